This is an optimization exercise on Yosys and OpenROAD, whose aim is small area, a short achievable clock period and few clock cycles, not a production implementation. In this exercise RTL edits were held to simulation tests only and were not proved equivalent to the original. Order is by start time. A run may have started before the one above it ended, and the first run may already hold edits. Some runs may be left out. An edit can pass the tests and still lose a function that they never use. Power is estimated from default activity; no workload was simulated.

==> design.v <==
module plait_decoder (
    input  wire        clk,
    input  wire        rst,
    input  wire        start,
    input  wire [18:0] cfg_comp_length,
    input  wire [6:0]  cfg_line_count,
    input  wire [2:0]  cfg_code_width,
    input  wire [12:0] cfg_line_bytes,
    input  wire [31:0] cfg_block_number,
    output wire        idle,
    input  wire        in_valid,
    input  wire [7:0]  in_data,
    output reg         in_ready,
    output reg         out_valid,
    output reg  [7:0]  out_data,
    output reg         hist_rd_en,
    output reg  [12:0] hist_rd_addr,
    input  wire [7:0]  hist_rd_data,
    output reg         done,
    output reg  [15:0] result
);
    localparam [15:0] R_OK        = 16'h0000;
    localparam [15:0] R_HDR_INV   = 16'h0710;
    localparam [15:0] R_HDR_MIS   = 16'h0711;
    localparam [15:0] R_TOK_INV   = 16'h0712;
    localparam [15:0] R_OVERRUN   = 16'h0713;
    localparam [15:0] R_REF_INV   = 16'h0714;
    localparam [15:0] R_TRUNC     = 16'h0715;
    localparam [15:0] R_LEN_MIS   = 16'h0716;
    localparam [15:0] R_CRC_MIS   = 16'h0717;
    localparam [4:0] S_IDLE   = 5'd0,
                     S_HDR    = 5'd1,
                     S_HCHK   = 5'd2,
                     S_CTRL   = 5'd3,
                     S_EXT0   = 5'd4,
                     S_EXT1   = 5'd5,
                     S_OPCHK  = 5'd6,
                     S_OP0    = 5'd7,
                     S_OP1    = 5'd8,
                     S_TCHK   = 5'd9,
                     S_FILL   = 5'd10,
                     S_LIT    = 5'd11,
                     S_MRD    = 5'd12,
                     S_MWR    = 5'd13,
                     S_STORED = 5'd14,
                     S_CRC    = 5'd15;
    reg [4:0]  state;
    reg [18:0] i_cl;
    reg [6:0]  i_lc;
    reg [2:0]  i_cw;
    reg [12:0] i_lb;
    reg [31:0] i_bn;
    reg [15:0] h_magic;
    reg [7:0]  h_ver;
    reg [7:0]  h_flags;
    reg [31:0] h_cl;
    reg [15:0] h_lb;
    reg [7:0]  h_lc;
    reg [7:0]  h_cw;
    reg [31:0] h_bn;
    reg [18:0] off;       
    reg [18:0] e_off;     
    reg [18:0] u_len;     
    reg [18:0] pos;       
    reg [2:0]  kind;
    reg [16:0] n_len;     
    reg [16:0] rem;       
    reg [7:0]  ext_lo;
    reg [7:0]  op0;
    reg [7:0]  op1;
    reg [7:0]  fill_v;
    reg [13:0] m_dist;      
    reg [31:0] crc;
    reg [23:0] crc_in;    
    function [31:0] crc32c_byte;
        input [31:0] c;
        input [7:0]  b;
        integer k;
        reg [31:0] x;
        begin
            x = c ^ {24'd0, b};
            for (k = 0; k < 8; k = k + 1)
                x = x[0] ? ((x >> 1) ^ 32'h82F63B78) : (x >> 1);
            crc32c_byte = x;
        end
    endfunction
    assign idle = (state == S_IDLE);
    wire take = in_valid && in_ready;
    wire [23:0] u_full = h_lb * h_lc;
    wire cw_ok  = (h_cw == 8'd1) || (h_cw == 8'd2) || (h_cw == 8'd4);
    wire hdr_ok = (h_magic == 16'hD2A6) && (h_ver == 8'd1) && (h_flags[7:1] == 7'd0)
               && (h_cl >= 32'd21) && (h_cl <= 32'd266240)
               && (h_lb >= 16'd1) && (h_lb <= 16'd4096)
               && (h_lc >= 8'd1) && (h_lc <= 8'd64)
               && cw_ok
               && ({8'd0, h_lb} <= {14'd0, h_cw[2:0], 10'd0})
               && (!h_flags[0] || (h_cl == {8'd0, u_full} + 32'd20));
    wire hdr_match = (h_cl == {13'd0, i_cl}) && (h_lc == {1'b0, i_lc})
                  && (h_cw == {5'd0, i_cw}) && (h_lb == {3'd0, i_lb})
                  && (h_bn == i_bn);
    wire [2:0]  c_kind = in_data[7:5];
    wire [4:0]  c_len  = in_data[4:0];
    reg  [16:0] n_ops;
    always @(*) begin
        case (kind)
            3'd1:    n_ops = 17'd1;
            3'd2:    n_ops = n_len;
            3'd4:    n_ops = 17'd2;
            3'd5:    n_ops = 17'd1;
            default: n_ops = 17'd0;
        endcase
    end
    wire [19:0] ops_end = {1'b0, off} + {3'd0, n_ops};
    reg signed [17:0] d_calc;
    always @(*) begin
        case (kind)
            3'd3:    d_calc = {5'd0, h_lb[12:0]};
            3'd4:    d_calc = {2'd0, op1, op0};
            default: d_calc = $signed({5'd0, h_lb[12:0]}) - $signed({{10{op0[7]}}, op0});
        endcase
    end
    wire [19:0] room = {1'b0, u_len} - {1'b0, pos};
    wire overrun  = {3'd0, n_len} > room;
    wire ref_bad  = (d_calc < 18'sd1) || (d_calc > 18'sd8192) || ({1'b0, pos} < d_calc[18-1:0]);
    wire [18:0] src_pos = pos - {5'd0, m_dist};
    always @(*) begin
        in_ready     = 1'b0;
        out_valid    = 1'b0;
        out_data     = 8'd0;
        hist_rd_en   = 1'b0;
        hist_rd_addr = 13'd0;
        case (state)
            S_HDR, S_EXT1, S_OP0, S_OP1, S_CRC:
                in_ready = 1'b1;
            S_CTRL:
                in_ready = (off < e_off);
            S_EXT0:
                in_ready = ({1'b0, off} + 20'd2 <= {1'b0, e_off});
            S_STORED: begin
                in_ready  = 1'b1;
                out_valid = in_valid;
                out_data  = in_data;
            end
            S_LIT: begin
                in_ready  = 1'b1;
                out_valid = in_valid;
                out_data  = in_data;
            end
            S_FILL: begin
                out_valid = 1'b1;
                out_data  = fill_v;
            end
            S_MRD: begin
                hist_rd_en   = 1'b1;
                hist_rd_addr = src_pos[12:0];
            end
            S_MWR: begin
                out_valid = 1'b1;
                out_data  = hist_rd_data;
            end
            default: ;
        endcase
    end
    always @(posedge clk) begin
        if (rst) begin
            state  <= S_IDLE;
            done   <= 1'b0;
            result <= 16'd0;
        end else begin
            done <= 1'b0;
            if (out_valid) begin
                crc <= crc32c_byte(crc, out_data);
                pos <= pos + 19'd1;
            end
            case (state)
                S_IDLE: begin
                    if (start) begin
                        i_cl <= cfg_comp_length;
                        i_lc <= cfg_line_count;
                        i_cw <= cfg_code_width;
                        i_lb <= cfg_line_bytes;
                        i_bn <= cfg_block_number;
                        off  <= 19'd0;
                        if (cfg_comp_length < 19'd21) begin
                            done   <= 1'b1;
                            result <= R_HDR_MIS;
                        end else begin
                            state <= S_HDR;
                        end
                    end
                end
                S_HDR: begin
                    if (take) begin
                        off <= off + 19'd1;
                        case (off[3:0])
                            4'd0:  h_magic[7:0]   <= in_data;
                            4'd1:  h_magic[15:8]  <= in_data;
                            4'd2:  h_ver          <= in_data;
                            4'd3:  h_flags        <= in_data;
                            4'd4:  h_cl[7:0]      <= in_data;
                            4'd5:  h_cl[15:8]     <= in_data;
                            4'd6:  h_cl[23:16]    <= in_data;
                            4'd7:  h_cl[31:24]    <= in_data;
                            4'd8:  h_lb[7:0]      <= in_data;
                            4'd9:  h_lb[15:8]     <= in_data;
                            4'd10: h_lc           <= in_data;
                            4'd11: h_cw           <= in_data;
                            4'd12: h_bn[7:0]      <= in_data;
                            4'd13: h_bn[15:8]     <= in_data;
                            4'd14: h_bn[23:16]    <= in_data;
                            default: h_bn[31:24]  <= in_data;
                        endcase
                        if (off[3:0] == 4'd15)
                            state <= S_HCHK;
                    end
                end
                S_HCHK: begin
                    pos   <= 19'd0;
                    crc   <= 32'hFFFFFFFF;
                    u_len <= u_full[18:0];
                    e_off <= i_cl - 19'd4;
                    if (!hdr_ok) begin
                        done   <= 1'b1;
                        result <= R_HDR_INV;
                        state  <= S_IDLE;
                    end else if (!hdr_match) begin
                        done   <= 1'b1;
                        result <= R_HDR_MIS;
                        state  <= S_IDLE;
                    end else if (h_flags[0]) begin
                        state <= S_STORED;
                    end else begin
                        state <= S_CTRL;
                    end
                end
                S_STORED: begin
                    if (take) begin
                        off <= off + 19'd1;
                        if (pos + 19'd1 == u_len)
                            state <= S_CRC;
                    end
                end
                S_CTRL: begin
                    if (off >= e_off) begin
                        done   <= 1'b1;
                        result <= R_TRUNC;
                        state  <= S_IDLE;
                    end else if (take) begin
                        off  <= off + 19'd1;
                        kind <= c_kind;
                        n_len <= {12'd0, c_len} + 17'd1;
                        if (c_kind == 3'd7 || (c_kind == 3'd6 && c_len != 5'd0)) begin
                            done   <= 1'b1;
                            result <= R_TOK_INV;
                            state  <= S_IDLE;
                        end else if (c_kind == 3'd6) begin
                            if (pos < u_len) begin
                                done   <= 1'b1;
                                result <= R_TRUNC;
                                state  <= S_IDLE;
                            end else if (off + 19'd1 != e_off) begin
                                done   <= 1'b1;
                                result <= R_LEN_MIS;
                                state  <= S_IDLE;
                            end else begin
                                state <= S_CRC;
                            end
                        end else if (c_len == 5'd31) begin
                            state <= S_EXT0;
                        end else begin
                            state <= S_OPCHK;
                        end
                    end
                end
                S_EXT0: begin
                    if ({1'b0, off} + 20'd2 > {1'b0, e_off}) begin
                        done   <= 1'b1;
                        result <= R_TRUNC;
                        state  <= S_IDLE;
                    end else if (take) begin
                        off    <= off + 19'd1;
                        ext_lo <= in_data;
                        state  <= S_EXT1;
                    end
                end
                S_EXT1: begin
                    if (take) begin
                        off   <= off + 19'd1;
                        n_len <= {1'b0, in_data, ext_lo} + 17'd32;
                        state <= S_OPCHK;
                    end
                end
                S_OPCHK: begin
                    if (ops_end > {1'b0, e_off}) begin
                        done   <= 1'b1;
                        result <= R_TRUNC;
                        state  <= S_IDLE;
                    end else if (kind == 3'd1 || kind == 3'd4 || kind == 3'd5) begin
                        state <= S_OP0;
                    end else begin
                        state <= S_TCHK;
                    end
                end
                S_OP0: begin
                    if (take) begin
                        off <= off + 19'd1;
                        op0 <= in_data;
                        state <= (kind == 3'd4) ? S_OP1 : S_TCHK;
                    end
                end
                S_OP1: begin
                    if (take) begin
                        off   <= off + 19'd1;
                        op1   <= in_data;
                        state <= S_TCHK;
                    end
                end
                S_TCHK: begin
                    rem    <= n_len;
                    m_dist   <= d_calc[13:0];
                    fill_v <= (kind == 3'd1) ? op0 : 8'd0;
                    if (kind == 3'd4 && op1 == 8'd0 && op0 == 8'd0) begin
                        done   <= 1'b1;
                        result <= R_TOK_INV;
                        state  <= S_IDLE;
                    end else if (overrun) begin
                        done   <= 1'b1;
                        result <= R_OVERRUN;
                        state  <= S_IDLE;
                    end else if (kind >= 3'd3 && ref_bad) begin
                        done   <= 1'b1;
                        result <= R_REF_INV;
                        state  <= S_IDLE;
                    end else if (kind == 3'd2) begin
                        state <= S_LIT;
                    end else if (kind >= 3'd3) begin
                        state <= S_MRD;
                    end else begin
                        state <= S_FILL;
                    end
                end
                S_FILL: begin
                    rem <= rem - 17'd1;
                    if (rem == 17'd1)
                        state <= S_CTRL;
                end
                S_LIT: begin
                    if (take) begin
                        off <= off + 19'd1;
                        rem <= rem - 17'd1;
                        if (rem == 17'd1)
                            state <= S_CTRL;
                    end
                end
                S_MRD: begin
                    state <= S_MWR;
                end
                S_MWR: begin
                    rem <= rem - 17'd1;
                    state <= (rem == 17'd1) ? S_CTRL : S_MRD;
                end
                S_CRC: begin
                    if (take) begin
                        off    <= off + 19'd1;
                        crc_in <= {in_data, crc_in[23:8]};
                        if (off == e_off + 19'd3) begin
                            done   <= 1'b1;
                            result <= ({in_data, crc_in} == ~crc) ? R_OK : R_CRC_MIS;
                            state  <= S_IDLE;
                        end
                    end
                end
                default: state <= S_IDLE;
            endcase
        end
    end
endmodule
==> run.sh <==
#!/bin/bash
# synth_recipe.tcl (not shown) runs the flow's synth.tcl, then flattens the netlist and writes it again
# the make line also repeats each setting of config.mk as NAME=value (left out here)
make -C /OpenROAD-flow-scripts/flow DESIGN_CONFIG=/design/flow/config.mk WORK_HOME=/design/flow/orfs CLKGATE_MAP_FILE= SYNTH_SCRIPT=/design/flow/synth_recipe.tcl finish
==> config.mk <==
export PLATFORM = sky130hd
export DESIGN_NAME = plait_decoder
export DESIGN_NICKNAME = plait_decoder
export VERILOG_FILES = /design/flow/design.v
export SDC_FILE = /design/flow/constraint.sdc
export NUM_CORES = 4
export LEC_CHECK = 0
export CAP_MARGIN = 20
export CORE_MARGIN = 2
export CORE_UTILIZATION = 40
export SLEW_MARGIN = 20
==> constraint.sdc <==
create_clock -name core_clock -period 8.5 [get_ports {clk}]
set_input_delay 1.7000 -clock core_clock [delete_from_list [all_inputs] [get_ports {clk}]]
set_output_delay 1.7000 -clock core_clock [all_outputs]
set_load 0.01 [all_outputs]
==> results of run 1 <==
per-stage QoR:
| step | total power, uW | instance area [sq um] | utilization |
|---|---|---|---|
| 3_5_place_dp | 3203 | 33050 | 0.4359 |
| 5_1_grt | 5463 | 34660 | 0.4571 |
| 2_1_floorplan | 2926 | 30670 | - |
| 3_3_place_gp | 3188 | 33040 | 0.4358 |
| 6_report | 5266 | 34660 | 0.4571 |
| 4_1_cts | 5301 | 34630 | 0.4567 |
cells in the final DEF (no fill, tap or decap), types with 17 or more instances in the layout:
| cell | Yosys | final |
|---|---|---|
| edfxtp_1 | 416 | 416 |
| xnor2_1 | 264 | 264 |
| inv_1 | 252 | 252 |
| nor2_1 | 218 | 214 |
| ha_1 | 214 | 214 |
| nand2_1 | 186 | 186 |
| xor2_1 | 134 | 134 |
| clkdlybuf4s50_1 | 0 | 126 |
| and2_1 | 119 | 119 |
| a21oi_1 | 115 | 115 |
| o21ai_0 | 93 | 93 |
| fa_1 | 88 | 88 |
| nor3_1 | 76 | 72 |
| nand3_1 | 71 | 71 |
| nor4_1 | 67 | 66 |
| nand4_1 | 64 | 64 |
| a21o_1 | 60 | 60 |
| clkbuf_16 | 0 | 52 |
| buf_4 | 12 | 35 |
| o21a_1 | 27 | 27 |
| and3_1 | 26 | 26 |
| a211oi_1 | 27 | 25 |
| o22ai_1 | 19 | 19 |
| nor2b_1 | 18 | 18 |
| or4_1 | 17 | 17 |
logic make-up after synthesis:
kind of cell	Yosys count	share of synthesized area
muxes	16	0.005595
AOI/OAI and AO/OA	507	0.1113
DFF	425	0.4136
buffers and inverters	354	0.04550
and+or+nand+nor	962	0.1635
other	1	0.0001224
xor gates and xnor gates	401	0.1154
adders and majority gates	302	0.1449
how the worst min path moves through the flow:
stage               startpoint   endpoint  depth (start not counted)  slack [ns]
floorplan              i_cl[1]   e_off[1]                          0        0.45
finish              crc_in[10]  crc_in[2]                          0        0.47
global placement    crc_in[10]  crc_in[2]                          0        0.46
global route         crc_in[9]  crc_in[1]                          0        0.48
CTS                 crc_in[13]  crc_in[5]                          0        0.47
detailed placement  crc_in[10]  crc_in[2]                          0        0.46
sequential cells by signal, indices dropped and copies added, names as in the netlist, 17 cells and up:
signal  flops
crc        32
crc_in     24
e_off      19
h_bn       32
h_cl       32
i_bn       32
i_cl       19
n_len      17
off        19
pos        19
rem        17
u_len      19
final cells by class:
cell class              count  area [sq um]  area share
clock inverters            31         242.7    0.007004
diodes                      1         2.502  0.00007221
well taps                 978          1224     0.03531
clock buffers              60          1331     0.03841
multi-input cells        2197         16680      0.4813
flip-flops and latches    425         12670      0.3657
inverters                 256         960.9     0.02773
repair buffers            162          1544     0.04455
worst max-delay path, stage by stage (launching register included):
cell and delay (ns):
edfxtp_1 0.70, inv_1 0.33, nor2_1 0.22, fa_1 0.43, fa_1 0.49, fa_1 0.55
inv_1 0.05, fa_1 0.54, inv_1 0.05, ha_1 0.36, a211oi_1 0.36, and3_1 0.27
a21oi_2 0.09, xnor2_1 0.30, nor4b_4 0.54, and2_1 0.22, nand2_1 0.05, a2111oi_0 0.40
o211ai_1 0.26, a2111oi_4 0.49, nor3_2 0.15, mux2_4 0.31
per-layer routing:
| metal | up-vias | track usage | share of wire |
|---|---|---|---|
| met5 | - | 0 | 0 |
| met4 | 0 | 0.08296 | 0.032 |
| met3 | 146 | 0.03450 | 0.062 |
| met2 | 837 | 0.4135 | 0.46 |
| met1 | 11670 | 0.3474 | 0.44 |
| li1 | 10880 | - | - |
report_power, final:
part	leakage, uW	internal, uW	total (uW)	switching, uW
logic	0.00856	290	703	413
clock network	0.000778	1180	2090	913
registers	0.00384	2370	2470	96.3
==> flow_metrics.py, run 1 <==
metrics = {
    "drt": {
        "drt-initial-drc-count": 2056,
        "routed_wl_um": 100300,
        "ant_nets": 0,
        "wl_per_cell_um": 24.40,
        "vias": 23530,
        "via_per_inst": 5.724,
        "drc": 0,
        "first_pass_iters": 5,
    },
    "worst_setup_path": {
        "worst-r2r-setup-slack_ns": 1.14,
        "arrival_ns": 7.81,
        "end_kind": "flop",
        "worstSetupStartpointType": "flop",
        "reg2reg_depth": 21,
        "cp.required_ns": 8.95,
        "r2r_end": "result[1]",
        "cp-startpoint": "h_lc[4]",
        "crit_fanout": 12,
        "setup.worst_path.end": "result[1]",
        "path_class": "reg2reg",
        "r2r-start": "h_lc[4]",
    },
    "synth": {
        "synth_cell_type_count": 101,
        "ys_seq_area_frac": 0.4136,
        "synth_flop_cell": "edfxtp_1",
        "yosysMostFrequentCell": "edfxtp_1",
        "async_reset_ff_frac": 0,
        "syn_inst": 2968,
        "synth_top_area_frac": 0.4078,
        "synth_top_area_cell": "edfxtp_1",
        "synth_area_sq_um": 30640,
        "synthTopCellsByArea": "edfxtp_1 (41%), ha_1 (8.7%), xnor2_1 (7.5%), fa_1 (5.8%), xor2_1 (3.8%)",
        "synth_common_cells": "edfxtp_1 (416), xnor2_1 (264), inv_1 (252)",
        "synth-edff-count": 416,
        "yosysWarnings": 1,
        "avgSynthCellArea_sq_um": 10.32,
        "synth.ff_latch_count": 425,
    },
    "grt": {
        "grt_start_max_net_pins": 75,
        "grt_usage": 0.2534,
        "antenna_found_initial": 3,
        "grt_pass1_vias": 23480,
        "overflow": 0,
        "grt_pass1_wl_um": 149200,
    },
    "sta": {
        "rsz0062_at_grt": "false",
        "period_share": 0.8658,
        "slew_viol_final": 0,
        "setup_violations": 0,
        "timing.fmax_mhz": 135.9,
        "fin_worst_skew_ns": 0.07010,
        "hold_slack_ns": 0.4673,
        "layout_setup_ws_ns": 1.140,
        "slew_headroom": 0.2566,
        "setup_tns_ns": 0,
        "worst_pin_slew_ns": 1.105,
        "report.final.hold_viol_count": 0,
        "post-route-min-period_ns": 7.360,
    },
    "placement": {
        "gp_congestion": 0.9599,
        "dp_slack_ns": 1.295,
        "numPortBuffers": 126,
        "post-dp-hpwl_um": 76560,
        "place_inst": 4017,
    },
    "layout": {
        "syn2layout_area_growth_pct": 13.12,
        "fill_cells": 7175,
        "fin_cells": 4110,
        "final_nets": 3489,
        "final_layout_size_suffix_gt1_frac": 0.05238,
    },
    "cts": {
        "cts_tree": "done",
        "postCtsHoldBufs": 0,
        "cts.sinks": 425,
        "cts.repair.resized": 0,
        "cts_setup_buffers": 0,
        "htree_levels": 2,
        "insertion_delay_ns": 0.63,
        "clk_pin_slew_ns": 0.06,
        "cts_root_buf": "clkbuf_16",
        "numCtsBuffers": 51,
        "clockBufferDepth": 3,
    },
    "pwr": {
        "power_density_nw_per_um2": 151.9,
        "leakage_uw": 0.01318,
        "irDropWorstVdd_mv": 0.1660,
    },
    "die": {
        "start_util": 0.4040,
        "num_rows": 101,
        "io_pins": 136,
        "die_w_um": 280.7,
        "fp.dieH_um": 280.7,
        "core_sq_um": 75820,
        "dieArea_sq_um": 78820,
    },
    "worst_hold_path": {
        "hp-class": "reg2reg",
    },
    "run": {
        "maxCapViolations": 0,
    },
    "run_status": {
        "status": "timing/DRC/antenna clean",
    },
}
Testbench counts, summed over its fixed seeds: cycles 1,398,588.
==> run 2, diff against run 1 <==
==> design.v (replaced) <==
module plait_decoder (
    input  wire        clk,
    input  wire        rst,
    input  wire        start,
    input  wire [18:0] cfg_comp_length,
    input  wire [6:0]  cfg_line_count,
    input  wire [2:0]  cfg_code_width,
    input  wire [12:0] cfg_line_bytes,
    input  wire [31:0] cfg_block_number,
    output wire        idle,
    input  wire        in_valid,
    input  wire [7:0]  in_data,
    output wire        in_ready,
    output reg         out_valid,
    output reg  [7:0]  out_data,
    output wire        hist_rd_en,
    output wire [12:0] hist_rd_addr,
    input  wire [7:0]  hist_rd_data,
    output reg         done,
    output wire [15:0] result
);
    localparam [2:0] C_HDR_INV = 3'd0,
                     C_HDR_MIS = 3'd1,
                     C_TOK_INV = 3'd2,
                     C_OVERRUN = 3'd3,
                     C_REF_INV = 3'd4,
                     C_TRUNC   = 3'd5,
                     C_LEN_MIS = 3'd6,
                     C_CRC_MIS = 3'd7;
    localparam [31:0] CRC_RESIDUE = 32'hB798B438;
    localparam [2:0] PH_IDLE = 3'd0,
                     PH_HDR  = 3'd1,
                     PH_HC1  = 3'd2,
                     PH_HC2  = 3'd3,
                     PH_RUN  = 3'd4;
    localparam [3:0] P_IDLE  = 4'd0,
                     P_CTRL  = 4'd1,
                     P_DEC   = 4'd2,
                     P_EXT0  = 4'd3,
                     P_EXT1  = 4'd4,
                     P_ADD   = 4'd5,
                     P_OPCHK = 4'd6,
                     P_OP0   = 4'd7,
                     P_OP1   = 4'd8,
                     P_D     = 4'd9,
                     P_CHK   = 4'd10,
                     P_RDY   = 4'd11,
                     P_WLIT  = 4'd12;
    localparam [1:0] K_DATA = 2'd0,
                     K_END  = 2'd1,
                     K_ERR  = 2'd2;
    localparam [1:0] E_IMM   = 2'd0,
                     E_LIT   = 2'd1,
                     E_MATCH = 2'd2,
                     E_CRC   = 2'd3;
    localparam [1:0] S_IMM  = 2'd0,
                     S_HIST = 2'd1,
                     S_F1   = 2'd2,
                     S_F2   = 2'd3;
    reg [2:0]  ph;
    reg [18:0] rcl;       
    reg [12:0] rlb;
    reg [6:0]  rlc;
    reg [2:0]  rcw;
    reg [31:0] rbn;
    reg        h_inv, h_mis, h_stored;
    reg [4:0]  hidx;      
    reg        hv;        
    reg [2:0]  mcnt;      
    reg [7:0]  ib;        
    reg [18:0] trem;      
    reg [12:0] tpos;      
    reg        tsat;      
    reg [3:0]  ps;
    reg [16:0] p_n;
    reg [7:0]  op0, op1;  
    reg        dneg;
    reg [12:0] p_src;
    reg        p_f1, p_f2;
    reg [1:0]  p_cls;
    reg [2:0]  p_code;
    reg        e_act;
    reg [1:0]  e_typ;
    reg [18:0] e_cnt;
    reg [12:0] e_addr;
    reg [7:0]  e_fill;
    reg        e_f1, e_f2;
    reg        fin;
    reg        s1_v, s1_c;
    reg [1:0]  s1_sel;
    reg [7:0]  s1_imm;
    reg        o_c;
    reg [7:0]  o_prev;
    reg [31:0] crc;
    reg        r_nz;
    reg [2:0]  r_code;
    function [31:0] crc32c_byte;
        input [31:0] c;
        input [7:0]  b;
        integer k;
        reg [31:0] x;
        begin
            x = c ^ {24'd0, b};
            for (k = 0; k < 8; k = k + 1)
                x = x[0] ? ((x >> 1) ^ 32'h82F63B78) : (x >> 1);
            crc32c_byte = x;
        end
    endfunction
    assign idle   = (ph == PH_IDLE);
    assign result = {5'd0, r_nz, r_nz, r_nz, 3'd0, r_nz, 1'b0, r_code};
    wire [2:0] kind = ib[7:5];
    wire [4:0] len  = ib[4:0];
    wire p_in  = (ps == P_CTRL) || (ps == P_EXT0) || (ps == P_EXT1)
              || (ps == P_OP0) || (ps == P_OP1);
    wire e_in  = e_act && e_typ[0];                     
    assign in_ready = ((ph == PH_HDR) && !hidx[4]) || ((ph == PH_RUN) && (p_in || e_in));
    wire take  = in_valid && in_ready;
    wire e_last  = (e_cnt == 19'd1);
    wire e_issue = e_act && (!e_typ[0] || in_valid);
    assign hist_rd_en   = e_act && (e_typ == E_MATCH);
    assign hist_rd_addr = e_addr;
    wire        rem_z   = (rcl == 19'd0);
    wire        rem_lt2 = (rcl[18:1] == 18'd0);
    wire        lit_tr  = {2'd0, p_n} > rcl;
    wire        overrun = {2'd0, p_n} > trem;
    wire [15:0] dd      = {op1, op0};
    wire        ref_bad = dneg || (dd == 16'd0) || (dd > 16'd8192)
                       || (!tsat && ({3'd0, tpos} < dd));
    wire [16:0] near_d  = {4'd0, rlb} - {{9{op0[7]}}, op0};
    wire e_free  = !e_act || (e_last && !e_typ[0]);
    wire commit  = (ph == PH_RUN) && (ps == P_RDY) && ((p_cls == K_DATA) ? e_free : !e_act);
    wire [17:0] tsum = {5'd0, tpos} + {1'b0, p_n};
    always @(posedge clk) begin
        if (rst) begin
            ph        <= PH_IDLE;
            ps        <= P_IDLE;
            hv        <= 1'b0;
            mcnt      <= 3'd0;
            e_act     <= 1'b0;
            fin       <= 1'b0;
            s1_v      <= 1'b0;
            s1_c      <= 1'b0;
            out_valid <= 1'b0;
            o_c       <= 1'b0;
            done      <= 1'b0;
            r_nz      <= 1'b0;
            r_code    <= 3'd0;
        end else begin
            done <= 1'b0;
            s1_v <= e_issue && (e_typ != E_CRC);
            s1_c <= e_issue && (e_typ == E_CRC);
            if (e_issue) begin
                s1_imm <= (e_typ == E_IMM) ? e_fill : in_data;
                s1_sel <= (e_typ != E_MATCH) ? S_IMM : e_f1 ? S_F1 : e_f2 ? S_F2 : S_HIST;
            end
            out_valid <= s1_v;
            o_c       <= s1_c;
            if (s1_v || s1_c) begin
                o_prev <= out_data;
                case (s1_sel)
                    S_IMM:   out_data <= s1_imm;
                    S_HIST:  out_data <= hist_rd_data;
                    S_F1:    out_data <= out_data;
                    default: out_data <= o_prev;
                endcase
            end
            if (out_valid || o_c)
                crc <= crc32c_byte(crc, out_data);
            if (e_issue) begin
                e_cnt  <= e_cnt - 19'd1;
                e_addr <= e_addr + 13'd1;
                if (e_last)
                    e_act <= 1'b0;
            end
            if (take && ph == PH_RUN)
                rcl <= rcl - 19'd1;
            if (ph == PH_IDLE) begin
                if (start) begin
                    rcl   <= cfg_comp_length;
                    rlc   <= cfg_line_count;
                    rcw   <= cfg_code_width;
                    rlb   <= cfg_line_bytes;
                    rbn   <= cfg_block_number;
                    hidx  <= 5'd0;
                    hv    <= 1'b0;
                    h_inv <= 1'b0;
                    h_mis <= 1'b0;
                    if (cfg_comp_length < 19'd21) begin
                        done   <= 1'b1;
                        r_nz   <= 1'b1;
                        r_code <= C_HDR_MIS;
                    end else begin
                        ph <= PH_HDR;
                    end
                end
            end
            if (ph == PH_HDR) begin
                hv <= take;
                if (take) begin
                    ib   <= in_data;
                    hidx <= hidx + 5'd1;
                end
                if (hv) begin
                    case (hidx)
                        5'd1: h_inv <= h_inv | (ib != 8'hA6);
                        5'd2: h_inv <= h_inv | (ib != 8'hD2);
                        5'd3: h_inv <= h_inv | (ib != 8'h01);
                        5'd4: begin
                            h_inv    <= h_inv | (ib[7:1] != 7'd0);
                            h_stored <= ib[0];
                        end
                        5'd5: begin
                            h_mis     <= h_mis | (ib != rcl[7:0]);
                            rcl[7:0]  <= ib;
                        end
                        5'd6: begin
                            h_mis     <= h_mis | (ib != rcl[15:8]);
                            rcl[15:8] <= ib;
                        end
                        5'd7: begin
                            h_mis      <= h_mis | (ib != {5'd0, rcl[18:16]});
                            h_inv      <= h_inv | (ib[7:3] != 5'd0);
                            rcl[18:16] <= ib[2:0];
                        end
                        5'd8: begin
                            h_mis <= h_mis | (ib != 8'd0);
                            h_inv <= h_inv | (ib != 8'd0);
                        end
                        5'd9: begin
                            h_mis     <= h_mis | (ib != rlb[7:0]);
                            rlb[7:0]  <= ib;
                        end
                        5'd10: begin
                            h_mis     <= h_mis | (ib != {3'd0, rlb[12:8]});
                            h_inv     <= h_inv | (ib[7:5] != 3'd0);
                            rlb[12:8] <= ib[4:0];
                        end
                        5'd11: begin
                            h_mis <= h_mis | (ib != {1'b0, rlc});
                            h_inv <= h_inv | (ib == 8'd0) | (ib > 8'd64);
                            rlc   <= ib[6:0];
                            trem  <= 19'd0;
                            mcnt  <= 3'd7;
                        end
                        5'd12: begin
                            h_mis <= h_mis | (ib != {5'd0, rcw});
                            h_inv <= h_inv | !((ib == 8'd1) || (ib == 8'd2) || (ib == 8'd4));
                            rcw   <= ib[2:0];
                        end
                        5'd13: h_mis <= h_mis | (ib != rbn[7:0]);
                        5'd14: h_mis <= h_mis | (ib != rbn[15:8]);
                        5'd15: h_mis <= h_mis | (ib != rbn[23:16]);
                        default: h_mis <= h_mis | (ib != rbn[31:24]);
                    endcase
                end
                if (hidx[4] && !hv && mcnt == 3'd0)
                    ph <= PH_HC1;
            end
            if (mcnt != 3'd0) begin
                mcnt <= mcnt - 3'd1;
                trem <= {trem[17:0], 1'b0} + (rlc[6] ? {6'd0, rlb} : 19'd0);
                rlc  <= {rlc[5:0], rlc[6]};
            end
            if (ph == PH_HC1) begin
                h_inv <= h_inv | (rcl < 19'd21) | (rcl > 19'd266240) | (rlb == 13'd0)
                       | (rlb > 13'd4096) | (rlb > {rcw, 10'd0});
                rcl   <= rcl - 19'd20;
                ph    <= PH_HC2;
            end
            if (ph == PH_HC2) begin
                crc  <= 32'hFFFFFFFF;
                tpos <= 13'd0;
                tsat <= 1'b0;
                if (h_inv || (h_stored && rcl != trem)) begin
                    done   <= 1'b1;
                    r_nz   <= 1'b1;
                    r_code <= C_HDR_INV;
                    ph     <= PH_IDLE;
                end else if (h_mis) begin
                    done   <= 1'b1;
                    r_nz   <= 1'b1;
                    r_code <= C_HDR_MIS;
                    ph     <= PH_IDLE;
                end else if (h_stored) begin
                    ph    <= PH_RUN;
                    e_act <= 1'b1;
                    e_typ <= E_LIT;
                    e_cnt <= trem;
                    ps    <= P_RDY;
                    p_cls <= K_END;
                end else begin
                    ph <= PH_RUN;
                    ps <= P_CTRL;
                end
            end
            if (ph == PH_RUN) begin
                case (ps)
                    P_CTRL: begin
                        if (rem_z) begin
                            p_cls  <= K_ERR;
                            p_code <= C_TRUNC;
                            ps     <= P_RDY;
                        end else if (take) begin
                            ib <= in_data;
                            ps <= P_DEC;
                        end
                    end
                    P_DEC: begin
                        p_n <= {12'd0, len} + 17'd1;
                        if (kind == 3'd7 || (kind == 3'd6 && len != 5'd0)) begin
                            p_cls  <= K_ERR;
                            p_code <= C_TOK_INV;
                            ps     <= P_RDY;
                        end else if (kind == 3'd6) begin
                            p_cls  <= (trem != 19'd0 || !rem_z) ? K_ERR : K_END;
                            p_code <= (trem != 19'd0) ? C_TRUNC : C_LEN_MIS;
                            ps     <= P_RDY;
                        end else if (len == 5'd31) begin
                            if (rem_lt2) begin
                                p_cls  <= K_ERR;
                                p_code <= C_TRUNC;
                                ps     <= P_RDY;
                            end else begin
                                ps <= P_EXT0;
                            end
                        end else begin
                            ps <= P_OPCHK;
                        end
                    end
                    P_EXT0: if (take) begin
                        p_n[7:0] <= in_data;
                        ps       <= P_EXT1;
                    end
                    P_EXT1: if (take) begin
                        p_n[16:8] <= {1'b0, in_data};
                        ps        <= P_ADD;
                    end
                    P_ADD: begin
                        p_n <= p_n + 17'd32;
                        ps  <= P_OPCHK;
                    end
                    P_OPCHK: begin
                        if ((kind == 3'd2 && lit_tr) || (kind == 3'd4 && rem_lt2)
                            || ((kind == 3'd1 || kind == 3'd5) && rem_z)) begin
                            p_cls  <= K_ERR;
                            p_code <= C_TRUNC;
                            ps     <= P_RDY;
                        end else if (kind == 3'd1 || kind == 3'd4 || kind == 3'd5) begin
                            ps <= P_OP0;
                        end else begin
                            ps <= P_D;
                        end
                    end
                    P_OP0: if (take) begin
                        op0 <= in_data;
                        ps  <= (kind == 3'd4) ? P_OP1 : P_D;
                    end
                    P_OP1: if (take) begin
                        op1 <= in_data;
                        ps  <= P_D;
                    end
                    P_D: begin
                        dneg <= 1'b0;
                        if (kind == 3'd3)
                            {op1, op0} <= {3'd0, rlb};
                        else if (kind == 3'd5)
                            {dneg, op1, op0} <= near_d;
                        ps <= P_CHK;
                    end
                    P_CHK: begin
                        p_src <= tpos - dd[12:0];
                        p_f1  <= (dd == 16'd1);
                        p_f2  <= (dd == 16'd2);
                        ps    <= P_RDY;
                        if (kind == 3'd4 && dd == 16'd0) begin
                            p_cls  <= K_ERR;
                            p_code <= C_TOK_INV;
                        end else if (overrun) begin
                            p_cls  <= K_ERR;
                            p_code <= C_OVERRUN;
                        end else if ((kind == 3'd3 || kind == 3'd4 || kind == 3'd5) && ref_bad) begin
                            p_cls  <= K_ERR;
                            p_code <= C_REF_INV;
                        end else begin
                            p_cls  <= K_DATA;
                        end
                    end
                    P_RDY: if (commit) begin
                        case (p_cls)
                            K_DATA: begin
                                e_act  <= 1'b1;
                                e_cnt  <= {2'd0, p_n};
                                e_typ  <= (kind == 3'd2) ? E_LIT : kind[2:1] != 2'd0 ? E_MATCH : E_IMM;
                                e_fill <= (kind == 3'd1) ? op0 : 8'd0;
                                e_addr <= p_src;
                                e_f1   <= p_f1;
                                e_f2   <= p_f2;
                                trem   <= trem - {2'd0, p_n};
                                tpos   <= tsum[12:0];
                                tsat   <= tsat | (tsum[17:13] != 5'd0);
                                ps     <= (kind == 3'd2) ? P_WLIT : P_CTRL;
                            end
                            K_END: begin
                                e_act <= 1'b1;
                                e_cnt <= 19'd4;
                                e_typ <= E_CRC;
                                fin   <= 1'b1;
                                ps    <= P_IDLE;
                            end
                            default: begin
                                done   <= 1'b1;
                                r_nz   <= 1'b1;
                                r_code <= p_code;
                                ph     <= PH_IDLE;
                                ps     <= P_IDLE;
                            end
                        endcase
                    end
                    P_WLIT: if (e_last && in_valid)
                        ps <= P_CTRL;
                    default: ;
                endcase
                if (fin && !e_act && !s1_c && !o_c) begin
                    fin    <= 1'b0;
                    done   <= 1'b1;
                    r_nz   <= (crc != CRC_RESIDUE);
                    r_code <= (crc != CRC_RESIDUE) ? C_CRC_MIS : 3'd0;
                    ph     <= PH_IDLE;
                end
            end
        end
    end
endmodule
==> run 2 against run 1 <==
Effect of this change:
- final area down 28%
- die area down 29%
- power up 7.5%
- clock power down 16%
- synthesized cell count down 22%
==> flow_metrics.py, run 2 <==
metrics = {
    "cts": {
        "insertion_delay_ns": 0.58,
        "htree_levels": 2,
        "clockBufferDepth": 3,
        "cts.repair.resized": 0,
        "cts_root_buf": "clkbuf_16",
        "cts_setup_buffers": 0,
        "cts.sinks": 301,
        "cts_tree": "done",
        "numCtsBuffers": 39,
        "clk_pin_slew_ns": 0.06,
        "postCtsHoldBufs": 0,
    },
    "synth": {
        "avgSynthCellArea_sq_um": 9.287,
        "async_reset_ff_frac": 0,
        "synthTopCellsByArea": "edfxtp_1 (39%), xnor2_1 (7.1%), ha_1 (6.2%), nand2_1 (4.4%), a21oi_1 (3.7%)",
        "synth-edff-count": 279,
        "ys_seq_area_frac": 0.4081,
        "synth_common_cells": "edfxtp_1 (279), nand2_1 (255), xnor2_1 (175)",
        "synth.ff_latch_count": 301,
        "synth_area_sq_um": 21610,
        "syn_inst": 2327,
        "yosysWarnings": 1,
        "synth_flop_cell": "edfxtp_1",
        "synth_top_area_frac": 0.3877,
        "yosysMostFrequentCell": "edfxtp_1",
        "synth_top_area_cell": "edfxtp_1",
        "synth_cell_type_count": 92,
    },
    "layout": {
        "final_cell_mix": "edfxtp_1 (279), nand2_1 (254), xnor2_1 (175), nor2_1 (167), a21oi_1 (158)",
        "syn2layout_area_growth_pct": 14.86,
        "fill_cells": 5146,
        "final_nets": 2615,
        "final_layout_size_suffix_gt1_frac": 0.06765,
        "layout_commonest_cell": "edfxtp_1",
        "fin_cells": 3138,
        "largestRegisters": "crc x32, rbn x32",
    },
    "drt": {
        "drt-initial-drc-count": 1733,
        "via_per_inst": 5.937,
        "drc": 0,
        "vias": 18630,
        "wl_per_cell_um": 23.81,
        "ant_nets": 0,
        "routed_wl_um": 74710,
        "first_pass_iters": 6,
    },
    "sta": {
        "rsz0062_at_grt": "false",
        "setup_tns_ns": 0,
        "worst_pin_slew_ns": 1.091,
        "timing.fmax_mhz": 208.6,
        "hold_slack_ns": 0.4288,
        "report.final.hold_viol_count": 0,
        "slew_viol_final": 0,
        "fin_worst_skew_ns": 0.03063,
        "setup_violations": 0,
        "post-route-min-period_ns": 4.794,
        "period_share": 0.5641,
        "layout_setup_ws_ns": 3.706,
        "slew_headroom": 0.2662,
    },
    "grt": {
        "antenna_found_initial": 2,
        "grt_start_max_net_pins": 65,
        "overflow": 0,
        "grt_pass1_vias": 17770,
        "grt_usage": 0.2615,
        "grt_pass1_wl_um": 111200,
    },
    "worst_setup_path": {
        "cp_cell_sequence": "nor4b_2 -> a21oi_1 -> a21oi_1 -> or2_2 -> clkdlybuf4s50_1",
        "path_class": "reg2out",
        "slowest_delay_ns": 0.77,
        "cp.required_ns": 6.80,
        "slowest_stage": "dfxtp_1",
        "crit_fanout": 17,
        "end_kind": "output pin",
        "arrival_ns": 3.09,
        "path_common_cell": "a21oi_1",
        "worstSetupStartpointType": "flop",
    },
    "die": {
        "die_w_um": 236.4,
        "fp.dieH_um": 236.4,
        "num_rows": 85,
        "core_sq_um": 53600,
        "dieArea_sq_um": 55900,
        "start_util": 0.4032,
        "io_pins": 136,
    },
    "worst_hold_path": {
        "hp-class": "reg2reg",
    },
    "placement": {
        "place_inst": 3064,
        "dp_slack_ns": 4.120,
        "post-dp-hpwl_um": 56470,
        "gp_congestion": 0.9892,
        "numPortBuffers": 126,
    },
    "pwr": {
        "power_density_nw_per_um2": 228.1,
        "p_total_uw": 5661,
        "leakage_uw": 0.008942,
        "irDropWorstVdd_mv": 0.1194,
    },
    "run": {
        "maxCapViolations": 0,
    },
    "run_status": {
        "status": "timing/DRC/antenna clean",
    },
}
-- run 2: cell count changes after synthesis, sizes merged, moves of 40 or more --
| cell | previous run | this run |
|---|---|---|
| and2 | 122 | 28 |
| o21ai | 98 | 155 |
| xor2 | 135 | 57 |
| fa | 88 | 5 |
| ha | 214 | 107 |
| edfxtp | 416 | 279 |
| inv | 254 | 99 |
| a21oi | 117 | 160 |
| nand2 | 186 | 255 |
| clkbuf | 71 | 111 |
| nor2 | 219 | 168 |
| xnor2 | 266 | 184 |
-- run 2: cell type report --
cell class              count  area (sq um)  area share
well taps                 696         870.8     0.03508
inverters                 100         377.9     0.01522
diodes                      3         7.507   0.0003024
flip-flops and latches    301          8818      0.3553
repair buffers            168          1577     0.06351
clock inverters            26         351.6     0.01416
multi-input cells        1799         11820      0.4762
clock buffers              45         998.5     0.04023
-- run 2: where the power goes --
part           switching (uW)  leakage, uW  total [uW]  internal [uW]
Clock                     696     0.000643        1760           1060
Combinational             993      0.00549        1750            752
Sequential                318      0.00281        2160           1840
-- run 2: through the flow --
| step | cell area (sq um) | utilization |
|---|---|---|
| 2_1_floorplan | 21640 | - |
| 3_3_place_gp | 23450 | 0.4374 |
| 3_5_place_dp | 23460 | 0.4376 |
| 4_1_cts | 24810 | 0.4628 |
| 5_1_grt | 24810 | 0.4629 |
| 6_report | 24820 | 0.4631 |
-- run 2: worst max-delay path: cells and delay by family (launching register included) --
kind,cells,cell delay (ns)
buffers and inverters,1,0.57
and+or+nand+nor,2,0.77
AOI/OAI and AO/OA,2,0.43
DFF,1,0.77
-- run 2: worst paths after layout --
check         start   endpoint  slack (ns)  depth (start not counted)
max           ps[3]   in_ready        3.71                          5
min            p_f2       e_f2        0.43                          0
max reg2reg  rcl[2]  p_code[0]        4.67                         10
min reg2reg    p_f2       e_f2        0.43                          0
-- run 2: cell families after synthesis --
| kind of cell | count (synthesis) | share of synthesized area |
|---|---|---|
| compound gates | 602 | 0.1758 |
| xor+xnor | 241 | 0.1050 |
| fa+ha+maj | 112 | 0.06658 |
| buf+inv | 235 | 0.04811 |
| flops | 301 | 0.4081 |
| mux | 32 | 0.01557 |
| other cells | 1 | 0.0001735 |
| simple gates | 803 | 0.1807 |
-- run 2: routing by layer --
layer	up-vias	global-route usage	wire (um)
met3	209	0.03745	4685
met5	-	0	27
met2	762	0.4252	34470
li1	8713	-	-
met1	8941	0.3348	31120
met4	4	0.1454	4408
Testbench counts for the RTL of run 2, summed over its fixed seeds: cycles 892,583.
==> run 3, diff against run 2 <==
==> design.v (replaced) <==
module plait_decoder (
    input  wire        clk,
    input  wire        rst,
    input  wire        start,
    input  wire [18:0] cfg_comp_length,
    input  wire [6:0]  cfg_line_count,
    input  wire [2:0]  cfg_code_width,
    input  wire [12:0] cfg_line_bytes,
    input  wire [31:0] cfg_block_number,
    output reg         idle,
    input  wire        in_valid,
    input  wire [7:0]  in_data,
    output reg         in_ready,
    output reg         out_valid,
    output reg  [7:0]  out_data,
    output reg         hist_rd_en,
    output reg  [12:0] hist_rd_addr,
    input  wire [7:0]  hist_rd_data,
    output reg         done,
    output wire [15:0] result
);
    localparam [2:0] C_HDR_INV = 3'd0,
                     C_HDR_MIS = 3'd1,
                     C_TOK_INV = 3'd2,
                     C_OVERRUN = 3'd3,
                     C_REF_INV = 3'd4,
                     C_TRUNC   = 3'd5,
                     C_LEN_MIS = 3'd6,
                     C_CRC_MIS = 3'd7;
    localparam [31:0] CRC_RESIDUE = 32'hB798B438;
    localparam [2:0] PH_IDLE = 3'd0,
                     PH_HDR  = 3'd1,
                     PH_HC1  = 3'd2,
                     PH_HC2  = 3'd3,
                     PH_RUN  = 3'd4;
    localparam [3:0] P_IDLE  = 4'd0,
                     P_CTRL  = 4'd1,
                     P_DEC   = 4'd2,
                     P_EXT0  = 4'd3,
                     P_EXT1  = 4'd4,
                     P_ADD   = 4'd5,
                     P_OPCHK = 4'd6,
                     P_OP0   = 4'd7,
                     P_OP1   = 4'd8,
                     P_D     = 4'd9,
                     P_CHK   = 4'd10,
                     P_RDY   = 4'd11,
                     P_WLIT  = 4'd12;
    localparam [1:0] K_DATA = 2'd0,
                     K_END  = 2'd1,
                     K_ERR  = 2'd2;
    localparam [1:0] S_IMM  = 2'd0,
                     S_HIST = 2'd1,
                     S_F1   = 2'd2,
                     S_F2   = 2'd3;
    reg [2:0]  ph;
    reg [18:0] rcl;       
    reg [12:0] rlb;
    reg [6:0]  rlc;
    reg [2:0]  rcw;
    reg [31:0] rbn;
    reg        h_inv, h_mis, h_stored;
    reg        h_rdy;     
    reg [4:0]  hidx;      
    reg        hv;        
    reg [2:0]  mcnt;      
    reg [7:0]  ib;        
    reg [18:0] trem;      
    reg [12:0] tpos;      
    reg        tsat;      
    reg [3:0]  ps;
    reg        p_in;      
    reg        p_rdy;     
    reg [16:0] p_n;
    reg [7:0]  op0, op1;  
    reg        dneg;
    reg        ovr;
    reg [1:0]  p_cls;
    reg [2:0]  p_code;
    reg        e_act;
    reg        e_in;      
    reg        e_crc;     
    reg        e_last;    
    reg [18:0] e_cnt;
    reg [7:0]  e_fill;
    reg        e_f1, e_f2;
    reg        fin;
    reg        s1_v, s1_c;
    reg [1:0]  s1_sel;
    reg [7:0]  s1_imm;
    reg        o_c;
    reg [7:0]  o_prev;
    reg [31:0] crc;
    reg        r_nz;
    reg [2:0]  r_code;
    function [31:0] crc32c_byte;
        input [31:0] c;
        input [7:0]  b;
        integer k;
        reg [31:0] x;
        begin
            x = c ^ {24'd0, b};
            for (k = 0; k < 8; k = k + 1)
                x = x[0] ? ((x >> 1) ^ 32'h82F63B78) : (x >> 1);
            crc32c_byte = x;
        end
    endfunction
    assign result = {5'd0, r_nz, r_nz, r_nz, 3'd0, r_nz, 1'b0, r_code};
    wire [2:0] kind = ib[7:5];
    wire [4:0] len  = ib[4:0];
    wire       k_match = (kind == 3'd3) || (kind == 3'd4) || (kind == 3'd5);
    wire take    = in_valid && in_ready;
    wire e_issue = e_act && (!e_in || in_valid);
    wire        rem_z   = (rcl == 19'd0);
    wire        rem_lt2 = (rcl[18:1] == 18'd0);
    wire        lit_tr  = {2'd0, p_n} > rcl;
    wire [15:0] dd      = {op1, op0};
    wire        ref_bad = dneg || (dd == 16'd0) || (dd > 16'd8192)
                       || (!tsat && ({3'd0, tpos} < dd));
    wire [16:0] near_d  = {4'd0, rlb} - {{9{op0[7]}}, op0};
    wire [17:0] tsum    = {5'd0, tpos} + {1'b0, p_n};
    wire start_ok  = (ph == PH_IDLE) && start && (cfg_comp_length >= 19'd21);
    wire start_bad = (ph == PH_IDLE) && start && (cfg_comp_length < 19'd21);
    wire hc2_inv = h_inv || (h_stored && rcl != trem);
    wire hc2_go  = (ph == PH_HC2) && !hc2_inv && !h_mis;
    wire hc2_sto = hc2_go && h_stored;
    wire hc2_tok = hc2_go && !h_stored;
    wire e_free   = !e_act || (e_last && !e_in);
    wire commit   = p_rdy && ((p_cls == K_DATA) ? e_free : !e_act);
    wire c_data   = commit && (p_cls == K_DATA);
    wire c_end    = commit && (p_cls == K_END);
    wire c_err    = commit && (p_cls == K_ERR);
    wire c_lit    = c_data && (kind == 3'd2);
    wire crc_done = fin && !e_act && !s1_c && !o_c;
    reg [3:0] ps_n;
    reg [1:0] cls_n;
    reg [2:0] code_n;
    always @(*) begin
        ps_n   = ps;
        cls_n  = p_cls;
        code_n = p_code;
        if (hc2_sto) begin
            ps_n  = P_RDY;
            cls_n = K_END;
        end else if (hc2_tok) begin
            ps_n = P_CTRL;
        end else begin
            case (ps)
                P_CTRL: begin
                    if (rem_z) begin
                        cls_n  = K_ERR;
                        code_n = C_TRUNC;
                        ps_n   = P_RDY;
                    end else if (in_valid) begin
                        ps_n = P_DEC;
                    end
                end
                P_DEC: begin
                    if (kind == 3'd7 || (kind == 3'd6 && len != 5'd0)) begin
                        cls_n  = K_ERR;
                        code_n = C_TOK_INV;
                        ps_n   = P_RDY;
                    end else if (kind == 3'd6) begin
                        cls_n  = (trem != 19'd0 || !rem_z) ? K_ERR : K_END;
                        code_n = (trem != 19'd0) ? C_TRUNC : C_LEN_MIS;
                        ps_n   = P_RDY;
                    end else if (len == 5'd31) begin
                        if (rem_lt2) begin
                            cls_n  = K_ERR;
                            code_n = C_TRUNC;
                            ps_n   = P_RDY;
                        end else begin
                            ps_n = P_EXT0;
                        end
                    end else begin
                        ps_n = P_OPCHK;
                    end
                end
                P_EXT0: if (in_valid) ps_n = P_EXT1;
                P_EXT1: if (in_valid) ps_n = P_ADD;
                P_ADD:  ps_n = P_OPCHK;
                P_OPCHK: begin
                    if ((kind == 3'd2 && lit_tr) || (kind == 3'd4 && rem_lt2)
                        || ((kind == 3'd1 || kind == 3'd5) && rem_z)) begin
                        cls_n  = K_ERR;
                        code_n = C_TRUNC;
                        ps_n   = P_RDY;
                    end else if (kind == 3'd1 || kind == 3'd4 || kind == 3'd5) begin
                        ps_n = P_OP0;
                    end else begin
                        ps_n = P_D;
                    end
                end
                P_OP0: if (in_valid) ps_n = (kind == 3'd4) ? P_OP1 : P_D;
                P_OP1: if (in_valid) ps_n = P_D;
                P_D:   ps_n = P_CHK;
                P_CHK: begin
                    ps_n = P_RDY;
                    if (kind == 3'd4 && dd == 16'd0) begin
                        cls_n  = K_ERR;
                        code_n = C_TOK_INV;
                    end else if (ovr) begin
                        cls_n  = K_ERR;
                        code_n = C_OVERRUN;
                    end else if (k_match && ref_bad) begin
                        cls_n  = K_ERR;
                        code_n = C_REF_INV;
                    end else begin
                        cls_n  = K_DATA;
                    end
                end
                P_RDY: begin
                    if (c_lit)
                        ps_n = P_WLIT;
                    else if (c_data)
                        ps_n = P_CTRL;
                    else if (commit)
                        ps_n = P_IDLE;
                end
                P_WLIT: if (e_last && in_valid) ps_n = P_CTRL;
                default: ;
            endcase
        end
    end
    wire p_in_n = (ps_n == P_CTRL) || (ps_n == P_EXT0) || (ps_n == P_EXT1)
               || (ps_n == P_OP0) || (ps_n == P_OP1);
    wire e_load = c_data || c_end || hc2_sto;
    wire e_act_n = e_load || (e_act && !(e_issue && e_last));
    wire e_in_n  = e_load ? (c_end || hc2_sto || kind == 3'd2) : e_in;
    wire h_rdy_n = start_ok || (h_rdy && !(take && hidx == 5'd15));
    always @(posedge clk) begin
        if (rst) begin
            ph         <= PH_IDLE;
            idle       <= 1'b1;
            ps         <= P_IDLE;
            p_in       <= 1'b0;
            p_rdy      <= 1'b0;
            h_rdy      <= 1'b0;
            in_ready   <= 1'b0;
            hv         <= 1'b0;
            mcnt       <= 3'd0;
            e_act      <= 1'b0;
            e_in       <= 1'b0;
            hist_rd_en <= 1'b0;
            fin        <= 1'b0;
            s1_v       <= 1'b0;
            s1_c       <= 1'b0;
            out_valid  <= 1'b0;
            o_c        <= 1'b0;
            done       <= 1'b0;
            r_nz       <= 1'b0;
            r_code     <= 3'd0;
        end else begin
            done <= 1'b0;
            ps       <= (ph == PH_RUN || ph == PH_HC2) ? ps_n : P_IDLE;
            p_in     <= (ph == PH_RUN || ph == PH_HC2) && p_in_n && !c_err && !crc_done;
            p_rdy    <= (ph == PH_RUN || ph == PH_HC2) && (ps_n == P_RDY);
            p_cls    <= cls_n;
            p_code   <= code_n;
            h_rdy    <= h_rdy_n;
            e_act    <= e_act_n;
            e_in     <= e_in_n;
            in_ready <= h_rdy_n || ((ph == PH_RUN || ph == PH_HC2) && p_in_n)
                     || (e_act_n && e_in_n);
            hist_rd_en <= e_act_n && (e_load ? (c_data && kind != 3'd2 && k_match) : hist_rd_en);
            s1_v <= e_issue && !e_crc;
            s1_c <= e_issue && e_crc;
            if (e_issue) begin
                s1_imm <= e_in ? in_data : e_fill;
                s1_sel <= !hist_rd_en ? S_IMM : e_f1 ? S_F1 : e_f2 ? S_F2 : S_HIST;
            end
            out_valid <= s1_v;
            o_c       <= s1_c;
            if (s1_v || s1_c) begin
                o_prev <= out_data;
                case (s1_sel)
                    S_IMM:   out_data <= s1_imm;
                    S_HIST:  out_data <= hist_rd_data;
                    S_F1:    out_data <= out_data;
                    default: out_data <= o_prev;
                endcase
            end
            if (out_valid || o_c)
                crc <= crc32c_byte(crc, out_data);
            if (e_load) begin
                e_cnt        <= hc2_sto ? trem : c_end ? 19'd4 : {2'd0, p_n};
                e_last       <= hc2_sto ? (trem == 19'd1) : c_end ? 1'b0 : (p_n == 17'd1);
                e_crc        <= c_end;
                e_fill       <= (kind == 3'd1) ? op0 : 8'd0;
                hist_rd_addr <= tpos - dd[12:0];
                e_f1         <= (dd == 16'd1);
                e_f2         <= (dd == 16'd2);
            end else if (e_issue) begin
                e_cnt        <= e_cnt - 19'd1;
                e_last       <= (e_cnt == 19'd2);
                hist_rd_addr <= hist_rd_addr + 13'd1;
            end
            if (c_data) begin
                trem <= trem - {2'd0, p_n};
                tpos <= tsum[12:0];
                tsat <= tsat | (tsum[17:13] != 5'd0);
            end
            if (c_end)
                fin <= 1'b1;
            if (take && ph == PH_RUN)
                rcl <= rcl - 19'd1;
            if (ph == PH_IDLE && start) begin
                rcl   <= cfg_comp_length;
                rlc   <= cfg_line_count;
                rcw   <= cfg_code_width;
                rlb   <= cfg_line_bytes;
                rbn   <= cfg_block_number;
                hidx  <= 5'd0;
                hv    <= 1'b0;
                h_inv <= 1'b0;
                h_mis <= 1'b0;
            end
            if (start_bad) begin
                done   <= 1'b1;
                r_nz   <= 1'b1;
                r_code <= C_HDR_MIS;
            end
            if (start_ok) begin
                ph   <= PH_HDR;
                idle <= 1'b0;
            end
            if (ph == PH_HDR) begin
                hv <= take;
                if (take) begin
                    ib   <= in_data;
                    hidx <= hidx + 5'd1;
                end
                if (hv) begin
                    case (hidx)
                        5'd1: h_inv <= h_inv | (ib != 8'hA6);
                        5'd2: h_inv <= h_inv | (ib != 8'hD2);
                        5'd3: h_inv <= h_inv | (ib != 8'h01);
                        5'd4: begin
                            h_inv    <= h_inv | (ib[7:1] != 7'd0);
                            h_stored <= ib[0];
                        end
                        5'd5: begin
                            h_mis     <= h_mis | (ib != rcl[7:0]);
                            rcl[7:0]  <= ib;
                        end
                        5'd6: begin
                            h_mis     <= h_mis | (ib != rcl[15:8]);
                            rcl[15:8] <= ib;
                        end
                        5'd7: begin
                            h_mis      <= h_mis | (ib != {5'd0, rcl[18:16]});
                            h_inv      <= h_inv | (ib[7:3] != 5'd0);
                            rcl[18:16] <= ib[2:0];
                        end
                        5'd8: begin
                            h_mis <= h_mis | (ib != 8'd0);
                            h_inv <= h_inv | (ib != 8'd0);
                        end
                        5'd9: begin
                            h_mis     <= h_mis | (ib != rlb[7:0]);
                            rlb[7:0]  <= ib;
                        end
                        5'd10: begin
                            h_mis     <= h_mis | (ib != {3'd0, rlb[12:8]});
                            h_inv     <= h_inv | (ib[7:5] != 3'd0);
                            rlb[12:8] <= ib[4:0];
                        end
                        5'd11: begin
                            h_mis <= h_mis | (ib != {1'b0, rlc});
                            h_inv <= h_inv | (ib == 8'd0) | (ib > 8'd64);
                            rlc   <= ib[6:0];
                            trem  <= 19'd0;
                            mcnt  <= 3'd7;
                        end
                        5'd12: begin
                            h_mis <= h_mis | (ib != {5'd0, rcw});
                            h_inv <= h_inv | !((ib == 8'd1) || (ib == 8'd2) || (ib == 8'd4));
                            rcw   <= ib[2:0];
                        end
                        5'd13: h_mis <= h_mis | (ib != rbn[7:0]);
                        5'd14: h_mis <= h_mis | (ib != rbn[15:8]);
                        5'd15: h_mis <= h_mis | (ib != rbn[23:16]);
                        default: h_mis <= h_mis | (ib != rbn[31:24]);
                    endcase
                end
                if (hidx[4] && !hv && mcnt == 3'd0)
                    ph <= PH_HC1;
            end
            if (mcnt != 3'd0) begin
                mcnt <= mcnt - 3'd1;
                trem <= {trem[17:0], 1'b0} + (rlc[6] ? {6'd0, rlb} : 19'd0);
                rlc  <= {rlc[5:0], rlc[6]};
            end
            if (ph == PH_HC1) begin
                h_inv <= h_inv | (rcl < 19'd21) | (rcl > 19'd266240) | (rlb == 13'd0)
                       | (rlb > 13'd4096) | (rlb > {rcw, 10'd0});
                rcl   <= rcl - 19'd20;
                ph    <= PH_HC2;
            end
            if (ph == PH_HC2) begin
                crc  <= 32'hFFFFFFFF;
                tpos <= 13'd0;
                tsat <= 1'b0;
                if (hc2_inv || h_mis) begin
                    done   <= 1'b1;
                    r_nz   <= 1'b1;
                    r_code <= hc2_inv ? C_HDR_INV : C_HDR_MIS;
                    ph     <= PH_IDLE;
                    idle   <= 1'b1;
                end else begin
                    ph <= PH_RUN;
                end
            end
            if (ph == PH_RUN) begin
                case (ps)
                    P_CTRL: if (take) ib <= in_data;
                    P_DEC:  p_n <= {12'd0, len} + 17'd1;
                    P_EXT0: if (take) p_n[7:0] <= in_data;
                    P_EXT1: if (take) p_n[16:8] <= {1'b0, in_data};
                    P_ADD:  p_n <= p_n + 17'd32;
                    P_OPCHK: begin
                        ovr <= {2'd0, p_n} > trem;
                        if (kind == 3'd3)
                            {op1, op0} <= {3'd0, rlb};
                    end
                    P_OP0:  if (take) op0 <= in_data;
                    P_OP1:  if (take) op1 <= in_data;
                    P_D: begin
                        dneg <= 1'b0;
                        if (kind == 3'd5)
                            {dneg, op1, op0} <= near_d;
                    end
                    default: ;
                endcase
                if (c_err) begin
                    done   <= 1'b1;
                    r_nz   <= 1'b1;
                    r_code <= p_code;
                    ph     <= PH_IDLE;
                    idle   <= 1'b1;
                end
                if (crc_done) begin
                    fin    <= 1'b0;
                    done   <= 1'b1;
                    r_nz   <= (crc != CRC_RESIDUE);
                    r_code <= (crc != CRC_RESIDUE) ? C_CRC_MIS : 3'd0;
                    ph     <= PH_IDLE;
                    idle   <= 1'b1;
                end
            end
        end
    end
endmodule
--- a/config.mk
+++ b/config.mk
@@ -8,4 +8,5 @@
 export CAP_MARGIN = 20
 export CORE_MARGIN = 2
 export CORE_UTILIZATION = 40
+export SETUP_SLACK_MARGIN = 5
 export SLEW_MARGIN = 20
==> run 3 against run 2 <==
Effect of this change:
- die area is 3.4% lower
- clock power is 7% lower
- hold slack better by 0.016 ns
- clock-buffer cell count is 2 lower
- critical path type is now in2reg
- global-route usage is 0.42 points lower
- highest routed layer unchanged
- flip-flop and latch count is 8 lower
- combinational power is about 10% lower
- first-iteration DRC count is 7.6% lower
- setup slack better by 1.3 ns
- sequential power is 5% lower
- non-clock buffer count is 2 higher
==> flow_metrics.py, run 3 <==
metrics = {
    "cts": {
        "htree_levels": 2,
        "cts.sinks": 293,
        "cts_tree": "done",
        "clk_pin_slew_ns": 0.06,
        "insertion_delay_ns": 0.56,
        "cts_root_buf": "clkbuf_16",
        "clockBufferDepth": 3,
        "numCtsBuffers": 36,
    },
    "grt": {
        "overflow": 0,
        "grt_start_max_net_pins": 82,
        "grt_usage": 0.2572,
        "grt_pass1_vias": 17490,
        "antenna_found_initial": 3,
        "grt_pass1_wl_um": 105700,
    },
    "sta": {
        "slew_headroom": 0.2296,
        "setup_tns_ns": 0,
        "setup_violations": 0,
        "report.final.hold_viol_count": 0,
        "worst_pin_slew_ns": 1.152,
        "timing.fmax_mhz": 283.6,
        "rsz0062_at_grt": "true",
        "period_share": 0.4149,
        "post-route-min-period_ns": 3.526,
        "slew_viol_final": 0,
        "fin_worst_skew_ns": 0.01606,
    },
    "layout": {
        "largestRegisters": "crc x32, rbn x32",
        "final_cell_mix": "edfxtp_1 (265), nand2_1 (227), nor2_1 (190), xnor2_1 (157), o21ai_0 (137)",
        "final_layout_size_suffix_gt1_frac": 0.08002,
        "final_nets": 2541,
        "syn2layout_area_growth_pct": 16.42,
        "fin_cells": 3043,
        "layout_commonest_cell": "edfxtp_1",
        "multi_input_area_sq_um": 11670,
        "regArea_sq_um": 8518,
        "fill_cells": 4904,
    },
    "pwr": {
        "power_density_nw_per_um2": 216.1,
        "p_clk_frac": 0.311,
        "power_frac_seq": 0.390,
        "power.internal_uw": 3415,
        "switchingPower_uw": 1832,
        "p_comb_frac": 0.298,
        "irDropWorstVdd_mv": 0.1273,
        "leakage_uw": 0.008689,
        "swShare": 0.3491,
    },
    "synth": {
        "yosysWarnings": 1,
        "synth_cell_type_count": 88,
        "synth-edff-count": 265,
        "synth_top_area_cell": "edfxtp_1",
        "synthTopCellsByArea": "edfxtp_1 (38%), xnor2_1 (6.6%), ha_1 (6.4%), nand2_1 (4.2%), nor2_1 (3.5%)",
        "avgSynthCellArea_sq_um": 9.291,
        "synth_top_area_frac": 0.3815,
        "synth_area_sq_um": 20860,
        "synth_flop_cell": "edfxtp_1",
        "async_reset_ff_frac": 0,
        "syn_inst": 2245,
        "synth.ff_latch_count": 293,
        "yosysMostFrequentCell": "edfxtp_1",
        "ys_seq_area_frac": 0.4084,
        "synth_common_cells": "edfxtp_1 (265), nand2_1 (231), nor2_1 (194)",
    },
    "worst_setup_path": {
        "path_buf_inv": 1,
        "path_common_cell": "a21oi_1",
        "cp.required_ns": 8.94,
        "slowest_stage": "o21ai_1",
        "slowest_delay_ns": 0.53,
        "arrival_ns": 3.97,
        "worstSetupStartpointType": "input port",
        "cp_cell_sequence": "clkdlybuf4s50_1 -> nor4_1 -> nand4_1 -> o21ai_1 -> a21oi_1 -> a31oi_1 -> a21oi_1 -> a311o_1",
        "end_kind": "flop",
        "crit_fanout": 3,
        "path_class": "in2reg",
        "crit_family": "compound AO/OA/AOI/OAI gates",
    },
    "placement": {
        "numPortBuffers": 126,
        "gp_congestion": 0.9474,
        "post-dp-hpwl_um": 51310,
        "place_inst": 2964,
    },
    "drt": {
        "drc": 0,
        "drt-initial-drc-count": 1601,
        "highest-signal-layer": "met5",
        "via_per_inst": 5.933,
        "routed_wl_um": 70710,
        "wl_per_cell_um": 23.24,
        "first_pass_iters": 6,
        "vias": 18050,
        "route.met2.wl_um": 32220,
        "met3_length_um": 5990,
        "met1_length_um": 28860,
        "ant_nets": 0,
    },
    "die": {
        "die_w_um": 232.4,
        "start_util": 0.4057,
        "dieArea_sq_um": 53990,
        "num_rows": 83,
        "fp.dieH_um": 232.4,
        "core_sq_um": 51410,
        "io_pins": 136,
    },
    "worst_hold_path": {
        "hp-class": "reg2reg",
    },
    "run_status": {
        "status": "timing/DRC/antenna clean",
    },
    "run": {
        "maxCapViolations": 0,
    },
}
run 3: cell type report:
class / count / share of cell area
diodes: 1 / 0.0001031
well taps: 680 / 0.03504
multi-input cells: 1738 / 0.4807
repair buffers: 170 / 0.06693
inverters: 96 / 0.01592
clock inverters: 22 / 0.01195
flip-flops and latches: 293 / 0.3508
clock buffers: 43 / 0.03859
run 3: repair_timing:
| item | 4_1_cts | 5_1_grt |
|---|---|---|
| resized for setup | 24 | 17 |
| pin swaps | 2 | 0 |
| endpoints found under the setup margin | 163 | 107 |
| cloned | 1 | 0 |
| setup buffers | 4 | 8 |
| hold buffers | 0 | 0 |
| hold endpoints to repair | 0 | 0 |
run 3: cell families after synthesis:
family                     count (synthesis)  synth area share
xor gates and xnor gates                 231            0.1019
muxes                                     43           0.02154
AOI/OAI and AO/OA                        544            0.1677
buffers and inverters                    223           0.04259
other                                      1         0.0001798
adders and majority gates                112           0.06899
DFF                                      293            0.4084
and+or+nand+nor                          798            0.1887
run 3: routing by layer:
layer | GRT usage | up-vias
li1 | - | 8396
met1 | 0.3327 | 8657
met2 | 0.4163 | 805
met3 | 0.04691 | 193
met4 | 0.1198 | 2
met5 | 0 | -
run 3: metrics by stage:
stage	total power [uW]	hold slack (ns)	worst slack [ns]	util	instance area (sq um)
floorplan	3064	0.4022	5.054	-	20900
global placement	3527	0.4285	3.636	0.4429	22770
detailed placement	3563	0.4326	3.533	0.4429	22770
CTS	5209	0.4384	4.908	0.4700	24160
global route	5488	0.4535	4.898	0.4723	24280
finish	5247	0.4452	4.974	0.4724	24280
run 3: final timing paths:
check                           start       end  slack, ns  cells after the start
setup reg to reg               rlb[1]  trem[14]       5.08                     10
hold / removal                  e_crc      s1_v       0.45                      1
setup / recovery  cfg_comp_length[14]  in_ready       4.97                      8
hold reg to reg                 e_crc      s1_v       0.45                      1
run 3: power groups by stage:
| stage | Combinational, uW | Clock (uW) | Sequential (uW) |
|---|---|---|---|
| after floorplan | 1180 | 0 | 1880 |
| after global placement | 1460 | 0 | 2070 |
| after detailed placement | 1490 | 0 | 2070 |
| after CTS | 1510 | 1660 | 2040 |
| after global routing | 1730 | 1700 | 2050 |
| final | 1570 | 1630 | 2050 |
Testbench counts for the RTL of run 3, summed over its fixed seeds: cycles 892,583.
==> run 4, diff against run 3 <==
--- a/design.v
+++ b/design.v
@@ -32,7 +32,8 @@
                      PH_HDR  = 3'd1,
                      PH_HC1  = 3'd2,
                      PH_HC2  = 3'd3,
-                     PH_RUN  = 3'd4;
+                     PH_RUN  = 3'd4,
+                     PH_PRE  = 3'd5;
     localparam [3:0] P_IDLE  = 4'd0,
                      P_CTRL  = 4'd1,
                      P_DEC   = 4'd2,
@@ -45,7 +46,9 @@
                      P_D     = 4'd9,
                      P_CHK   = 4'd10,
                      P_RDY   = 4'd11,
-                     P_WLIT  = 4'd12;
+                     P_WLIT  = 4'd12,
+                     P_CMP   = 4'd13,
+                     P_SEL   = 4'd14;
     localparam [1:0] K_DATA = 2'd0,
                      K_END  = 2'd1,
                      K_ERR  = 2'd2;
@@ -74,7 +77,10 @@
     reg [16:0] p_n;
     reg [7:0]  op0, op1;  
     reg        dneg;
-    reg        ovr;
+    reg        ovr;       
+    reg        ltr;       
+    reg        rbad;      
+    reg        bz;        
     reg [1:0]  p_cls;
     reg [2:0]  p_code;
     reg        e_act;
@@ -113,14 +119,13 @@
     wire e_issue = e_act && (!e_in || in_valid);
     wire        rem_z   = (rcl == 19'd0);
     wire        rem_lt2 = (rcl[18:1] == 18'd0);
-    wire        lit_tr  = {2'd0, p_n} > rcl;
     wire [15:0] dd      = {op1, op0};
     wire        ref_bad = dneg || (dd == 16'd0) || (dd > 16'd8192)
                        || (!tsat && ({3'd0, tpos} < dd));
     wire [16:0] near_d  = {4'd0, rlb} - {{9{op0[7]}}, op0};
     wire [17:0] tsum    = {5'd0, tpos} + {1'b0, p_n};
-    wire start_ok  = (ph == PH_IDLE) && start && (cfg_comp_length >= 19'd21);
-    wire start_bad = (ph == PH_IDLE) && start && (cfg_comp_length < 19'd21);
+    wire start_ok  = (ph == PH_PRE) && (rcl >= 19'd21);
+    wire start_bad = (ph == PH_PRE) && (rcl < 19'd21);
     wire hc2_inv = h_inv || (h_stored && rcl != trem);
     wire hc2_go  = (ph == PH_HC2) && !hc2_inv && !h_mis;
     wire hc2_sto = hc2_go && h_stored;
@@ -178,9 +183,10 @@
                 end
                 P_EXT0: if (in_valid) ps_n = P_EXT1;
                 P_EXT1: if (in_valid) ps_n = P_ADD;
-                P_ADD:  ps_n = P_OPCHK;
+                P_ADD:  ps_n = P_CMP;
+                P_CMP:  ps_n = P_OPCHK;
                 P_OPCHK: begin
-                    if ((kind == 3'd2 && lit_tr) || (kind == 3'd4 && rem_lt2)
+                    if ((kind == 3'd2 && ltr) || (kind == 3'd4 && rem_lt2)
                         || ((kind == 3'd1 || kind == 3'd5) && rem_z)) begin
                         cls_n  = K_ERR;
                         code_n = C_TRUNC;
@@ -194,15 +200,16 @@
                 P_OP0: if (in_valid) ps_n = (kind == 3'd4) ? P_OP1 : P_D;
                 P_OP1: if (in_valid) ps_n = P_D;
                 P_D:   ps_n = P_CHK;
-                P_CHK: begin
+                P_CHK:  ps_n = P_SEL;
+                P_SEL: begin
                     ps_n = P_RDY;
-                    if (kind == 3'd4 && dd == 16'd0) begin
+                    if (bz) begin
                         cls_n  = K_ERR;
                         code_n = C_TOK_INV;
                     end else if (ovr) begin
                         cls_n  = K_ERR;
                         code_n = C_OVERRUN;
-                    end else if (k_match && ref_bad) begin
+                    end else if (rbad) begin
                         cls_n  = K_ERR;
                         code_n = C_REF_INV;
                     end else begin
@@ -305,6 +312,8 @@
             if (take && ph == PH_RUN)
                 rcl <= rcl - 19'd1;
             if (ph == PH_IDLE && start) begin
+                ph    <= PH_PRE;
+                idle  <= 1'b0;
                 rcl   <= cfg_comp_length;
                 rlc   <= cfg_line_count;
                 rcw   <= cfg_code_width;
@@ -319,11 +328,11 @@
                 done   <= 1'b1;
                 r_nz   <= 1'b1;
                 r_code <= C_HDR_MIS;
+                ph     <= PH_IDLE;
+                idle   <= 1'b1;
             end
-            if (start_ok) begin
-                ph   <= PH_HDR;
-                idle <= 1'b0;
-            end
+            if (start_ok)
+                ph <= PH_HDR;
             if (ph == PH_HDR) begin
                 hv <= take;
                 if (take) begin
@@ -414,15 +423,26 @@
             if (ph == PH_RUN) begin
                 case (ps)
                     P_CTRL: if (take) ib <= in_data;
-                    P_DEC:  p_n <= {12'd0, len} + 17'd1;
+                    P_DEC: begin
+                        p_n <= {12'd0, len} + 17'd1;
+                        ltr <= (rcl[18:5] == 14'd0) && ({1'b0, len} >= rcl[5:0]);
+                        ovr <= (trem[18:5] == 14'd0) && ({1'b0, len} >= trem[5:0]);
+                    end
                     P_EXT0: if (take) p_n[7:0] <= in_data;
                     P_EXT1: if (take) p_n[16:8] <= {1'b0, in_data};
                     P_ADD:  p_n <= p_n + 17'd32;
-                    P_OPCHK: begin
+                    P_CMP: begin
+                        ltr <= {2'd0, p_n} > rcl;
                         ovr <= {2'd0, p_n} > trem;
+                    end
+                    P_OPCHK: begin
                         if (kind == 3'd3)
                             {op1, op0} <= {3'd0, rlb};
                     end
+                    P_CHK: begin
+                        bz   <= (kind == 3'd4) && (dd == 16'd0);
+                        rbad <= k_match && ref_bad;
+                    end
                     P_OP0:  if (take) op0 <= in_data;
                     P_OP1:  if (take) op1 <= in_data;
                     P_D: begin
==> flow/run.sh (new file) <==
#!/bin/bash
set -euo pipefail
bash standard.sh synth > synth.log 2>&1
bash standard.sh SETUP_SLACK_MARGIN=5.5 finish > layout.log 2>&1
==> standard.sh (new file) <==
#!/bin/bash
# synth_recipe.tcl (not shown) runs the flow's synth.tcl, then flattens the netlist and writes it again
# the make line also repeats each setting of config.mk as NAME=value (left out here)
make -C /OpenROAD-flow-scripts/flow DESIGN_CONFIG=/design/flow/config.mk WORK_HOME=/design/flow/orfs CLKGATE_MAP_FILE= SYNTH_SCRIPT=/design/flow/synth_recipe.tcl "${@:-finish}"
--- a/config.mk
+++ b/config.mk
@@ -8,5 +8,4 @@
 export CAP_MARGIN = 20
 export CORE_MARGIN = 2
 export CORE_UTILIZATION = 40
-export SETUP_SLACK_MARGIN = 5
 export SLEW_MARGIN = 20
removed: run.sh
==> run 4 against run 3 <==
Effect of this change:
- combinational power rose by 21%
- non-clock buffer count rose by 117
- via count rose by 4.8%
- critical path depth rose by 2
- synthesized cell count rose by 1.5%
- hold slack got worse by 0.0020 ns
- global-route usage rose by 0.28 points
- setup slack improved by 0.49 ns
- maximum frequency rose by 16%
- core utilization rose by 2.7 points
- largest power group unchanged
==> flow_metrics.py, run 4 <==
metrics = {
    "run_status": {
        "status": "timing/DRC/antenna clean",
    },
    "grt": {
        "grt_pass1_wl_um": 110800,
        "antenna_found_initial": 0,
        "grt_start_max_net_pins": 45,
        "overflow": 0,
        "grt_usage": 0.2600,
        "grt_pass1_vias": 18000,
    },
    "synth": {
        "synth_comb_area_leader": "simple AND/OR/NAND/NOR gates",
        "synth-compound-area-share": 0.1713,
        "synthTopCellsByArea": "edfxtp_1 (38%), ha_1 (7.1%), xnor2_1 (6.4%), nand2_1 (4.3%), nor2_1 (3.4%)",
        "async_reset_ff_frac": 0,
        "synth_top_area_cell": "edfxtp_1",
        "synth.ff_latch_count": 296,
        "synth_flop_cell": "edfxtp_1",
        "syn_inst": 2278,
        "synth_xor_area_frac": 0.1062,
        "synth_top_area_frac": 0.3782,
        "synthMuxAreaShare": 0.01540,
        "synth_common_cells": "edfxtp_1 (268), nand2_1 (243), nor2_1 (195)",
        "synth_cell_type_count": 82,
        "synthSimpleGateAreaFrac": 0.1831,
        "avgSynthCellArea_sq_um": 9.342,
        "yosysWarnings": 1,
        "ys_seq_area_frac": 0.4045,
        "yosysMostFrequentCell": "edfxtp_1",
        "synth-edff-count": 268,
        "synth_adder_area_share": 0.07526,
        "synth_area_sq_um": 21280,
    },
    "worst_setup_path": {
        "crit_fanout": 5,
        "cp-startpoint": "in_valid",
        "path_buf_inv": 2,
        "path_class": "in2reg",
        "arrival_ns": 3.33,
        "slowest_delay_ns": 0.39,
        "cp_cell_sequence": "buf_6 -> buf_8 -> nand2_8 -> nand4b_1 -> nor4_4 -> nand3_1 -> xnor2_1 -> a211oi_2 -> a211oi_1 -> a21oi_1",
        "r2r-start": "rlc[6]",
        "r2r_end": "trem[18]",
        "worstSetupStartpointType": "input port",
        "reg2reg_depth": 11,
        "worst-r2r-setup-slack_ns": 5.50,
        "setup.worst_path.end": "rcl[16]",
        "worst-path-stages": 10,
        "crit_family": "simple AND/OR/NAND/NOR gates",
        "slowest_stage": "nor4_4",
        "end_kind": "flop",
        "cp.required_ns": 8.80,
    },
    "die": {
        "die_w_um": 234.7,
        "start_util": 0.4050,
        "fp.dieH_um": 234.7,
        "core_sq_um": 52550,
        "num_rows": 84,
        "io_pins": 136,
        "dieArea_sq_um": 55060,
    },
    "pwr": {
        "p_comb_frac": 0.343,
        "power_density_nw_per_um2": 211.7,
        "power_frac_seq": 0.367,
        "irDropWorstVdd_mv": 0.1498,
        "swShare": 0.3554,
        "switchingPower_uw": 1974,
        "power.internal_uw": 3581,
        "leakage_uw": 0.009741,
        "p_clk_frac": 0.290,
    },
    "sta": {
        "post-route-min-period_ns": 3.034,
        "timing.fmax_mhz": 329.6,
        "report.final.hold_viol_count": 0,
        "period_share": 0.3569,
        "rsz0062_at_grt": "true",
        "setup_violations": 0,
        "fin_worst_skew_ns": 0.02371,
        "slew_viol_final": 0,
        "worst_pin_slew_ns": 1.115,
        "slew_headroom": 0.2566,
        "setup_tns_ns": 0,
        "layout_setup_ws_ns": 5.466,
    },
    "cts": {
        "clockBufferDepth": 3,
        "cts_root_buf": "clkbuf_16",
        "clk_pin_slew_ns": 0.06,
        "htree_levels": 2,
        "numCtsBuffers": 37,
        "postCtsHoldBufs": 0,
        "cts.sinks": 296,
        "cts_tree": "done",
        "insertion_delay_ns": 0.57,
    },
    "layout": {
        "final_nets": 2709,
        "fin_util": 0.4992,
        "antennaDiodeCount": 0,
        "final_layout_size_suffix_gt1_frac": 0.1537,
        "syn2layout_area_growth_pct": 23.28,
        "final_cell_mix": "edfxtp_1 (268), nand2_1 (240), nor2_1 (191), xnor2_1 (156), buf_4 (138)",
        "layout_commonest_cell": "edfxtp_1",
        "largestRegisters": "crc x32, rbn x32",
        "fin_area_sq_um": 26230,
    },
    "worst_hold_path": {
        "holdCritStartpoint": "e_crc",
        "hp-class": "reg2reg",
    },
    "placement": {
        "post-dp-hpwl_um": 53010,
        "place_area_sq_um": 23290,
        "numPortBuffers": 126,
        "gp_congestion": 0.9669,
        "dp_slack_ns": 3.973,
    },
    "drt": {
        "routed_wl_um": 74840,
        "drc": 0,
        "first_pass_iters": 6,
        "vias": 18920,
        "via_per_inst": 5.902,
        "wl_per_cell_um": 23.34,
        "drt-initial-drc-count": 2041,
        "ant_nets": 0,
    },
    "run": {
        "maxCapViolations": 0,
    },
}
## run 4: cell types whose count changed in the layout (fill, tap and decap cells not counted), moves of 13 or more
cell,previous run,this run
o21ai_0,137,121
a22o_1,9,23
dlygate4sd2_1,0,25
nand2_1,227,240
clkdlybuf4s50_1,125,91
buf_4,40,138
## run 4: through the flow
stage,total power (uW),hold WS (ns),instances
2_1_floorplan,3147,0.4020,2286
3_3_place_gp,3596,0.4208,3003
3_5_place_dp,3634,0.4217,3003
4_1_cts,5343,0.4395,3128
5_1_grt,5806,0.4578,3206
6_report,5555,0.4432,3206
## run 4: what timing repair did
item,in CTS,in global routing
pin swaps,25,44
gates cloned,7,3
endpoints found under the hold margin,0,0
setup buffers,51,75
resized for setup,108,73
endpoints found under the setup margin,347,154
## run 4: area by class of cell
cell class / count / area (sq um)
Fill cell: 4884 / 26320
Multi-Input combinational cell: 1768 / 12450
Sequential cell: 296 / 8618
Timing Repair Buffer: 287 / 2679
Clock buffer: 47 / 1056
Tap cell: 688 / 860.8
Inverter: 98 / 381.6
Clock inverter: 20 / 176.4
Timing Repair inverter: 2 / 15.01
## run 4: how the worst min path moves through the flow
stage,to,depth (start not counted)
after global placement,s1_v,1
after CTS,s1_v,1
after floorplan,s1_v,1
final,s1_v,1
after detailed placement,s1_v,1
after global routing,s1_v,1
## run 4: metal layers
metal	routed length, um	share of wire	vias to the layer above	GRT usage
met4	3543	0.047	0	0.1264
met5	0	0	-	0
li1	-	-	8765	-
met1	31360	0.42	9116	0.3460
met3	5206	0.070	197	0.03442
met2	34730	0.46	845	0.4177
## run 4: power groups by stage
| stage | logic [uW] | registers [uW] | clock network [uW] |
|---|---|---|---|
| 4_1_cts | 1670 | 2050 | 1630 |
| 5_1_grt | 2060 | 2050 | 1690 |
| 2_1_floorplan | 1250 | 1900 | 0 |
| 3_3_place_gp | 1510 | 2090 | 0 |
| 6_report | 1900 | 2040 | 1610 |
| 3_5_place_dp | 1550 | 2090 | 0 |
## run 4: worst register-to-register path, cell delays in order (launching register included)
cell and delay, ns:
edfxtp_1 0.54, buf_6 0.21, and2_1 0.22, ha_4 0.31, o21ai_0 0.14, a21oi_1 0.25, o21ai_1 0.13, o211a_1 0.28
a21oi_2 0.21, nand4_1 0.14, xor2_1 0.19, o22ai_1 0.10
## run 4: logic make-up (layout without fill, tap and decap cells)
| kind of cell | Yosys count | count (layout) |
|---|---|---|
| compound gates | 568 | 570 |
| xor+xnor | 231 | 231 |
| fa+ha+maj | 125 | 125 |
| buf+inv | 226 | 454 |
| flops | 296 | 296 |
| mux | 31 | 31 |
| other cells | 1 | 9 |
| simple gates | 800 | 802 |
Testbench counts for the RTL of run 4, summed over its fixed seeds: cycles 893,690.
==> run 5, diff against run 4 <==
--- a/design.v
+++ b/design.v
@@ -61,13 +61,15 @@
     reg [12:0] rlb;
     reg [6:0]  rlc;
     reg [2:0]  rcw;
-    reg [31:0] rbn;
+    reg [31:0] crb;       
     reg        h_inv, h_mis, h_stored;
     reg        h_rdy;     
     reg [4:0]  hidx;      
-    reg        hv;        
     reg [2:0]  mcnt;      
     reg [7:0]  ib;        
+    reg        acc;       
+    reg        f0_v;
+    reg [7:0]  f0_d;
     reg [18:0] trem;      
     reg [12:0] tpos;      
     reg        tsat;      
@@ -96,7 +98,6 @@
     reg [7:0]  s1_imm;
     reg        o_c;
     reg [7:0]  o_prev;
-    reg [31:0] crc;
     reg        r_nz;
     reg [2:0]  r_code;
     function [31:0] crc32c_byte;
@@ -115,8 +116,10 @@
     wire [2:0] kind = ib[7:5];
     wire [4:0] len  = ib[4:0];
     wire       k_match = (kind == 3'd3) || (kind == 3'd4) || (kind == 3'd5);
-    wire take    = in_valid && in_ready;
-    wire e_issue = e_act && (!e_in || in_valid);
+    wire push    = in_valid && in_ready;
+    wire e_issue = e_act && (!e_in || f0_v);
+    wire h_pop   = (ph == PH_HDR) && h_rdy && f0_v;
+    wire pop     = f0_v && (h_rdy || p_in || (e_act && e_in));
     wire        rem_z   = (rcl == 19'd0);
     wire        rem_lt2 = (rcl[18:1] == 18'd0);
     wire [15:0] dd      = {op1, op0};
@@ -156,7 +159,7 @@
                         cls_n  = K_ERR;
                         code_n = C_TRUNC;
                         ps_n   = P_RDY;
-                    end else if (in_valid) begin
+                    end else if (f0_v) begin
                         ps_n = P_DEC;
                     end
                 end
@@ -181,8 +184,8 @@
                         ps_n = P_OPCHK;
                     end
                 end
-                P_EXT0: if (in_valid) ps_n = P_EXT1;
-                P_EXT1: if (in_valid) ps_n = P_ADD;
+                P_EXT0: if (f0_v) ps_n = P_EXT1;
+                P_EXT1: if (f0_v) ps_n = P_ADD;
                 P_ADD:  ps_n = P_CMP;
                 P_CMP:  ps_n = P_OPCHK;
                 P_OPCHK: begin
@@ -197,8 +200,8 @@
                         ps_n = P_D;
                     end
                 end
-                P_OP0: if (in_valid) ps_n = (kind == 3'd4) ? P_OP1 : P_D;
-                P_OP1: if (in_valid) ps_n = P_D;
+                P_OP0: if (f0_v) ps_n = (kind == 3'd4) ? P_OP1 : P_D;
+                P_OP1: if (f0_v) ps_n = P_D;
                 P_D:   ps_n = P_CHK;
                 P_CHK:  ps_n = P_SEL;
                 P_SEL: begin
@@ -224,7 +227,7 @@
                     else if (commit)
                         ps_n = P_IDLE;
                 end
-                P_WLIT: if (e_last && in_valid) ps_n = P_CTRL;
+                P_WLIT: if (e_last && f0_v) ps_n = P_CTRL;
                 default: ;
             endcase
         end
@@ -234,7 +237,13 @@
     wire e_load = c_data || c_end || hc2_sto;
     wire e_act_n = e_load || (e_act && !(e_issue && e_last));
     wire e_in_n  = e_load ? (c_end || hc2_sto || kind == 3'd2) : e_in;
-    wire h_rdy_n = start_ok || (h_rdy && !(take && hidx == 5'd15));
+    wire h_rdy_n = start_ok || (h_rdy && !(h_pop && hidx == 5'd15));
+    wire fail_hdr = (ph == PH_HC2) && (hc2_inv || h_mis);
+    wire ending   = start_bad || fail_hdr || (ph == PH_RUN && (c_err || crc_done));
+    wire acc_n    = start_ok || (acc && !ending);
+    wire f0_v_n   = !ending && (pop ? push : (f0_v || push));
+    wire p_in_r_n = (ph == PH_RUN || ph == PH_HC2) && p_in_n && !c_err && !crc_done;
+    wire wants_n  = h_rdy_n || p_in_r_n || (e_act_n && e_in_n);
     always @(posedge clk) begin
         if (rst) begin
             ph         <= PH_IDLE;
@@ -244,7 +253,8 @@
             p_rdy      <= 1'b0;
             h_rdy      <= 1'b0;
             in_ready   <= 1'b0;
-            hv         <= 1'b0;
+            acc        <= 1'b0;
+            f0_v       <= 1'b0;
             mcnt       <= 3'd0;
             e_act      <= 1'b0;
             e_in       <= 1'b0;
@@ -260,20 +270,23 @@
         end else begin
             done <= 1'b0;
             ps       <= (ph == PH_RUN || ph == PH_HC2) ? ps_n : P_IDLE;
-            p_in     <= (ph == PH_RUN || ph == PH_HC2) && p_in_n && !c_err && !crc_done;
+            p_in     <= p_in_r_n;
             p_rdy    <= (ph == PH_RUN || ph == PH_HC2) && (ps_n == P_RDY);
             p_cls    <= cls_n;
             p_code   <= code_n;
             h_rdy    <= h_rdy_n;
             e_act    <= e_act_n;
             e_in     <= e_in_n;
-            in_ready <= h_rdy_n || ((ph == PH_RUN || ph == PH_HC2) && p_in_n)
-                     || (e_act_n && e_in_n);
+            acc      <= acc_n;
+            in_ready <= acc_n && (!f0_v_n || wants_n);
+            f0_v <= f0_v_n;
+            if (!f0_v || pop)
+                f0_d <= in_data;
             hist_rd_en <= e_act_n && (e_load ? (c_data && kind != 3'd2 && k_match) : hist_rd_en);
             s1_v <= e_issue && !e_crc;
             s1_c <= e_issue && e_crc;
             if (e_issue) begin
-                s1_imm <= e_in ? in_data : e_fill;
+                s1_imm <= e_in ? f0_d : e_fill;
                 s1_sel <= !hist_rd_en ? S_IMM : e_f1 ? S_F1 : e_f2 ? S_F2 : S_HIST;
             end
             out_valid <= s1_v;
@@ -288,7 +301,7 @@
                 endcase
             end
             if (out_valid || o_c)
-                crc <= crc32c_byte(crc, out_data);
+                crb <= crc32c_byte(crb, out_data);
             if (e_load) begin
                 e_cnt        <= hc2_sto ? trem : c_end ? 19'd4 : {2'd0, p_n};
                 e_last       <= hc2_sto ? (trem == 19'd1) : c_end ? 1'b0 : (p_n == 17'd1);
@@ -309,7 +322,7 @@
             end
             if (c_end)
                 fin <= 1'b1;
-            if (take && ph == PH_RUN)
+            if (pop && ph == PH_RUN)
                 rcl <= rcl - 19'd1;
             if (ph == PH_IDLE && start) begin
                 ph    <= PH_PRE;
@@ -318,9 +331,8 @@
                 rlc   <= cfg_line_count;
                 rcw   <= cfg_code_width;
                 rlb   <= cfg_line_bytes;
-                rbn   <= cfg_block_number;
+                crb   <= cfg_block_number;
                 hidx  <= 5'd0;
-                hv    <= 1'b0;
                 h_inv <= 1'b0;
                 h_mis <= 1'b0;
             end
@@ -334,65 +346,61 @@
             if (start_ok)
                 ph <= PH_HDR;
             if (ph == PH_HDR) begin
-                hv <= take;
-                if (take) begin
-                    ib   <= in_data;
+                if (h_pop) begin
                     hidx <= hidx + 5'd1;
-                end
-                if (hv) begin
                     case (hidx)
-                        5'd1: h_inv <= h_inv | (ib != 8'hA6);
-                        5'd2: h_inv <= h_inv | (ib != 8'hD2);
-                        5'd3: h_inv <= h_inv | (ib != 8'h01);
+                        5'd0: h_inv <= h_inv | (f0_d != 8'hA6);
+                        5'd1: h_inv <= h_inv | (f0_d != 8'hD2);
+                        5'd2: h_inv <= h_inv | (f0_d != 8'h01);
+                        5'd3: begin
+                            h_inv    <= h_inv | (f0_d[7:1] != 7'd0);
+                            h_stored <= f0_d[0];
+                        end
                         5'd4: begin
-                            h_inv    <= h_inv | (ib[7:1] != 7'd0);
-                            h_stored <= ib[0];
+                            h_mis     <= h_mis | (f0_d != rcl[7:0]);
+                            rcl[7:0]  <= f0_d;
                         end
                         5'd5: begin
-                            h_mis     <= h_mis | (ib != rcl[7:0]);
-                            rcl[7:0]  <= ib;
+                            h_mis     <= h_mis | (f0_d != rcl[15:8]);
+                            rcl[15:8] <= f0_d;
                         end
                         5'd6: begin
-                            h_mis     <= h_mis | (ib != rcl[15:8]);
-                            rcl[15:8] <= ib;
+                            h_mis      <= h_mis | (f0_d != {5'd0, rcl[18:16]});
+                            h_inv      <= h_inv | (f0_d[7:3] != 5'd0);
+                            rcl[18:16] <= f0_d[2:0];
                         end
                         5'd7: begin
-                            h_mis      <= h_mis | (ib != {5'd0, rcl[18:16]});
-                            h_inv      <= h_inv | (ib[7:3] != 5'd0);
-                            rcl[18:16] <= ib[2:0];
+                            h_mis <= h_mis | (f0_d != 8'd0);
+                            h_inv <= h_inv | (f0_d != 8'd0);
                         end
                         5'd8: begin
-                            h_mis <= h_mis | (ib != 8'd0);
-                            h_inv <= h_inv | (ib != 8'd0);
+                            h_mis     <= h_mis | (f0_d != rlb[7:0]);
+                            rlb[7:0]  <= f0_d;
                         end
                         5'd9: begin
-                            h_mis     <= h_mis | (ib != rlb[7:0]);
-                            rlb[7:0]  <= ib;
+                            h_mis     <= h_mis | (f0_d != {3'd0, rlb[12:8]});
+                            h_inv     <= h_inv | (f0_d[7:5] != 3'd0);
+                            rlb[12:8] <= f0_d[4:0];
                         end
                         5'd10: begin
-                            h_mis     <= h_mis | (ib != {3'd0, rlb[12:8]});
-                            h_inv     <= h_inv | (ib[7:5] != 3'd0);
-                            rlb[12:8] <= ib[4:0];
-                        end
-                        5'd11: begin
-                            h_mis <= h_mis | (ib != {1'b0, rlc});
-                            h_inv <= h_inv | (ib == 8'd0) | (ib > 8'd64);
-                            rlc   <= ib[6:0];
+                            h_mis <= h_mis | (f0_d != {1'b0, rlc});
+                            h_inv <= h_inv | (f0_d == 8'd0) | (f0_d > 8'd64);
+                            rlc   <= f0_d[6:0];
                             trem  <= 19'd0;
                             mcnt  <= 3'd7;
                         end
-                        5'd12: begin
-                            h_mis <= h_mis | (ib != {5'd0, rcw});
-                            h_inv <= h_inv | !((ib == 8'd1) || (ib == 8'd2) || (ib == 8'd4));
-                            rcw   <= ib[2:0];
+                        5'd11: begin
+                            h_mis <= h_mis | (f0_d != {5'd0, rcw});
+                            h_inv <= h_inv | !((f0_d == 8'd1) || (f0_d == 8'd2) || (f0_d == 8'd4));
+                            rcw   <= f0_d[2:0];
                         end
-                        5'd13: h_mis <= h_mis | (ib != rbn[7:0]);
-                        5'd14: h_mis <= h_mis | (ib != rbn[15:8]);
-                        5'd15: h_mis <= h_mis | (ib != rbn[23:16]);
-                        default: h_mis <= h_mis | (ib != rbn[31:24]);
+                        5'd12: h_mis <= h_mis | (f0_d != crb[7:0]);
+                        5'd13: h_mis <= h_mis | (f0_d != crb[15:8]);
+                        5'd14: h_mis <= h_mis | (f0_d != crb[23:16]);
+                        default: h_mis <= h_mis | (f0_d != crb[31:24]);
                     endcase
                 end
-                if (hidx[4] && !hv && mcnt == 3'd0)
+                if (!h_rdy && mcnt == 3'd0)
                     ph <= PH_HC1;
             end
             if (mcnt != 3'd0) begin
@@ -407,7 +415,7 @@
                 ph    <= PH_HC2;
             end
             if (ph == PH_HC2) begin
-                crc  <= 32'hFFFFFFFF;
+                crb  <= 32'hFFFFFFFF;
                 tpos <= 13'd0;
                 tsat <= 1'b0;
                 if (hc2_inv || h_mis) begin
@@ -422,14 +430,14 @@
             end
             if (ph == PH_RUN) begin
                 case (ps)
-                    P_CTRL: if (take) ib <= in_data;
+                    P_CTRL: if (pop) ib <= f0_d;
                     P_DEC: begin
                         p_n <= {12'd0, len} + 17'd1;
                         ltr <= (rcl[18:5] == 14'd0) && ({1'b0, len} >= rcl[5:0]);
                         ovr <= (trem[18:5] == 14'd0) && ({1'b0, len} >= trem[5:0]);
                     end
-                    P_EXT0: if (take) p_n[7:0] <= in_data;
-                    P_EXT1: if (take) p_n[16:8] <= {1'b0, in_data};
+                    P_EXT0: if (pop) p_n[7:0] <= f0_d;
+                    P_EXT1: if (pop) p_n[16:8] <= {1'b0, f0_d};
                     P_ADD:  p_n <= p_n + 17'd32;
                     P_CMP: begin
                         ltr <= {2'd0, p_n} > rcl;
@@ -443,8 +451,8 @@
                         bz   <= (kind == 3'd4) && (dd == 16'd0);
                         rbad <= k_match && ref_bad;
                     end
-                    P_OP0:  if (take) op0 <= in_data;
-                    P_OP1:  if (take) op1 <= in_data;
+                    P_OP0:  if (pop) op0 <= f0_d;
+                    P_OP1:  if (pop) op1 <= f0_d;
                     P_D: begin
                         dneg <= 1'b0;
                         if (kind == 3'd5)
@@ -462,8 +470,8 @@
                 if (crc_done) begin
                     fin    <= 1'b0;
                     done   <= 1'b1;
-                    r_nz   <= (crc != CRC_RESIDUE);
-                    r_code <= (crc != CRC_RESIDUE) ? C_CRC_MIS : 3'd0;
+                    r_nz   <= (crb != CRC_RESIDUE);
+                    r_code <= (crb != CRC_RESIDUE) ? C_CRC_MIS : 3'd0;
                     ph     <= PH_IDLE;
                     idle   <= 1'b1;
                 end
--- a/config.mk
+++ b/config.mk
@@ -7,5 +7,5 @@
 export LEC_CHECK = 0
 export CAP_MARGIN = 20
 export CORE_MARGIN = 2
-export CORE_UTILIZATION = 40
+export CORE_UTILIZATION = 50
 export SLEW_MARGIN = 20
==> run 5 against run 4 <==
Effect of this change:
- synthesized cell count increased by 0.88%
- clock skew increased by 0.0031 ns
- critical path type is now reg2reg
- global-route usage increased by 8.2 points
- setup slack improved by 0.0076 ns
- sequential power increased by 5%
- highest routed layer unchanged
- sequential share of layout area fell by 1.4 points
- core utilization is 12 points higher
- largest cell class unchanged
- combinational power rose by 71%
- die area fell by 22%
- register-to-register slack got worse by 0.03 ns
==> flow_metrics.py, run 5 <==
metrics = {
    "synth": {
        "synth_cell_type_count": 91,
        "synth_common_cells": "nand2_1 (251), edfxtp_1 (244), nor2_1 (224)",
        "synth.ff_latch_count": 274,
        "yosysWarnings": 1,
        "synth-compound-area-share": 0.1752,
        "syn_inst": 2298,
        "synth-edff-count": 244,
        "synth_top_area_cell": "edfxtp_1",
        "synthTopCellsByArea": "edfxtp_1 (35%), ha_1 (7.1%), xnor2_1 (6.4%), nand2_1 (4.6%), nor2_1 (4.1%)",
        "synth_comb_area_leader": "simple AND/OR/NAND/NOR gates",
        "synth_adder_area_share": 0.07633,
        "synth_xor_area_frac": 0.1083,
        "avgSynthCellArea_sq_um": 8.988,
        "synthSimpleGateAreaFrac": 0.1951,
        "synth_flop_cell": "edfxtp_1",
        "yosysMostFrequentCell": "nand2_1",
        "async_reset_ff_frac": 0,
        "synth_area_sq_um": 20650,
        "ys_seq_area_frac": 0.3838,
        "synth_top_area_frac": 0.3548,
        "synthMuxAreaShare": 0.01357,
    },
    "pwr": {
        "p_clk_frac": 0.218,
        "p_comb_frac": 0.471,
        "power_density_nw_per_um2": 273.1,
        "swShare": 0.3869,
        "irDropWorstVdd_mv": 0.3472,
        "power_frac_seq": 0.311,
        "p_total_uw": 6890,
        "power.internal_uw": 4224,
        "switchingPower_uw": 2666,
        "leakage_uw": 0.009489,
    },
    "sta": {
        "setup_violations": 0,
        "post-route-min-period_ns": 3.026,
        "layout_setup_ws_ns": 5.474,
        "fin_worst_skew_ns": 0.02686,
        "rsz0062_at_grt": "true",
        "setup_tns_ns": 0,
        "slew_headroom": 0.2461,
        "report.final.hold_viol_count": 0,
        "worst_pin_slew_ns": 1.121,
        "hold_slack_ns": 0.4218,
        "slew_viol_final": 0,
        "timing.fmax_mhz": 330.5,
        "period_share": 0.3560,
    },
    "drt": {
        "via_per_inst": 6.277,
        "first_pass_iters": 6,
        "vias": 19140,
        "drc": 0,
        "wl_per_cell_um": 24.90,
        "ant_nets": 0,
        "drt-initial-drc-count": 2188,
        "routed_wl_um": 75920,
    },
    "cts": {
        "postCtsHoldBufs": 0,
        "cts.sinks": 274,
        "htree_levels": 2,
        "insertion_delay_ns": 0.55,
        "numCtsBuffers": 35,
        "clockBufferDepth": 3,
        "clk_pin_slew_ns": 0.06,
        "cts_root_buf": "clkbuf_16",
        "cts_tree": "done",
    },
    "grt": {
        "grt_usage": 0.3424,
        "grt_pass1_vias": 17840,
        "antenna_found_initial": 1,
        "overflow": 0,
        "grt_start_max_net_pins": 85,
        "grt_pass1_wl_um": 111800,
    },
    "run": {
        "maxCapViolations": 0,
    },
    "placement": {
        "dp_slack_ns": 3.935,
        "post-dp-hpwl_um": 53950,
        "place_inst": 2859,
        "gp_congestion": 1.008,
        "numPortBuffers": 126,
    },
    "die": {
        "num_rows": 74,
        "core_sq_um": 40830,
        "start_util": 0.5058,
        "die_w_um": 207.2,
        "dieArea_sq_um": 42950,
        "fp.dieH_um": 207.2,
        "io_pins": 136,
    },
    "layout": {
        "syn2layout_area_growth_pct": 22.14,
        "final_nets": 2711,
        "final_cell_mix": "nand2_1 (245), edfxtp_1 (244), nor2_1 (218), xnor2_1 (149), buf_4 (145)",
        "fin_cells": 3049,
        "largest_register": "crb",
        "final_layout_size_suffix_gt1_frac": 0.1498,
        "antennaDiodeCount": 0,
        "layout_commonest_cell": "nand2_1",
        "largest_register_ffs": 32,
    },
    "worst_setup_path": {
        "crit_fanout": 3,
        "end_kind": "flop",
        "arrival_ns": 3.29,
        "cp.required_ns": 8.76,
        "worstSetupStartpointType": "flop",
        "path_class": "reg2reg",
    },
    "run_status": {
        "status": "timing/DRC/antenna clean",
    },
    "worst_hold_path": {
        "hp-class": "reg2reg",
    },
}
[run 5: cell types whose count changed after synthesis, sizes merged, moves of 9 or more]
cell / previous run / this run
clkbuf: 77 / 105
edfxtp: 268 / 244
xnor2: 173 / 161
xor2: 58 / 76
o211ai: 11 / 33
buf: 51 / 34
nand2: 243 / 252
nor2: 195 / 224
a22o: 23 / 12
[run 5: through the flow]
step,cell area [sq um],util
floorplan,20910,-
global placement,22430,0.5493
detailed placement,22430,0.5494
CTS,24540,0.6009
global route,25230,0.6178
finish,25230,0.6178
[run 5: area by class of cell]
cell class                 count  area (sq um)
multi-input combinational   1795         12450
fill                        3591         15610
sequential                   274          7945
tap                          532         665.6
clock buffer                  42         902.1
timing repair buffer         288          2659
clock inverter                18         217.7
inverter                     100         386.6
[run 5: cell families after synthesis]
group,Yosys count
adder cells (fa/ha/maj),123
other,1
XOR/XNOR,237
AO/OA/AOI/OAI,561
flip-flops,274
buffers and inverters,239
multiplexers,27
AND/OR/NAND/NOR,836
[run 5: routing by layer]
metal | wire (um) | track usage | vias to the layer above
met1 | 31780 | 0.4727 | 9190
met5 | 0 | 0 | -
met4 | 3668 | 0.1426 | 0
met3 | 6533 | 0.05492 | 209
met2 | 33930 | 0.5364 | 998
li1 | - | - | 8743
[run 5: repair_timing]
item,CTS,global route
setup buffers,71,53
endpoints found under the setup margin,385,165
gates cloned,6,0
pin swaps,23,35
gates resized for setup,107,79
[run 5: final timing paths]
check	startpoint	to	slack [ns]	cells after the start
setup / recovery	trem[0]	trem[18]	5.47	13
hold / removal	e_crc	s1_v	0.42	1
setup reg to reg	trem[0]	trem[18]	5.47	13
hold reg to reg	e_crc	s1_v	0.42	1
[run 5: power groups by stage]
stage               Clock (uW)  Sequential [uW]  Combinational [uW]
global route              1570             2150                3510
global placement             0             2180                2760
floorplan                    0             1960                2320
detailed placement           0             2190                2780
finish                    1500             2150                3240
CTS                       1510             2130                2990
[run 5: critical path, stage by stage (launching register included)]
cell and delay (ns):
edfxtp_1 0.43, inv_2 0.11, ha_4 0.14, inv_2 0.03, fa_2 0.36, a211oi_4 0.24, o21bai_2 0.10, and4_1 0.18
o21ai_2 0.18, a21o_1 0.20, a21oi_4 0.09, a2111oi_4 0.40, xnor2_2 0.17, o22ai_1 0.10
Testbench counts for the RTL of run 5, summed over its fixed seeds: cycles 893,690.
==> run 6, diff against run 5 <==
--- a/design.v
+++ b/design.v
@@ -126,6 +126,7 @@
     wire        ref_bad = dneg || (dd == 16'd0) || (dd > 16'd8192)
                        || (!tsat && ({3'd0, tpos} < dd));
     wire [16:0] near_d  = {4'd0, rlb} - {{9{op0[7]}}, op0};
+    wire [12:0] m_sum   = {1'b0, trem[18:7]} + (trem[0] ? rlb : 13'd0);
     wire [17:0] tsum    = {5'd0, tpos} + {1'b0, p_n};
     wire start_ok  = (ph == PH_PRE) && (rcl >= 19'd21);
     wire start_bad = (ph == PH_PRE) && (rcl < 19'd21);
@@ -385,8 +386,7 @@
                         5'd10: begin
                             h_mis <= h_mis | (f0_d != {1'b0, rlc});
                             h_inv <= h_inv | (f0_d == 8'd0) | (f0_d > 8'd64);
-                            rlc   <= f0_d[6:0];
-                            trem  <= 19'd0;
+                            trem  <= {12'd0, f0_d[6:0]};
                             mcnt  <= 3'd7;
                         end
                         5'd11: begin
@@ -405,8 +405,7 @@
             end
             if (mcnt != 3'd0) begin
                 mcnt <= mcnt - 3'd1;
-                trem <= {trem[17:0], 1'b0} + (rlc[6] ? {6'd0, rlb} : 19'd0);
-                rlc  <= {rlc[5:0], rlc[6]};
+                trem <= {m_sum, trem[6:1]};
             end
             if (ph == PH_HC1) begin
                 h_inv <= h_inv | (rcl < 19'd21) | (rcl > 19'd266240) | (rlb == 13'd0)
--- a/config.mk
+++ b/config.mk
@@ -8,4 +8,6 @@
 export CAP_MARGIN = 20
 export CORE_MARGIN = 2
 export CORE_UTILIZATION = 50
+export CTS_CLUSTER_DIAMETER = 100
+export CTS_CLUSTER_SIZE = 30
 export SLEW_MARGIN = 20
==> run 6 against run 5 <==
Effect of this change:
- sequential share of layout area rose by 1.5 points
- sequential power fell by 2%
- via count fell by 3.8%
- clock-buffer cell count fell by 26
- critical path type unchanged
- largest cell class unchanged
==> flow_metrics.py, run 6 <==
metrics = {
    "sta": {
        "period_share": 0.3575,
        "post-route-min-period_ns": 3.039,
        "setup_tns_ns": 0,
        "report.final.hold_viol_count": 0,
        "setup_violations": 0,
        "slew_headroom": 0.2853,
        "fin_worst_skew_ns": 0.02130,
        "slew_viol_final": 0,
        "worst_pin_slew_ns": 1.070,
        "timing.fmax_mhz": 329.1,
        "rsz0062_at_grt": "true",
    },
    "placement": {
        "gp_congestion": 0.9745,
        "numPortBuffers": 126,
        "post-dp-hpwl_um": 51910,
        "place_inst": 2813,
    },
    "layout": {
        "final_layout_size_suffix_gt1_frac": 0.1225,
        "layout_commonest_cell": "edfxtp_1",
        "final_cell_mix": "edfxtp_1 (244), nand2_1 (223), nor2_1 (194), xnor2_1 (159), a21oi_1 (145)",
        "multi_input_area_sq_um": 12220,
        "final_nets": 2617,
        "syn2layout_area_growth_pct": 17.83,
        "fill_cells": 3579,
        "largest_register": "crb",
        "fin_util": 0.5931,
        "regArea_sq_um": 7949,
        "largest_register_ffs": 32,
        "fin_cells": 2941,
    },
    "worst_setup_path": {
        "cp.required_ns": 8.76,
        "worst-r2r-setup-slack_ns": 5.46,
        "r2r-start": "trem[8]",
        "cp-startpoint": "trem[8]",
        "slowest_stage": "edfxtp_1",
        "r2r_end": "trem[18]",
        "arrival_ns": 3.30,
        "crit_fanout": 5,
        "worstSetupStartpointType": "flop",
        "reg2reg_depth": 11,
        "path_class": "reg2reg",
        "path_buf_inv": 1,
        "cp_cell_sequence": "inv_1 -> fa_2 -> nor2b_2 -> o31a_1 -> o211ai_1 -> a21oi_1 -> a2111oi_2 -> o21bai_1 -> a21oi_2 -> xnor2_1 -> o22ai_1",
        "end_kind": "flop",
        "slowest_delay_ns": 0.56,
        "crit_family": "compound AO/OA/AOI/OAI gates",
    },
    "die": {
        "num_rows": 74,
        "start_util": 0.5033,
        "die_w_um": 206.3,
        "dieArea_sq_um": 42550,
        "core_sq_um": 40650,
        "io_pins": 136,
        "fp.dieH_um": 206.3,
    },
    "run": {
        "maxCapViolations": 0,
    },
    "pwr": {
        "leakage_uw": 0.008950,
        "power_density_nw_per_um2": 244.5,
        "irDropWorstVdd_mv": 0.2597,
    },
    "grt": {
        "antenna_found_initial": 2,
        "grt_usage": 0.3321,
        "grt_start_max_net_pins": 54,
        "overflow": 0,
        "grt_pass1_vias": 17110,
        "grt_pass1_wl_um": 105700,
    },
    "drt": {
        "wl_per_cell_um": 24.72,
        "vias": 18410,
        "via_per_inst": 6.261,
        "first_pass_iters": 6,
        "ant_nets": 0,
        "drt-initial-drc-count": 2195,
        "drc": 0,
        "routed_wl_um": 72700,
    },
    "cts": {
        "numCtsBuffers": 15,
        "cts_tree": "done",
        "clk_pin_slew_ns": 0.11,
        "htree_levels": 1,
        "insertion_delay_ns": 0.54,
        "cts_root_buf": "clkbuf_16",
        "clockBufferDepth": 3,
        "cts.sinks": 274,
    },
    "synth": {
        "ys_seq_area_frac": 0.3875,
        "avgSynthCellArea_sq_um": 9.068,
        "synth_top_area_cell": "edfxtp_1",
        "synth_top_area_frac": 0.3582,
        "async_reset_ff_frac": 0,
        "synth-edff-count": 244,
        "syn_inst": 2256,
        "yosysMostFrequentCell": "edfxtp_1",
        "synth_common_cells": "edfxtp_1 (244), nand2_1 (226), nor2_1 (201)",
        "synth_area_sq_um": 20460,
        "synthTopCellsByArea": "edfxtp_1 (36%), ha_1 (7.2%), xnor2_1 (6.9%), nand2_1 (4.1%), a21oi_1 (3.8%)",
        "synth_flop_cell": "edfxtp_1",
        "synth.ff_latch_count": 274,
        "synth_cell_type_count": 88,
        "yosysWarnings": 1,
    },
    "worst_hold_path": {
        "hold_depth": 1,
        "min_to": "s1_v",
        "holdCritStartpoint": "e_crc",
        "hp-class": "reg2reg",
    },
    "run_status": {
        "status": "timing/DRC/antenna clean",
    },
}
-- run 6: how the worst max path moves through the flow --
stage	endpoint	slack, ns	depth (start not counted)
after floorplan	in_ready	5.10	5
after global placement	in_ready	4.07	8
final	trem[18]	5.46	11
after global routing	trem[18]	5.31	11
after CTS	rcl[14]	5.45	9
after detailed placement	in_ready	4.03	8
-- run 6: repair_timing --
| item | 4_1_cts | 5_1_grt |
|---|---|---|
| setup buffers | 53 | 41 |
| hold buffers | 0 | 0 |
| endpoints found under the setup margin | 360 | 139 |
| pin swaps | 14 | 31 |
| cloned | 4 | 4 |
| resized for setup | 99 | 78 |
-- run 6: power breakdown --
group / switching (uW) / total (uW) / internal (uW)
Clock: 510 / 892 / 382
Sequential: 343 / 2110 / 1770
Combinational: 1570 / 2890 / 1320
Total: 2420 / 5890 / 3470
-- run 6: logic make-up (layout without fill, tap and decap cells) --
logic type	count (synthesis)	count (layout)	synth area share
and+or+nand+nor	799	801	0.1936
buffers and inverters	231	372	0.04599
muxes	37	37	0.01878
DFF	274	274	0.3875
adders and majority gates	123	123	0.07706
xor gates and xnor gates	234	234	0.1042
other	1	10	0.0001833
AOI/OAI and AO/OA	557	558	0.1726
-- run 6: layout make-up --
| cell class | count | area share |
|---|---|---|
| multi-input cells | 1762 | 0.5069 |
| clock inverters | 9 | 0.005398 |
| inverters | 96 | 0.01552 |
| well taps | 532 | 0.02761 |
| clock buffers | 16 | 0.01573 |
| repair buffers | 251 | 0.09898 |
| flip-flops and latches | 274 | 0.3298 |
| diodes | 1 | 0.0001038 |
-- run 6: through the flow --
step | worst slack [ns] | hold slack, ns | instance area [sq um] | total power (uW)
floorplan | 5.099 | 0.4019 | 20620 | 3976
global route | 5.313 | 0.4815 | 24100 | 6190
global placement | 4.074 | 0.4456 | 22160 | 4592
CTS | 5.448 | 0.4588 | 23430 | 5648
detailed placement | 4.026 | 0.4249 | 22160 | 4631
finish | 5.461 | 0.4621 | 24110 | 5894
-- run 6: metal layers --
layer	up-vias	wire (um)	global-route usage
li1	8499	-	-
met1	8845	30570	0.4689
met2	916	32320	0.5091
met3	154	6439	0.04904
met4	0	3363	0.1385
met5	-	0	0
Testbench counts for the RTL of run 6, summed over its fixed seeds: cycles 893,690.
==> run 7, diff against run 6 <==
--- a/config.mk
+++ b/config.mk
@@ -8,6 +8,6 @@
 export CAP_MARGIN = 20
 export CORE_MARGIN = 2
 export CORE_UTILIZATION = 50
-export CTS_CLUSTER_DIAMETER = 100
-export CTS_CLUSTER_SIZE = 30
+export CTS_CLUSTER_DIAMETER = 80
+export CTS_CLUSTER_SIZE = 20
 export SLEW_MARGIN = 20
==> run 7 against run 6 <==
Effect of this change:
- flip-flop and latch count unchanged
- critical path depth is 5 lower
- critical endpoint is now crb[14]
- clock skew is 0.022 ns higher
- maximum frequency is 0.79% higher
==> flow_metrics.py, run 7 <==
metrics = {
    "cts": {
        "cts_tree": "done",
        "cts.sinks": 274,
        "clockBufferDepth": 3,
        "postCtsHoldBufs": 0,
        "cts_root_buf": "clkbuf_16",
        "htree_levels": 1,
        "clk_pin_slew_ns": 0.08,
        "insertion_delay_ns": 0.58,
        "numCtsBuffers": 24,
    },
    "drt": {
        "routed_wl_um": 72760,
        "drt-initial-drc-count": 2192,
        "wl_per_cell_um": 24.39,
        "first_pass_iters": 7,
        "vias": 18540,
        "drc": 0,
        "via_per_inst": 6.215,
        "ant_nets": 0,
    },
    "worst_setup_path": {
        "slowest_delay_ns": 0.55,
        "r2r-start": "hidx[4]",
        "worstSetupStartpointType": "input port",
        "cp_cell_sequence": "clkdlybuf4s50_1 -> nor2b_4 -> and2_4 -> nor3_2 -> a21oi_4 -> buf_12",
        "path_buf_inv": 2,
        "end_kind": "flop",
        "crit_fanout": 16,
        "arrival_ns": 3.30,
        "slowest_stage": "clkdlybuf4s50_1",
        "cp.required_ns": 8.79,
        "cp-startpoint": "start",
        "crit_family": "buffers and inverters",
        "path_class": "in2reg",
    },
    "sta": {
        "slew_viol_final": 0,
        "fin_worst_skew_ns": 0.04332,
        "slew_headroom": 0.2773,
        "worst_pin_slew_ns": 1.082,
        "timing.fmax_mhz": 331.7,
        "report.final.hold_viol_count": 0,
        "rsz0062_at_grt": "true",
        "setup_violations": 0,
        "setup_tns_ns": 0,
        "post-route-min-period_ns": 3.015,
        "period_share": 0.3547,
    },
    "die": {
        "dieArea_sq_um": 42550,
        "fp.dieH_um": 206.3,
        "core_sq_um": 40650,
        "die_w_um": 206.3,
        "start_util": 0.5033,
        "num_rows": 74,
        "io_pins": 136,
    },
    "synth": {
        "synth_area_sq_um": 20460,
        "synth_top_area_cell": "edfxtp_1",
        "avgSynthCellArea_sq_um": 9.068,
        "ys_seq_area_frac": 0.3875,
        "synth-edff-count": 244,
        "yosysMostFrequentCell": "edfxtp_1",
        "synth_cell_type_count": 88,
        "synthTopCellsByArea": "edfxtp_1 (36%), ha_1 (7.2%), xnor2_1 (6.9%), nand2_1 (4.1%), a21oi_1 (3.8%)",
        "yosysWarnings": 1,
        "synth.ff_latch_count": 274,
        "synth_flop_cell": "edfxtp_1",
        "syn_inst": 2256,
        "async_reset_ff_frac": 0,
        "synth_top_area_frac": 0.3582,
        "synth_common_cells": "edfxtp_1 (244), nand2_1 (226), nor2_1 (201)",
    },
    "pwr": {
        "swShare": 0.4048,
        "p_comb_frac": 0.469,
        "power_density_nw_per_um2": 251.5,
        "p_clk_frac": 0.191,
        "leakage_uw": 0.009200,
        "switchingPower_uw": 2503,
        "power.internal_uw": 3680,
        "irDropWorstVdd_mv": 0.2949,
        "power_frac_seq": 0.340,
    },
    "layout": {
        "multi_input_area_sq_um": 12190,
        "syn2layout_area_growth_pct": 20.17,
        "fill_cells": 3535,
        "largest_register": "crb",
        "antennaDiodeCount": 0,
        "final_layout_size_suffix_gt1_frac": 0.1367,
        "largest_register_ffs": 32,
        "layout_commonest_cell": "edfxtp_1",
        "final_cell_mix": "edfxtp_1 (244), nand2_1 (223), nor2_1 (193), xnor2_1 (159), a21oi_1 (144)",
        "final_nets": 2650,
        "regArea_sq_um": 7946,
        "fin_area_sq_um": 24580,
    },
    "run": {
        "maxCapViolations": 0,
    },
    "placement": {
        "place_area_sq_um": 22160,
        "post-dp-hpwl_um": 51910,
        "gp_congestion": 0.9745,
        "numPortBuffers": 126,
    },
    "grt": {
        "grt_pass1_vias": 17300,
        "overflow": 0,
        "antenna_found_initial": 2,
        "grt_pass1_wl_um": 105900,
        "grt_start_max_net_pins": 54,
        "grt_usage": 0.3323,
    },
    "worst_hold_path": {
        "hp-class": "reg2reg",
        "holdCritStartpoint": "e_crc",
    },
    "run_status": {
        "status": "timing/DRC/antenna clean",
    },
}
==> run 7: cell counts after synthesis <==
Identical to the previous run, type by type.
==> run 7: worst paths after layout <==
path,slack (ns),cells after the start,endpoint
worst max-delay path,5.48,6,crb[14]
worst min-delay path,0.46,1,s1_v
worst max register to register,5.51,9,h_mis
worst min register to register,0.46,1,s1_v
==> run 7: cells by family after synthesis <==
kind of cell / after synthesis / synth area share
and+or+nand+nor: 799 / 0.1936
AOI/OAI and AO/OA: 557 / 0.1726
DFF: 274 / 0.3875
xor gates and xnor gates: 234 / 0.1042
buffers and inverters: 231 / 0.04599
adders and majority gates: 123 / 0.07706
muxes: 37 / 0.01878
other: 1 / 0.0001833
==> run 7: per-stage QoR <==
step	std cells	worst slack, ns	total power [uW]	hold slack (ns)	util
finish	2983	5.485	6183	0.4601	0.6048
global route	2983	5.324	6490	0.4757	0.6048
CTS	2910	5.501	5935	0.4577	0.5834
detailed placement	2813	4.026	4631	0.4249	0.5453
global placement	2812	4.074	4592	0.4456	0.5451
floorplan	2264	5.099	3976	0.4019	-
==> run 7: power groups by stage <==
stage,Combinational (uW),Clock (uW),Sequential [uW]
CTS,2640,1190,2100
floorplan,2040,0,1930
detailed placement,2480,0,2150
global route,3150,1240,2110
global placement,2450,0,2150
finish,2900,1180,2100
==> run 7: metal layers <==
layer	global-route usage	up-vias	share of wire
met2	0.5108	936	0.44
met1	0.4667	8878	0.42
met5	0	-	0
li1	-	8560	-
met4	0.1421	0	0.047
met3	0.04920	164	0.090
==> run 7: what timing repair did <==
item / CTS / global route
endpoints found under the hold margin: 0 / 0
cloned: 3 / 5
pin swaps: 15 / 33
setup endpoints to repair: 358 / 127
setup buffers: 50 / 68
resized for setup: 109 / 69
==> run 7: area by class of cell <==
type                            instances  share of cell area
Multi-Input combinational cell       1761              0.4959
Tap cell                              532             0.02708
Clock buffer                           28             0.02591
Inverter                               96             0.01522
Timing Repair Buffer                  276              0.1048
Clock inverter                         16            0.007838
Sequential cell                       274              0.3232

## what the ideal ports hide
In the flow no input, the clock included, has a driving cell. The finished layouts below were timed again as built, in two steps. Step 1 sets driving cells, clkbuf_16 on the clock port and buf_2 on the other inputs (assumed; they add their load-dependent delay and slew). Step 2, shift: input delay + t, output delay - t, t = (earliest + latest rising clock arrival at the registers) / 2. This alone moves slack from input paths to output paths. a / b / c = ideal ports / drivers / drivers and shift; a / b = the first two.
run	t, ns	setup WS [ns]	hold slack, ns	clock arrival spread, ns	slew at the worst register clock pin (ns)
run 1	0.665	1.140 / 1.140 / 1.140	0.467 / 0.467 / 0.467	0.073 / 0.074	0.06 / 0.06
run 2	0.625	3.706 / 3.647 / 4.057	0.429 / 0.429 / 0.429	0.034 / 0.034	0.06 / 0.06
run 3	0.607	4.974 / 5.006 / 4.399	0.445 / 0.445 / 0.445	0.017 / 0.017	0.06 / 0.06
run 4	0.619	5.466 / 5.465 / 4.846	0.443 / 0.443 / 0.443	0.026 / 0.025	0.06 / 0.06
run 5	0.591	5.474 / 5.469 / 5.081	0.422 / 0.422 / 0.422	0.027 / 0.027	0.06 / 0.06
run 6	0.587	5.461 / 5.461 / 4.998	0.462 / 0.462 / 0.462	0.022 / 0.021	0.12 / 0.12
run 7	0.621	5.485 / 5.478 / 4.897	0.460 / 0.460 / 0.460	0.045 / 0.045	0.09 / 0.09
After both steps every run listed still meets setup and hold. For run 4, which loses most, drivers alone change the setup slack by -0.001 ns; drivers and shift together by -0.620 ns.
